Context: an optimization exercise on an open-source flow, tuned for small area, a short achievable clock period and few clock cycles per item. The choices shown serve that exercise and are no tape-out recipe. At most, simulation tests tie the RTL to the original design; equivalence was not proved. Runs are listed by start time; runs that overlapped did not see each other's results, and the first one shown may already differ from the original design. The series may have gaps, and a smaller design here may also do less where the tests do not look. No functional check of the RTL was part of runs 2 to 6 and 9.

===== flow/run.sh =====
#!/bin/bash
# synth_recipe.tcl (not shown) runs the flow's synth.tcl, then flattens the netlist and writes it again
# the make line also repeats each setting of config.mk as NAME=value (left out here)
make -C /OpenROAD-flow-scripts/flow DESIGN_CONFIG=/design/flow/config.mk WORK_HOME=/design/flow/orfs CLKGATE_MAP_FILE= SYNTH_SCRIPT=/design/flow/synth_recipe.tcl finish

===== flow/design.v =====
module halftone_step (
    input  wire        clk,
    input  wire        rst,           
    input  wire        in_valid,
    output wire        in_ready,
    input  wire        in_mode,       
    input  wire [15:0] in_v,          
    input  wire [15:0] in_e_line,     
    input  wire [15:0] in_e_held,     
    input  wire [7:0]  in_th,         
    input  wire        in_missing,    
    input  wire [7:0]  in_md,         
    input  wire [71:0] in_lv,         
    input  wire [4:0]  in_wr,         
    input  wire [4:0]  in_wdl,        
    input  wire [4:0]  in_wdr,        
    output reg         out_valid,
    input  wire        out_ready,
    output reg  [2:0]  out_level,
    output reg         out_sat,       
    output reg  [15:0] out_right,
    output reg  [15:0] out_dleft,
    output reg  [15:0] out_dright,
    output reg  [15:0] out_down
);
    assign in_ready = !out_valid || out_ready;
    wire accept = in_valid && in_ready;
    wire [11:0] lv [0:7];
    assign lv[0] = 12'd0;
    assign lv[1] = in_lv[11:0];
    assign lv[2] = in_lv[23:12];
    assign lv[3] = in_lv[35:24];
    assign lv[4] = in_lv[47:36];
    assign lv[5] = in_lv[59:48];
    assign lv[6] = in_lv[71:60];
    assign lv[7] = 12'd4095;
    wire signed [18:0] u_ed = $signed({3'b000, in_v}) + $signed(in_e_line) + $signed(in_e_held);
    wire signed [18:0] u    = in_mode ? u_ed : $signed({3'b000, in_v});
    reg [2:0] lvl;
    integer i;
    always @(*) begin
        lvl = 3'd0;
        for (i = 1; i < 7; i = i + 1)
            if (u >= $signed({3'b000, lv[i], 4'b0000}))
                lvl = i[2:0];
    end
    wire [11:0] lv_lo = lv[lvl];
    wire [11:0] lv_hi = lv[lvl + 3'd1];
    wire [11:0] lv_d  = lv_hi - lv_lo;
    wire        top   = u >= $signed({3'b000, 12'd4095, 4'b0000});
    wire [15:0] above = u[15:0] - {lv_lo, 4'b0000};
    wire [19:0] frac  = ({above, 4'b0000}) / {8'd0, lv_d};
    wire [2:0]  out_th = top ? 3'd7 : ((frac > {12'd0, in_th}) ? lvl + 3'd1 : lvl);
    wire signed [8:0]  th_c = $signed({1'b0, in_th}) - 9'sd128;
    wire signed [31:0] m_p  = th_c * $signed({1'b0, in_md}) * $signed({1'b0, lv_d});
    wire signed [31:0] m    = m_p >>> 12;
    wire signed [31:0] mid  = $signed({15'd0, lv_lo, 3'b000}) + $signed({15'd0, lv_hi, 3'b000});
    wire [2:0] out_ed = (in_missing || u < 0) ? 3'd0 :
                        top                   ? 3'd7 :
                        ($signed({{13{u[18]}}, u}) > mid + m) ? lvl + 3'd1 : lvl;
    wire [2:0] level = in_mode ? out_ed : out_th;
    wire [11:0] lv_out = lv[level];
    wire signed [19:0] err_f = $signed({u[18], u}) - $signed({4'b0000, lv_out, 4'b0000});
    wire        sat = (err_f > 20'sd32767) || (err_f < -20'sd32768);
    wire signed [15:0] err = (err_f > 20'sd32767)  ? 16'sh7fff :
                             (err_f < -20'sd32768) ? 16'sh8000 : err_f[15:0];
    wire signed [21:0] right_p  = err * $signed({1'b0, in_wr});
    wire signed [21:0] dleft_p  = err * $signed({1'b0, in_wdl});
    wire signed [21:0] dright_p = err * $signed({1'b0, in_wdr});
    wire signed [17:0] right  = right_p  >>> 4;
    wire signed [17:0] dleft  = dleft_p  >>> 4;
    wire signed [17:0] dright = dright_p >>> 4;
    wire signed [17:0] down   = $signed({{2{err[15]}}, err}) - right - dleft - dright;
    always @(posedge clk) begin
        if (rst) begin
            out_valid <= 1'b0;
        end else if (accept) begin
            out_valid <= 1'b1;
        end else if (out_ready) begin
            out_valid <= 1'b0;
        end
        if (accept) begin
            out_level  <= level;
            out_sat    <= in_mode & sat;
            out_right  <= in_mode ? right[15:0]  : 16'd0;
            out_dleft  <= in_mode ? dleft[15:0]  : 16'd0;
            out_dright <= in_mode ? dright[15:0] : 16'd0;
            out_down   <= in_mode ? down[15:0]   : 16'd0;
        end
    end
endmodule

===== flow/constraint.sdc =====
create_clock -name core_clock -period 85.0 [get_ports {clk}]
set_input_delay 17.0000 -clock core_clock [delete_from_list [all_inputs] [get_ports {clk}]]
set_output_delay 17.0000 -clock core_clock [all_outputs]
set_load 0.01 [all_outputs]

===== flow/config.mk =====
export PLATFORM = sky130hd
export DESIGN_NAME = halftone_step
export DESIGN_NICKNAME = halftone_step
export VERILOG_FILES = /design/flow/design.v
export SDC_FILE = /design/flow/constraint.sdc
export NUM_CORES = 4
export LEC_CHECK = 0
export CAP_MARGIN = 20
export CORE_MARGIN = 2
export CORE_UTILIZATION = 40
export SLEW_MARGIN = 20

==> impl_metrics.csv, run 1 <==
group,metric,value,unit
yosys,synth_edf_count,68,
drt,drt_pre_antenna_iters,8,
yosys,avgSynthCellArea,8.05,um2
clock_network,cts_tree,"built",
yosys,syn-cell-area,39300,um2
drt,wl_per_cell,18.7,um
yosys,synth_seq_cells,69,
grt,grt_pass1_vias,35400,
timing,period_share,0.953,
floorplan,rows,115,
yosys,ys_types,112,
worst_setup_path,path_class,"input pin to register",
worst_setup_path,cp_data_arrival_time,81.09,ns
drt,ant_nets,0,
floorplan,fp.dieArea,101000,um2
timing,worst_slew_pin_slew,1.11,ns
grt,grt_util_met3,0.0176,
clock_network,clk_path_buf_depth,2,
worst_setup_path,crit_top_cell,"o21a_1",
clock_network,cts-htree-levels,3,
placed_design,routabilityCongestion,1.01,
placed_design,portBuffers,226,
timing,skew,0.0260,ns
clock_network,clock_latency,0.37,ns
grt,busiest_layer,"met2",
clock_network,clockRootBuffer,"clkbuf_16",
drt,drt_iter0_markers,2253,
worst_setup_path,worstPathMaxFanout,18,
grt,grt_max_degree,79,
cells_and_area,drive_above_1_share,0.0688,
floorplan,core,98000,um2
timing,hold_ws,0.527,ns
yosys,yosysTopAreaCellShare,0.226,
run,maxCapViolCount,0,
drt,vias_per_cell,5.48,
timing,fin_crit,81.01,ns
worst_hold_path,hold_class,"register to register",
placed_design,hpwl,98500,um
status,status,"no timing/DRC/antenna violations",
clock_network,clock_sinks,69,
timing,drv_slew,0,
timing,relSlewSlack,0.240,
worst_setup_path,critPathCaptureType,"register",
clock_network,path_clk_slew,0.06,ns
placed_design,post-place-ws,-0.0954,ns
cells_and_area,finalNetCount,6282,
worst_setup_path,critPathSlowestCell,"a2111oi_0",
grt,grt_pass1_wl,193000,um
floorplan,io_pins,227,
yosys,yosys.area.top_type,"fa_1",
clock_network,numCtsBuffers,9,
cells_and_area,fillerInstances,9749,
worst_hold_path,holdPathStages,2,
worst_setup_path,r2r_cells,2,
yosys,synth_nets,6062,
yosys,synth_cells,4889,
timing,setup_slack,3.99,ns
grt,met2_usage,0.408,
drt,drcViolationCount,0,
cells_and_area,syn_to_final_growth,12.7,%
clock_network,ctsHoldBuffers,0,
worst_setup_path,crit_required,85.08,ns
yosys,synth_area_leaders,"fa_1, ha_1, inv_1",
timing,finalSetupViolations,0,
drt,wirelength,120000,um
floorplan,die_w,318,um
floorplan,die_h,318,um
timing,timing.final.hold_violations,0,
grt,grtUsageTotal,0.237,
yosys,synthFlopType,"edfxtp_1",
worst_setup_path,slowest_delay,0.81,ns
grt,grt-ovfl-total,0,
grt,use_met1,0.325,
drt,routed-via-count,35100,
timing,clock.fmax,0.0123,GHz
yosys,synthArstFlopShare,0,
worst_setup_path,crit_path_start_kind,"input pin",
yosys,ys_seq_area_frac,0.0524,
grt,antenna_found_initial,2,
yosys,ys_warn_count,1,
floorplan,start_util,0.401,
[cell type report]
type                            count  area [um2]  area share
Antenna cell                        2        5.00    0.000113
Clock inverter                      6        65.1     0.00147
Sequential cell                    69        2060      0.0465
Inverter                          796        3000      0.0678
Clock buffer                       10         229     0.00517
Timing Repair Buffer              357        3250      0.0734
Multi-Input combinational cell   3876       34100       0.769
Tap cell                         1287        1610      0.0363
[per-stage QoR]
step / cell area, um2 / utilization / instances / setup TNS, ns
final: 44300 / 0.452 / 6403 / 0
after global routing: 44300 / 0.452 / 6401 / -0.228
after detailed placement: 43500 / 0.444 / 6355 / -0.0954
after CTS: 43800 / 0.447 / 6371 / 0
after global placement: 43500 / 0.443 / 6355 / 0
after floorplan: 39300 / - / 4889 / 0
[cells in the final DEF (no fill, tap or decap), types with 27 or more instances in the layout]
master,n
o21ai_0,148
nand3_1,41
xnor2_1,183
nor2b_1,133
nor2_1,351
and2_1,249
edfxtp_1,68
nor3_1,97
mux2i_1,27
nand2b_1,62
clkdlybuf4s50_1,225
a21o_1,90
fa_1,444
xor2_1,68
o31ai_1,32
a21oi_1,300
buf_4,128
mux2_2,55
and3_1,32
o21a_1,80
nand4_1,45
ha_1,566
o21bai_1,64
inv_1,785
nand2_1,337
[sequential cells by signal, indices dropped and copies added (netlist names)]
signal / cells
out_dleft: 16
out_dright: 16
out_valid: 1
out_sat: 1
out_level: 3
out_right: 16
out_down: 16
[cell families after synthesis]
kind of cell	Yosys count	synth area share
flops	69	0.0524
mux	91	0.0254
simple gates	1462	0.187
fa+ha+maj	1016	0.408
buf+inv	944	0.0917
xor+xnor	259	0.0579
compound gates	1048	0.178
[worst paths after layout]
check             startpoint       endpoint  slack, ns
setup / recovery     in_v[1]   out_down[15]       3.99
hold reg to reg    out_valid      out_valid       0.53
setup reg to reg   out_valid  out_dright[0]      83.41
hold / removal     out_valid      out_valid       0.53
[synth_stat cells, drive strengths merged, types with 45 or more instances]
cell type and number:
a21o 91, a21oi 308, and2 254, clkbuf 128
edfxtp 68, fa 445, ha 571, inv 795
mux2 61, nand2 337, nand2b 63, nand4 45
nor2 354, nor2b 135, nor3 103, o21a 84
o21ai 171, o21bai 64, xnor2 188, xor2 71
[repair_timing]
| action | 4_1_cts | 5_1_grt |
|---|---|---|
| endpoints found under the hold margin | 0 | 0 |
| gates cloned | 0 | 0 |
| resized for setup | 2 | 95 |
| pin swaps | 0 | 9 |
| endpoints found under the setup margin | 1 | 64 |
| setup buffers | 0 | 30 |
[per-layer routing]
metal	share of wire	up-vias	routed length (um)
li1	-	16900	-
met1	0.46	17000	54800
met2	0.47	987	56300
met3	0.049	190	5820
met4	0.026	0	3120
met5	0	-	0
[worst max-delay path: cells and delay by family]
| family | cells | cell delay [ns] |
|---|---|---|
| adder cells (fa/ha/maj) | 35 | 11.76 |
| buffers and inverters | 27 | 4.22 |
| AND/OR/NAND/NOR | 78 | 13.33 |
| XOR/XNOR | 5 | 0.90 |
| multiplexers | 10 | 3.34 |
| AO/OA/AOI/OAI | 155 | 30.43 |
Testbench counts, summed over its fixed seeds: cycles 32,008, items 32,000.
Power of run 1 is not shown: default switching activity piles up to over one toggle a cycle in this logic, so the estimate is an artifact.
==> inputs of run 2 (changes only) <==
==> flow/design.v (replaced) <==
module halftone_step (
    input  wire        clk,
    input  wire        rst,
    input  wire        in_valid,
    output wire        in_ready,
    input  wire        in_mode,
    input  wire [15:0] in_v,
    input  wire [15:0] in_e_line,
    input  wire [15:0] in_e_held,
    input  wire [7:0]  in_th,
    input  wire        in_missing,
    input  wire [7:0]  in_md,
    input  wire [71:0] in_lv,
    input  wire [4:0]  in_wr,
    input  wire [4:0]  in_wdl,
    input  wire [4:0]  in_wdr,
    output reg         out_valid,
    input  wire        out_ready,
    output reg  [2:0]  out_level,
    output reg         out_sat,
    output reg  [15:0] out_right,
    output reg  [15:0] out_dleft,
    output reg  [15:0] out_dright,
    output reg  [15:0] out_down
);
    function automatic [19:0] radd(input [19:0] x, input [19:0] y, input cin);
        integer k;
        reg cy;
        begin
            cy = cin;
            for (k = 0; k < 20; k = k + 1) begin
                radd[k] = x[k] ^ y[k] ^ cy;
                cy = (x[k] & y[k]) | (x[k] & cy) | (y[k] & cy);
            end
        end
    endfunction
    reg        r_v;
    reg        r_mode, r_miss;
    reg [15:0] r_val, r_el, r_eh;
    reg [7:0]  r_th, r_md;
    reg [71:0] r_lv;
    reg [14:0] r_w;
    reg        m_v, k_v, o_v;
    assign in_ready = !r_v || !k_v;
    always @(posedge clk) begin
        if (in_ready) begin
            r_mode <= in_mode;
            r_miss <= in_missing;
            r_val  <= in_v;
            r_el   <= in_e_line;
            r_eh   <= in_e_held;
            r_th   <= in_th;
            r_md   <= in_md;
            r_lv   <= in_lv;
            r_w    <= {in_wdr, in_wdl, in_wr};
        end
    end
    wire [11:0] lv1 = r_lv[11:0],  lv2 = r_lv[23:12], lv3 = r_lv[35:24];
    wire [11:0] lv4 = r_lv[47:36], lv5 = r_lv[59:48], lv6 = r_lv[71:60];
    wire [15:0] em = r_mode ? r_el : 16'd0;
    wire [15:0] hm = r_mode ? r_eh : 16'd0;
    wire [18:0] u  = {3'b000, r_val} + {{3{em[15]}}, em} + {{3{hm[15]}}, hm};
    wire        neg = u[18];
    wire        big = u[17] | u[16];           
    wire [11:0] uh  = u[15:4];
    wire c1 = !neg && (big || uh >= lv1);
    wire c2 = !neg && (big || uh >= lv2);
    wire c3 = !neg && (big || uh >= lv3);
    wire c4 = !neg && (big || uh >= lv4);
    wire c5 = !neg && (big || uh >= lv5);
    wire c6 = !neg && (big || uh >= lv6);
    wire top = !neg && (big || &uh);
    wire s6 = c6;
    wire s5 = c5 & !c6;
    wire s4 = c4 & !c5 & !c6;
    wire s3 = c3 & !c4 & !c5 & !c6;
    wire s2 = c2 & !c3 & !c4 & !c5 & !c6;
    wire s1 = c1 & !c2 & !c3 & !c4 & !c5 & !c6;
    wire s0 = !(c1 | c2 | c3 | c4 | c5 | c6);
    wire [2:0] L = {s4 | s5 | s6, s2 | s3 | s6, s1 | s3 | s5};
    wire [11:0] lo = ({12{s1}} & lv1) | ({12{s2}} & lv2) | ({12{s3}} & lv3)
                   | ({12{s4}} & lv4) | ({12{s5}} & lv5) | ({12{s6}} & lv6);
    wire [11:0] hi = ({12{s0}} & lv1) | ({12{s1}} & lv2) | ({12{s2}} & lv3)
                   | ({12{s3}} & lv4) | ({12{s4}} & lv5) | ({12{s5}} & lv6) | {12{s6}};
    wire [11:0] d  = hi - lo;
    wire [19:0] e_lo_w = radd({u[18], u}, ~{4'b0000, lo, 4'b0000}, 1'b1);
    wire [19:0] e_hi_w = radd({u[18], u}, ~{4'b0000, hi, 4'b0000}, 1'b1);
    wire [18:0] e_lo = e_lo_w[18:0];
    wire [18:0] e_hi = e_hi_w[18:0];
    wire [15:0] a    = e_lo[15:0];
    wire [15:0] thmd = r_th * r_md;
    wire [8:0]  md_c = 9'd256 - {1'b0, r_md};
    wire [19:0] q_w  = radd({4'd0, thmd}, {4'd0, md_c, 7'd0}, 1'b0);
    wire [7:0]  th1  = r_th + 8'd1;
    wire [15:0] K    = r_mode ? q_w[15:0] : {th1, 8'd0};
    wire [19:0] k3_w = radd({4'd0, K}, {3'd0, K, 1'b0}, 1'b0);
    wire [17:0] K1 = {2'b00, K}, K2 = {1'b0, K, 1'b0}, K3 = k3_w[17:0];
    function automatic [17:0] ksel(input [1:0] g, input [17:0] x1, input [17:0] x2, input [17:0] x3);
        ksel = ({18{g == 2'd1}} & x1) | ({18{g == 2'd2}} & x2) | ({18{g == 2'd3}} & x3);
    endfunction
    wire [27:0] Kd = {10'd0, ksel(d[1:0],   K1, K2, K3)}
                   + {8'd0,  ksel(d[3:2],   K1, K2, K3), 2'd0}
                   + {6'd0,  ksel(d[5:4],   K1, K2, K3), 4'd0}
                   + {4'd0,  ksel(d[7:6],   K1, K2, K3), 6'd0}
                   + {2'd0,  ksel(d[9:8],   K1, K2, K3), 8'd0}
                   + {       ksel(d[11:10], K1, K2, K3), 10'd0};
    wire no_up = !r_mode && (&r_th);
    wire up = !no_up && ({a, 11'd0, !r_mode} > Kd);
    wire zero = r_mode && (r_miss || neg);
    wire [2:0] level = zero ? 3'd0 : top ? 3'd7 : L + {2'b00, up};
    wire [18:0] ef  = zero ? u : (top || up) ? e_hi : e_lo;
    wire sat_p = (ef[18:15] != 4'b0000) && (ef[18:15] != 4'b1111);
    wire sat   = r_mode && sat_p;
    wire [15:0] err = !r_mode ? 16'd0 :
                      sat_p   ? (ef[18] ? 16'h8000 : 16'h7fff) : ef[15:0];
    reg [15:0] m_err, k_err;
    reg        m_sat, k_sat;
    reg [2:0]  m_lvl, k_lvl;
    reg [14:0] m_w,   k_w;
    wire r_move = r_v && !k_v;                  
    wire pop    = m_v && (!o_v || out_ready);   
    always @(posedge clk) begin
        if ((r_move && (!m_v || pop)) || (pop && k_v)) begin
            m_err <= k_v ? k_err : err;
            m_sat <= k_v ? k_sat : sat;
            m_lvl <= k_v ? k_lvl : level;
            m_w   <= k_v ? k_w   : r_w;
        end
        if (r_move && m_v && !pop) begin
            k_err <= err;
            k_sat <= sat;
            k_lvl <= level;
            k_w   <= r_w;
        end
    end
    wire [15:0] e  = m_err;
    wire [4:0]  wr = m_w[4:0], wdl = m_w[9:5], wdr = m_w[14:10];
    wire [4:0]  wd = 5'd16 - wr - wdl - wdr;
    wire [17:0] e1 = {{2{e[15]}}, e}, e2 = {e[15], e, 1'b0};
    wire [19:0] e3_w = radd({{4{e[15]}}, e}, {{3{e[15]}}, e, 1'b0}, 1'b0);
    wire [17:0] e3 = e3_w[17:0];
    function automatic [19:0] mulw(input [4:0] w, input [17:0] x1, input [17:0] x2, input [17:0] x3);
        reg [17:0] l;
        reg [19:0] lo_r, hi_r;
        begin
            l    = ksel(w[1:0], x1, x2, x3);
            lo_r = {{2{l[17]}}, l};
            hi_r = {ksel(w[3:2], x1, x2, x3) | ({18{w[4]}} & {x1[15:0], 2'b00}), 2'b00};
            mulw = radd(lo_r, hi_r, 1'b0);
        end
    endfunction
    wire [19:0] p_r  = mulw(wr,  e1, e2, e3);
    wire [19:0] p_dl = mulw(wdl, e1, e2, e3);
    wire [19:0] p_dr = mulw(wdr, e1, e2, e3);
    wire [19:0] p_d0 = mulw(wd,  e1, e2, e3);
    wire [5:0]  rem  = {2'b00, p_r[3:0]} + {2'b00, p_dl[3:0]} + {2'b00, p_dr[3:0]};
    wire [19:0] p_dn = radd(p_d0, {14'd0, rem}, 1'b0);
    always @(posedge clk) begin
        if (pop) begin
            out_level  <= m_lvl;
            out_sat    <= m_sat;
            out_right  <= p_r[19:4];
            out_dleft  <= p_dl[19:4];
            out_dright <= p_dr[19:4];
            out_down   <= p_dn[19:4];
        end
    end
    always @(posedge clk) begin
        if (rst) begin
            r_v <= 1'b0;
            m_v <= 1'b0;
            k_v <= 1'b0;
            o_v <= 1'b0;
        end else begin
            if (in_ready) r_v <= in_valid;
            else if (r_move) r_v <= 1'b0;
            m_v <= (m_v && !pop) || k_v || r_move;
            k_v <= k_v ? !pop : (r_move && m_v && !pop);
            o_v <= pop || (o_v && !out_ready);
        end
    end
    always @(*) out_valid = o_v;
endmodule
==> impl_metrics.csv, run 2 <==
group,metric,value,unit
status,status,"no timing/DRC/antenna violations",
yosys,syn-cell-area,29400,um2
clock_network,path_clk_slew,0.06,ns
grt,grt_pass1_wl,133000,um
drt,wirelength,85000,um
timing,drv_slew,0,
placed_design,hpwl,65100,um
yosys,synthTopCellsByCount,"inv_1, edfxtp_1, nor2_1, ha_1, nand2_1",
cells_and_area,final-seq-area,8820,um2
yosys,synth_compound_area_frac,0.177,
yosys,ys_types,98,
grt,grt_max_degree,82,
drt,ant_nets,0,
worst_setup_path,critPathCaptureType,"output port",
yosys,synthFlopType,"edfxtp_1",
yosys,synth_fa_ha_area_frac,0.269,
worst_setup_path,slowest_delay,0.68,ns
cells_and_area,drive_above_1_share,0.0655,
yosys,yosysTopAreaCellShare,0.297,
cells_and_area,largest_reg_flops,72,
cells_and_area,finalNetCount,3808,
yosys,yosys.area.top_type,"edfxtp_1",
drt,drcViolationCount,0,
drt,vias_per_cell,5.67,
run,maxCapViolCount,0,
timing,clock.fmax,0.0508,GHz
drt,routed-via-count,23500,
timing,rsz0062_at_grt,"false",
yosys,synth-xor-area-share,0.0261,
yosys,synth_nets,3684,
clock_network,cts_resized,0,
floorplan,die_h,275,um
clock_network,clock_latency,0.57,ns
timing,period_share,0.232,
grt,grt-ovfl-total,0,
yosys,synth_most_common_cell,"inv_1",
cells_and_area,mostFrequentLayoutCells,"inv_1, edfxtp_1, nor2_1",
floorplan,io_pins,227,
worst_setup_path,path_class,"register to output port",
clock_network,numCtsBuffers,34,
clock_network,cts_tree,"built",
worst_hold_path,hold_class,"register to register",
cells_and_area,multi_input_area,18500,um2
yosys,synthArstFlopShare,0,
worst_setup_path,cp_data_arrival_time,2.70,ns
drt,drt_iter0_markers,2101,
cells_and_area,syn_to_final_growth,14.8,%
clock_network,clock_sinks,295,
yosys,synth_comb_area_leader,"adder cells",
worst_setup_path,crit_chain,"nand2_4 > buf_6 > clkdlybuf4s50_1",
floorplan,die_w,275,um
cells_and_area,regMostFlops,"r_lv",
worst_setup_path,crit_required,68.00,ns
floorplan,start_util,0.403,
timing,hold_ws,0.452,ns
grt,grt_pass1_vias,23600,
clock_network,post_cts_buffers,0,
drt,wl_per_cell,20.5,um
yosys,synth_cells,3041,
clock_network,clockRootBuffer,"clkbuf_16",
yosys,synth_edf_count,291,
yosys,muxShareOfSynthArea,0.0326,
cells_and_area,n_antenna_cell,0,
yosys,ys_seq_area_frac,0.300,
timing,skew,0.0204,ns
clock_network,ctsHoldBuffers,0,
timing,finalSetupViolations,0,
timing,worst_slew_pin_slew,1.11,ns
grt,antenna_found_initial,1,
yosys,synth_seq_cells,295,
clock_network,clk_path_buf_depth,3,
floorplan,fp.dieArea,75600,um2
timing,fin_crit,19.70,ns
yosys,yosys.area_share.simple,0.122,
timing,timing.final.hold_violations,0,
floorplan,core,72800,um2
grt,grtUsageTotal,0.224,
worst_setup_path,crit_path_start_kind,"register",
yosys,avgSynthCellArea,9.66,um2
floorplan,rows,99,
placed_design,portBuffers,226,
placed_design,routabilityCongestion,0.946,
cells_and_area,fillerInstances,6794,
drt,drt_pre_antenna_iters,7,
worst_setup_path,worstPathMaxFanout,81,
worst_setup_path,critPathSlowestCell,"clkdlybuf4s50_1",
timing,relSlewSlack,0.258,
timing,fin_setup_tns,0,ns
cells_and_area,final_common_cell,"inv_1",
clock_network,cts-htree-levels,2,
yosys,ys_warn_count,1,
yosys,synth_area_leaders,"edfxtp_1, fa_1, ha_1",
-- run 2: cell count changes in the layout (fill, tap and decap cells not counted), sizes merged, moves of 112 or more --
cell,before,now
inv,794,357
xnor2,188,44
and2,254,74
edfxtp,68,291
fa,445,241
nor2b,135,23
ha,571,245
-- run 2: layout make-up --
cell class | instances | share of cell area
multi-input combinational | 2190 | 0.548
sequential | 295 | 0.261
timing repair buffer | 289 | 0.0812
inverter | 355 | 0.0395
tap | 959 | 0.0356
clock buffer | 36 | 0.0254
clock inverter | 25 | 0.00875
-- run 2: cell families (layout without fill, tap and decap cells) --
kind of cell | Yosys count | after routing
DFF | 295 | 295
buffers and inverters | 556 | 705
AOI/OAI and AO/OA | 763 | 763
xor gates and xnor gates | 85 | 85
muxes | 91 | 91
and+or+nand+nor | 763 | 763
adders and majority gates | 488 | 488
-- run 2: path summary, 6_finish.rpt --
check / from / to / slack [ns] / cells past startpoint
setup / recovery: k_v / in_ready / 65.30 / 3
hold / removal: r_w[14] / k_w[14] / 0.45 / 0
setup reg to reg: r_mode / m_err[14] / 66.19 / 71
hold reg to reg: r_w[14] / k_w[14] / 0.45 / 0
-- run 2: routing by layer --
| metal | part of all wire | wire length (um) | vias up | global-route usage |
|---|---|---|---|---|
| li1 | - | - | 11000 | - |
| met1 | 0.42 | 35800 | 11400 | 0.295 |
| met2 | 0.49 | 41300 | 1012 | 0.383 |
| met3 | 0.063 | 5370 | 188 | 0.0287 |
| met4 | 0.031 | 2600 | 0 | 0.0686 |
| met5 | 0 | 0 | - | 0 |
-- run 2: worst max-delay path: cells and delay by family, from the launching register on --
family	cells	cell delay, ns
buffers and inverters	2	1.22
flip-flops	1	0.62
AND/OR/NAND/NOR	1	0.17
-- run 2: metrics by stage --
| stage | worst slack [ns] | cell area [um2] | util | cells |
|---|---|---|---|---|
| floorplan | 63.85 | 29400 | - | 3041 |
| global placement | 65.67 | 32600 | 0.447 | 4088 |
| detailed placement | 65.59 | 32600 | 0.447 | 4088 |
| CTS | 64.97 | 33700 | 0.463 | 4149 |
| global route | 64.81 | 33700 | 0.463 | 4149 |
| finish | 65.30 | 33700 | 0.463 | 4149 |
Power of run 2 is left out for the same reason.
==> inputs of run 3 (changes only) <==
--- a/flow/design.v
+++ b/flow/design.v
@@ -41,9 +41,11 @@
     reg [71:0] r_lv;
     reg [14:0] r_w;
     reg        m_v, k_v, o_v;
-    assign in_ready = !r_v || !k_v;
-    always @(posedge clk) begin
-        if (in_ready) begin
+    reg        rdy;                             
+    wire       r_load = !r_v || !k_v;           
+    assign in_ready = rdy;
+    always @(posedge clk) begin
+        if (r_load) begin
             r_mode <= in_mode;
             r_miss <= in_missing;
             r_val  <= in_v;
@@ -63,12 +65,22 @@
     wire        neg = u[18];
     wire        big = u[17] | u[16];           
     wire [11:0] uh  = u[15:4];
-    wire c1 = !neg && (big || uh >= lv1);
-    wire c2 = !neg && (big || uh >= lv2);
-    wire c3 = !neg && (big || uh >= lv3);
-    wire c4 = !neg && (big || uh >= lv4);
-    wire c5 = !neg && (big || uh >= lv5);
-    wire c6 = !neg && (big || uh >= lv6);
+    function automatic ge12(input [11:0] x, input [11:0] y);
+        integer k;
+        reg b;
+        begin
+            b = 1'b0;
+            for (k = 0; k < 12; k = k + 1)
+                b = (!x[k] & y[k]) | (!x[k] & b) | (y[k] & b);
+            ge12 = !b;
+        end
+    endfunction
+    wire c1 = !neg && (big || ge12(uh, lv1));
+    wire c2 = !neg && (big || ge12(uh, lv2));
+    wire c3 = !neg && (big || ge12(uh, lv3));
+    wire c4 = !neg && (big || ge12(uh, lv4));
+    wire c5 = !neg && (big || ge12(uh, lv5));
+    wire c6 = !neg && (big || ge12(uh, lv6));
     wire top = !neg && (big || &uh);
     wire s6 = c6;
     wire s5 = c5 & !c6;
@@ -98,14 +110,15 @@
     function automatic [17:0] ksel(input [1:0] g, input [17:0] x1, input [17:0] x2, input [17:0] x3);
         ksel = ({18{g == 2'd1}} & x1) | ({18{g == 2'd2}} & x2) | ({18{g == 2'd3}} & x3);
     endfunction
-    wire [27:0] Kd = {10'd0, ksel(d[1:0],   K1, K2, K3)}
-                   + {8'd0,  ksel(d[3:2],   K1, K2, K3), 2'd0}
-                   + {6'd0,  ksel(d[5:4],   K1, K2, K3), 4'd0}
-                   + {4'd0,  ksel(d[7:6],   K1, K2, K3), 6'd0}
-                   + {2'd0,  ksel(d[9:8],   K1, K2, K3), 8'd0}
-                   + {       ksel(d[11:10], K1, K2, K3), 10'd0};
+    wire [28:0] t = {11'd0, ksel(d[1:0],   K1, K2, K3)}
+                  + {9'd0,  ksel(d[3:2],   K1, K2, K3), 2'd0}
+                  + {7'd0,  ksel(d[5:4],   K1, K2, K3), 4'd0}
+                  + {5'd0,  ksel(d[7:6],   K1, K2, K3), 6'd0}
+                  + {3'd0,  ksel(d[9:8],   K1, K2, K3), 8'd0}
+                  + {1'd0,  ksel(d[11:10], K1, K2, K3), 10'd0}
+                  - {1'b0, a, 11'd0, !r_mode};
     wire no_up = !r_mode && (&r_th);
-    wire up = !no_up && ({a, 11'd0, !r_mode} > Kd);
+    wire up = !no_up && t[28];
     wire zero = r_mode && (r_miss || neg);
     wire [2:0] level = zero ? 3'd0 : top ? 3'd7 : L + {2'b00, up};
     wire [18:0] ef  = zero ? u : (top || up) ? e_hi : e_lo;
@@ -155,8 +168,9 @@
     wire [19:0] p_d0 = mulw(wd,  e1, e2, e3);
     wire [5:0]  rem  = {2'b00, p_r[3:0]} + {2'b00, p_dl[3:0]} + {2'b00, p_dr[3:0]};
     wire [19:0] p_dn = radd(p_d0, {14'd0, rem}, 1'b0);
-    always @(posedge clk) begin
-        if (pop) begin
+    wire o_load = !o_v || out_ready;
+    always @(posedge clk) begin
+        if (o_load) begin
             out_level  <= m_lvl;
             out_sat    <= m_sat;
             out_right  <= p_r[19:4];
@@ -165,18 +179,21 @@
             out_down   <= p_dn[19:4];
         end
     end
+    wire r_v_n = r_load ? (in_valid && rdy) : r_v;
+    wire k_v_n = k_v ? !pop : (r_move && m_v && !pop);
     always @(posedge clk) begin
         if (rst) begin
             r_v <= 1'b0;
             m_v <= 1'b0;
             k_v <= 1'b0;
             o_v <= 1'b0;
+            rdy <= 1'b0;
         end else begin
-            if (in_ready) r_v <= in_valid;
-            else if (r_move) r_v <= 1'b0;
+            r_v <= r_v_n;
             m_v <= (m_v && !pop) || k_v || r_move;
-            k_v <= k_v ? !pop : (r_move && m_v && !pop);
+            k_v <= k_v_n;
             o_v <= pop || (o_v && !out_ready);
+            rdy <= !r_v_n || !k_v_n;
         end
     end
     always @(*) out_valid = o_v;
--- a/flow/config.mk
+++ b/flow/config.mk
@@ -7,5 +7,5 @@
 export LEC_CHECK = 0
 export CAP_MARGIN = 20
 export CORE_MARGIN = 2
-export CORE_UTILIZATION = 40
+export CORE_UTILIZATION = 60
 export SLEW_MARGIN = 20
==> impl_metrics.csv, run 3 <==
group,metric,value,unit
timing,period_share,0.220,
timing,fin_setup_tns,0,ns
yosys,synth_fa_ha_area_frac,0.260,
worst_setup_path,crit_required,85.21,ns
placed_design,portBuffers,226,
drt,routed-via-count,23300,
yosys,synth_most_common_cell,"nand2_1",
clock_network,clock_sinks,296,
timing,drv_slew,0,
yosys,yosys.area_share.simple,0.122,
yosys,syn-cell-area,28600,um2
worst_setup_path,path_class,"input pin to register",
worst_setup_path,worstPathMaxFanout,71,
yosys,synth_area_leaders,"edfxtp_1, fa_1, ha_1",
clock_network,clockRootBuffer,"clkbuf_16",
yosys,yosys.area.top_type,"edfxtp_1",
yosys,synth_edf_count,291,
drt,wl_per_cell,21.8,um
timing,rsz0062_at_grt,"false",
grt,grt_max_degree,80,
cells_and_area,final-seq-area,8840,um2
cells_and_area,finalNetCount,3620,
yosys,ys_seq_area_frac,0.310,
drt,ant_nets,0,
yosys,synthArstFlopShare,0,
cells_and_area,n_antenna_cell,0,
worst_hold_path,hold_class,"register to register",
grt,grt_pass1_wl,127000,um
clock_network,cts_resized,0,
cells_and_area,mostFrequentLayoutCells,"nand2_1, edfxtp_1, fa_1",
worst_setup_path,r2r-end,"m_err[8]",
clock_network,ctsHoldBuffers,0,
grt,grt-ovfl-total,0,
yosys,synth-xor-area-share,0.0230,
cells_and_area,fillerInstances,3674,
worst_setup_path,crit_path_start_kind,"input pin",
floorplan,fp.dieArea,49300,um2
yosys,ys_types,97,
timing,timing.final.hold_violations,0,
yosys,synth_comb_area_leader,"adder cells",
drt,drt_pre_antenna_iters,7,
timing,clock.fmax,0.0534,GHz
cells_and_area,largest_reg_flops,72,
cells_and_area,syn_to_final_growth,12.9,%
grt,antenna_found_initial,0,
run,maxCapViolCount,0,
cells_and_area,drive_above_1_share,0.0595,
clock_network,cts-htree-levels,2,
timing,finalSetupViolations,0,
worst_hold_path,worstHoldStart,"r_w[4]",
placed_design,hpwl,59600,um
worst_setup_path,r2r_cells,53,
timing,skew,0.0230,ns
yosys,avgSynthCellArea,9.66,um2
drt,vias_per_cell,6.37,
worst_hold_path,holdPathStages,0,
drt,drcViolationCount,0,
floorplan,rows,79,
floorplan,start_util,0.611,
worst_setup_path,cp_data_arrival_time,18.92,ns
yosys,synthTopCellsByCount,"nand2_1, edfxtp_1, fa_1, inv_1, o21ai_0",
worst_setup_path,rrSetupSlack,68.34,ns
timing,worst_slew_pin_slew,1.14,ns
floorplan,io_pins,227,
floorplan,core,46800,um2
floorplan,die_w,222,um
yosys,ys_warn_count,1,
yosys,synth_nets,3544,
grt,grt_pass1_vias,23000,
clock_network,cts_tree,"built",
cells_and_area,final_common_cell,"nand2_1",
worst_hold_path,min_to,"k_w[4]",
clock_network,clock_latency,0.57,ns
yosys,yosysTopAreaCellShare,0.306,
worst_setup_path,reg2reg_from,"r_mode",
grt,grtUsageTotal,0.325,
timing,relSlewSlack,0.240,
placed_design,routabilityCongestion,0.970,
cells_and_area,regMostFlops,"r_lv",
clock_network,clk_path_buf_depth,3,
status,status,"no timing/DRC/antenna violations",
timing,fin_crit,18.71,ns
yosys,synth_compound_area_frac,0.197,
clock_network,numCtsBuffers,34,
clock_network,path_clk_slew,0.06,ns
worst_setup_path,critPathCaptureType,"register",
yosys,synthFlopType,"edfxtp_1",
floorplan,die_h,222,um
drt,wirelength,79900,um
cells_and_area,multi_input_area,17900,um2
yosys,muxShareOfSynthArea,0.0234,
drt,drt_iter0_markers,2956,
yosys,synth_seq_cells,296,
clock_network,post_cts_buffers,0,
yosys,synth_cells,2957,
==> run 3: changes by cell type in the layout (fill, tap and decap cells not counted), sizes merged, moves of 18 or more <==
cell and change:
mux2i -23, o22ai -20, o21ai +93, a21oi -54, inv -113, nor2 -56, nand2 +89, o2111ai +18
o31ai +30, a32oi +22, ha -70
==> run 3: logic make-up (layout without fill, tap and decap cells) <==
| group | count (synthesis) | after routing |
|---|---|---|
| buf+inv | 481 | 581 |
| mux | 63 | 63 |
| fa+ha+maj | 441 | 441 |
| simple gates | 770 | 770 |
| flops | 296 | 296 |
| compound gates | 835 | 835 |
| xor+xnor | 71 | 71 |
==> run 3: critical path: stages <==
cell,delay [ns]
clkdlybuf4s50_1,0.41
nor2b_1,0.38
inv_2,0.04
buf_4,0.35
nor3_2,0.28
buf_4,0.43
==> run 3: metrics by stage <==
stage | util | cell area (um2) | setup WS [ns] | hold WS [ns] | instances
finish | 0.689 | 32200 | 66.29 | 0.449 | 3664
global route | 0.689 | 32200 | 66.10 | 0.463 | 3664
CTS | 0.689 | 32200 | 66.24 | 0.451 | 3662
detailed placement | 0.665 | 31100 | 65.66 | 0.434 | 3602
global placement | 0.665 | 31100 | 65.75 | 0.440 | 3602
floorplan | - | 28600 | 63.70 | 0.400 | 2957
==> run 3: worst max-delay path by stage <==
stage              start   endpoint  slack, ns
6_report       out_ready  k_err[10]      66.29
5_1_grt        out_ready  k_err[12]      66.10
4_1_cts        out_ready  k_err[12]      66.24
3_5_place_dp   out_ready  k_err[12]      65.66
3_3_place_gp   out_ready   k_lvl[0]      65.75
2_1_floorplan  out_ready   k_err[0]      63.70
==> run 3: cell type report <==
class                           instances  share of cell area
Clock buffer                           40              0.0278
Tap cell                              607              0.0236
Clock inverter                         20             0.00711
Sequential cell                       296               0.274
Timing Repair Buffer                  278              0.0825
Multi-Input combinational cell       2180               0.556
Inverter                              243              0.0284
==> run 3: per-layer routing <==
metal	up-vias	GRT usage	part of all wire
met5	-	0	0
met4	0	0.137	0.043
met3	213	0.0444	0.078
met2	1223	0.529	0.47
met1	11200	0.439	0.41
li1	10700	-	-
Power of run 3 is left out for the same reason.
==> inputs of run 4 (changes only) <==
--- a/flow/config.mk
+++ b/flow/config.mk
@@ -8,4 +8,5 @@
 export CAP_MARGIN = 20
 export CORE_MARGIN = 2
 export CORE_UTILIZATION = 60
+export CTS_BUF_LIST = sky130_fd_sc_hd__clkbuf_4 sky130_fd_sc_hd__clkbuf_8
 export SLEW_MARGIN = 20
==> impl_metrics.csv, run 4 <==
group,metric,value,unit
grt,grt_pass1_wl,126000,um
worst_setup_path,worstPathMaxFanout,71,
worst_setup_path,r2r_cells,53,
worst_setup_path,r2r-end,"m_err[8]",
worst_setup_path,rrSetupSlack,68.29,ns
clock_network,ctsHoldBuffers,0,
cells_and_area,drive_above_1_share,0.0687,
floorplan,fp.dieArea,49300,um2
floorplan,core,46800,um2
drt,vias_per_cell,6.37,
drt,m1WireLength,32800,um
grt,antenna_found_initial,0,
floorplan,io_pins,227,
drt,dr.max_layer_used,"met4",
drt,dr_wl_met3,6050,um
cells_and_area,regMostFlops,"r_lv",
worst_setup_path,path_class,"input pin to register",
worst_setup_path,critPathCaptureType,"register",
drt,wl_per_cell,21.6,um
timing,fin_setup_tns,0,ns
drt,met2WireLength,37600,um
worst_setup_path,crit_path_start_kind,"input pin",
clock_network,cts_resized,0,
cells_and_area,finalNetCount,3634,
cells_and_area,largest_reg_flops,72,
yosys,ys_warn_count,1,
floorplan,die_w,222,um
grt,grtUsageTotal,0.323,
yosys,ys_types,97,
clock_network,post_cts_buffers,0,
clock_network,clk_path_buf_depth,3,
cells_and_area,final_common_cell,"nand2_1",
worst_setup_path,cp_data_arrival_time,18.92,ns
yosys,avgSynthCellArea,9.66,um2
placed_design,post-place-ws,65.66,ns
yosys,yosys.area.top_type,"edfxtp_1",
yosys,ys_seq_area_frac,0.310,
clock_network,cts-htree-levels,2,
yosys,synth_edf_count,291,
cells_and_area,fillerInstances,3709,
timing,setup_slack,66.35,ns
grt,grt-ovfl-total,0,
timing,skew,0.0577,ns
drt,routed-via-count,23500,
timing,period_share,0.219,
floorplan,start_util,0.611,
yosys,synthTopCellsByCount,"nand2_1, edfxtp_1, fa_1, inv_1, o21ai_0",
yosys,synth_nets,3544,
cells_and_area,instances_no_fill,3694,
clock_network,numCtsBuffers,49,
worst_setup_path,reg2reg_from,"r_mode",
clock_network,cts_tree,"built",
worst_hold_path,hold_class,"register to register",
clock_network,clockRootBuffer,"clkbuf_8",
yosys,synth_area_leaders,"edfxtp_1, fa_1, ha_1",
grt,grt_pass1_vias,23000,
yosys,synth_most_common_cell,"nand2_1",
timing,hold_ws,0.440,ns
worst_hold_path,holdPathStages,0,
timing,relSlewSlack,0.256,
clock_network,clock_sinks,296,
run,maxCapViolCount,0,
yosys,synthArstFlopShare,0,
timing,drv_slew,0,
cells_and_area,mostFrequentLayoutCells,"nand2_1, edfxtp_1, fa_1",
placed_design,portBuffers,226,
timing,rsz0062_at_grt,"false",
cells_and_area,n_antenna_cell,0,
timing,finalSetupViolations,0,
placed_design,routabilityCongestion,0.970,
drt,wirelength,79700,um
status,status,"no timing/DRC/antenna violations",
drt,drcViolationCount,0,
yosys,syn-cell-area,28600,um2
cells_and_area,syn_to_final_growth,12.7,%
worst_hold_path,min_to,"k_w[4]",
timing,fin_crit,18.65,ns
drt,ant_nets,0,
floorplan,die_h,222,um
timing,timing.final.hold_violations,0,
clock_network,path_clk_slew,0.06,ns
timing,worst_slew_pin_slew,1.11,ns
yosys,synth_seq_cells,296,
timing,clock.fmax,0.0536,GHz
placed_design,place_inst,3602,
yosys,synth_cells,2957,
grt,grt_max_degree,80,
yosys,synthFlopType,"edfxtp_1",
clock_network,clock_latency,0.67,ns
placed_design,hpwl,59600,um
worst_setup_path,crit_required,85.27,ns
yosys,yosysTopAreaCellShare,0.306,
drt,drt_pre_antenna_iters,8,
drt,drt_iter0_markers,2918,
floorplan,rows,79,
worst_hold_path,worstHoldStart,"r_w[4]",
## run 4: cell counts after synthesis
Identical to the previous run, type by type.
## run 4: worst max path at each step
stage                      to  cells after the start      start
floorplan            k_err[0]                      3  out_ready
global placement     k_lvl[0]                      6  out_ready
detailed placement  k_err[12]                      6  out_ready
CTS                  k_err[4]                      6  out_ready
global route            k_sat                      6  out_ready
finish                  k_sat                      6  out_ready
## run 4: area by class of cell
| cell class | instances | area [um2] | area share |
|---|---|---|---|
| clock buffer | 65 | 820 | 0.0255 |
| clock inverter | 26 | 255 | 0.00793 |
| inverter | 243 | 915 | 0.0284 |
| multi-input combinational | 2180 | 17900 | 0.557 |
| sequential | 296 | 8840 | 0.275 |
| tap | 607 | 759 | 0.0236 |
| timing repair buffer | 277 | 2650 | 0.0825 |
## run 4: cells by family (layout without fill, tap and decap cells)
kind of cell	Yosys count	in the layout	share of synthesized area
compound gates	835	835	0.197
xor+xnor	71	71	0.0230
fa+ha+maj	441	441	0.260
buf+inv	481	611	0.0657
flops	296	296	0.310
mux	63	63	0.0234
simple gates	770	770	0.122
## run 4: layer usage
layer	vias to the layer above	global-route usage
li1	10700	-
met1	11400	0.439
met2	1207	0.526
met3	203	0.0433
met4	0	0.128
met5	-	0
## run 4: metrics by stage
step                       util  instance area, um2
after floorplan               -               28600
after global placement    0.665               31100
after detailed placement  0.665               31100
after CTS                 0.688               32100
after global routing      0.688               32200
final                     0.688               32200
## run 4: critical path, stage by stage
cell and delay, ns:
clkdlybuf4s50_1 0.41, nor2b_1 0.38, inv_2 0.04, buf_4 0.36, nor3_2 0.27, buf_4 0.43
Power of run 4 is left out for the same reason.
==> inputs of run 5 (changes only) <==
--- a/flow/design.v
+++ b/flow/design.v
@@ -34,9 +34,16 @@
             end
         end
     endfunction
+    wire [15:0] in_em = in_mode ? in_e_line : 16'd0;
+    wire [15:0] in_hm = in_mode ? in_e_held : 16'd0;
+    wire [15:0] in_s  = in_v ^ in_em ^ in_hm;
+    wire [15:0] in_c  = (in_v & in_em) | (in_v & in_hm) | (in_em & in_hm);
+    wire        in_sx = in_em[15] ^ in_hm[15];
+    wire        in_cx = in_em[15] & in_hm[15];
     reg        r_v;
     reg        r_mode, r_miss;
-    reg [15:0] r_val, r_el, r_eh;
+    reg [15:0] r_s, r_c;                        
+    reg        r_sx, r_cx;
     reg [7:0]  r_th, r_md;
     reg [71:0] r_lv;
     reg [14:0] r_w;
@@ -48,9 +55,10 @@
         if (r_load) begin
             r_mode <= in_mode;
             r_miss <= in_missing;
-            r_val  <= in_v;
-            r_el   <= in_e_line;
-            r_eh   <= in_e_held;
+            r_s    <= in_s;
+            r_c    <= in_c;
+            r_sx   <= in_sx;
+            r_cx   <= in_cx;
             r_th   <= in_th;
             r_md   <= in_md;
             r_lv   <= in_lv;
@@ -59,9 +67,7 @@
     end
     wire [11:0] lv1 = r_lv[11:0],  lv2 = r_lv[23:12], lv3 = r_lv[35:24];
     wire [11:0] lv4 = r_lv[47:36], lv5 = r_lv[59:48], lv6 = r_lv[71:60];
-    wire [15:0] em = r_mode ? r_el : 16'd0;
-    wire [15:0] hm = r_mode ? r_eh : 16'd0;
-    wire [18:0] u  = {3'b000, r_val} + {{3{em[15]}}, em} + {{3{hm[15]}}, hm};
+    wire [18:0] u  = {{3{r_sx}}, r_s} + {{2{r_cx}}, r_c, 1'b0};
     wire        neg = u[18];
     wire        big = u[17] | u[16];           
     wire [11:0] uh  = u[15:4];
@@ -100,9 +106,8 @@
     wire [18:0] e_lo = e_lo_w[18:0];
     wire [18:0] e_hi = e_hi_w[18:0];
     wire [15:0] a    = e_lo[15:0];
-    wire [15:0] thmd = r_th * r_md;
-    wire [8:0]  md_c = 9'd256 - {1'b0, r_md};
-    wire [19:0] q_w  = radd({4'd0, thmd}, {4'd0, md_c, 7'd0}, 1'b0);
+    wire signed [16:0] pq = $signed({~r_th[7], r_th[6:0]}) * $signed({1'b0, r_md});
+    wire [15:0] q_w  = {~pq[15], pq[14:0]};
     wire [7:0]  th1  = r_th + 8'd1;
     wire [15:0] K    = r_mode ? q_w[15:0] : {th1, 8'd0};
     wire [19:0] k3_w = radd({4'd0, K}, {3'd0, K, 1'b0}, 1'b0);
@@ -126,29 +131,19 @@
     wire sat   = r_mode && sat_p;
     wire [15:0] err = !r_mode ? 16'd0 :
                       sat_p   ? (ef[18] ? 16'h8000 : 16'h7fff) : ef[15:0];
-    reg [15:0] m_err, k_err;
-    reg        m_sat, k_sat;
-    reg [2:0]  m_lvl, k_lvl;
-    reg [14:0] m_w,   k_w;
-    wire r_move = r_v && !k_v;                  
-    wire pop    = m_v && (!o_v || out_ready);   
-    always @(posedge clk) begin
-        if ((r_move && (!m_v || pop)) || (pop && k_v)) begin
-            m_err <= k_v ? k_err : err;
-            m_sat <= k_v ? k_sat : sat;
-            m_lvl <= k_v ? k_lvl : level;
-            m_w   <= k_v ? k_w   : r_w;
-        end
-        if (r_move && m_v && !pop) begin
-            k_err <= err;
-            k_sat <= sat;
-            k_lvl <= level;
-            k_w   <= r_w;
-        end
-    end
-    wire [15:0] e  = m_err;
-    wire [4:0]  wr = m_w[4:0], wdl = m_w[9:5], wdr = m_w[14:10];
-    wire [4:0]  wd = 5'd16 - wr - wdl - wdr;
+    reg [34:0] q0, q1;
+    reg        wp, rp;
+    wire [34:0] x_m  = {r_w, level, sat, err};
+    wire        r_move = r_v && !k_v;                  
+    wire        o_load = !o_v || out_ready;            
+    wire        pop    = m_v && o_load;                
+    always @(posedge clk) begin
+        if (r_move && !wp) q0 <= x_m;
+        if (r_move &&  wp) q1 <= x_m;
+    end
+    wire [34:0] hd = rp ? q1 : q0;
+    wire [15:0] e  = hd[15:0];
+    wire [4:0]  wr = hd[24:20], wdl = hd[29:25], wdr = hd[34:30];
     wire [17:0] e1 = {{2{e[15]}}, e}, e2 = {e[15], e, 1'b0};
     wire [19:0] e3_w = radd({{4{e[15]}}, e}, {{3{e[15]}}, e, 1'b0}, 1'b0);
     wire [17:0] e3 = e3_w[17:0];
@@ -165,22 +160,25 @@
     wire [19:0] p_r  = mulw(wr,  e1, e2, e3);
     wire [19:0] p_dl = mulw(wdl, e1, e2, e3);
     wire [19:0] p_dr = mulw(wdr, e1, e2, e3);
-    wire [19:0] p_d0 = mulw(wd,  e1, e2, e3);
-    wire [5:0]  rem  = {2'b00, p_r[3:0]} + {2'b00, p_dl[3:0]} + {2'b00, p_dr[3:0]};
-    wire [19:0] p_dn = radd(p_d0, {14'd0, rem}, 1'b0);
-    wire o_load = !o_v || out_ready;
+    wire [15:0] n1 = ~p_r[19:4], n2 = ~p_dl[19:4], n3 = ~p_dr[19:4];
+    wire [15:0] ds1 = e ^ n1 ^ n2;
+    wire [15:0] dc1 = {(e[14:0] & n1[14:0]) | (e[14:0] & n2[14:0]) | (n1[14:0] & n2[14:0]), 1'b1};
+    wire [15:0] ds2 = ds1 ^ dc1 ^ n3;
+    wire [15:0] dc2 = {(ds1[14:0] & dc1[14:0]) | (ds1[14:0] & n3[14:0]) | (dc1[14:0] & n3[14:0]), 1'b1};
+    wire [19:0] dn_w = radd({4'd0, ds2}, {4'd0, dc2}, 1'b1);
+    wire [15:0] dn = dn_w[15:0];
     always @(posedge clk) begin
         if (o_load) begin
-            out_level  <= m_lvl;
-            out_sat    <= m_sat;
+            out_level  <= hd[19:17];
+            out_sat    <= hd[16];
             out_right  <= p_r[19:4];
             out_dleft  <= p_dl[19:4];
             out_dright <= p_dr[19:4];
-            out_down   <= p_dn[19:4];
+            out_down   <= dn;
         end
     end
     wire r_v_n = r_load ? (in_valid && rdy) : r_v;
-    wire k_v_n = k_v ? !pop : (r_move && m_v && !pop);
+    wire k_v_n = (k_v && !pop) || (r_move && m_v && !pop);
     always @(posedge clk) begin
         if (rst) begin
             r_v <= 1'b0;
@@ -188,9 +186,13 @@
             k_v <= 1'b0;
             o_v <= 1'b0;
             rdy <= 1'b0;
+            wp  <= 1'b0;
+            rp  <= 1'b0;
         end else begin
             r_v <= r_v_n;
             m_v <= (m_v && !pop) || k_v || r_move;
+            wp  <= wp ^ r_move;
+            rp  <= rp ^ pop;
             k_v <= k_v_n;
             o_v <= pop || (o_v && !out_ready);
             rdy <= !r_v_n || !k_v_n;
==> flow/flow/run.sh (new file) <==
#!/bin/bash
# The standard layout (standard.sh, unchanged synthesis and steps), except that the
# port buffers that global placement inserts on every input and output are buf_2 cells
# rather than the default choice. make's full output goes to standard.log here.
set -euo pipefail
export BUFFER_PORTS_ARGS="-buffer_cell sky130_fd_sc_hd__buf_2"
bash standard.sh > standard.log 2>&1
==> flow/standard.sh (new file) <==
#!/bin/bash
# synth_recipe.tcl (not shown) runs the flow's synth.tcl, then flattens the netlist and writes it again
# the make line also repeats each setting of config.mk as NAME=value (left out here)
make -C /OpenROAD-flow-scripts/flow DESIGN_CONFIG=/design/flow/config.mk WORK_HOME=/design/flow/orfs CLKGATE_MAP_FILE= SYNTH_SCRIPT=/design/flow/synth_recipe.tcl "${@:-finish}"
--- a/flow/config.mk
+++ b/flow/config.mk
@@ -8,5 +8,7 @@
 export CAP_MARGIN = 20
 export CORE_MARGIN = 2
 export CORE_UTILIZATION = 60
-export CTS_BUF_LIST = sky130_fd_sc_hd__clkbuf_4 sky130_fd_sc_hd__clkbuf_8
+export CTS_BUF_LIST = sky130_fd_sc_hd__clkbuf_16
+export CTS_CLUSTER_DIAMETER = 100
+export CTS_CLUSTER_SIZE = 30
 export SLEW_MARGIN = 20
removed: flow/run.sh
==> impl_metrics.csv, run 5 <==
group,metric,value,unit
status,status,"no timing/DRC/antenna violations",
drt,wl_per_cell,21.3,um
timing,drv_slew,0,
yosys,ys_warn_count,1,
worst_hold_path,hold_class,"register to register",
yosys,synth_cells,2745,
yosys,yosysTopAreaCellShare,0.308,
timing,fin_crit,18.13,ns
floorplan,io_pins,227,
cells_and_area,final_common_cell,"inv_1",
worst_setup_path,crit_path_start_kind,"register",
yosys,ys_types,95,
yosys,ys_seq_area_frac,0.313,
clock_network,cts-htree-levels,1,
worst_setup_path,slowest_delay,0.43,ns
drt,drt_iter0_markers,2515,
cells_and_area,largest_reg_flops,72,
clock_network,path_clk_slew,0.11,ns
grt,antenna_found_initial,1,
cells_and_area,final-seq-area,8460,um2
cells_and_area,final_area,29200,um2
grt,grt_max_degree,86,
timing,fin_setup_tns,0,ns
grt,grt_pass1_vias,21800,
cells_and_area,mostFrequentLayoutCells,"inv_1, edfxtp_1, nand2_1, fa_1, buf_2",
timing,worst_slew_pin_slew,0.995,ns
yosys,syn-cell-area,27000,um2
drt,routed-via-count,22000,
timing,period_share,0.213,
run,maxCapViolCount,0,
clock_network,clk_path_buf_depth,3,
yosys,synthTopCellsByCount,"inv_1, edfxtp_1, nand2_1, fa_1, nor2_1",
grt,grt-ovfl-total,0,
yosys,synthArstFlopShare,0,
clock_network,numCtsBuffers,14,
worst_setup_path,cp_data_arrival_time,1.13,ns
drt,wirelength,74400,um
clock_network,cts_tree,"built",
floorplan,die_h,216,um
timing,finalSetupViolations,0,
worst_setup_path,crit_chain,"buf_2",
floorplan,rows,77,
cells_and_area,regMostFlops,"r_lv",
worst_setup_path,worstPathMaxFanout,1,
clock_network,ctsHoldBuffers,0,
timing,rsz0062_at_grt,"false",
drt,drt_pre_antenna_iters,6,
placed_design,placed_cell_area,28700,um2
cells_and_area,utilization,0.659,
worst_setup_path,critPathSlowestCell,"edfxtp_1",
clock_network,post_cts_buffers,0,
yosys,avgSynthCellArea,9.83,um2
yosys,synth_nets,3315,
floorplan,start_util,0.609,
timing,relSlewSlack,0.318,
yosys,yosys.area.top_type,"edfxtp_1",
worst_setup_path,crit_required,68.00,ns
floorplan,fp.dieArea,46700,um2
yosys,synth_most_common_cell,"inv_1",
clock_network,clock_sinks,284,
cells_and_area,multi_input_area,16700,um2
grt,grtUsageTotal,0.320,
clock_network,cts_resized,0,
grt,grt_pass1_wl,119000,um
cells_and_area,finalNetCount,3462,
floorplan,die_w,216,um
drt,vias_per_cell,6.30,
yosys,synthFlopType,"edfxtp_1",
placed_design,routabilityCongestion,0.961,
worst_setup_path,path_buf_inv,1,
yosys,synth_edf_count,277,
timing,hold_ws,0.459,ns
yosys,synth_area_leaders,"edfxtp_1, fa_1, ha_1",
timing,timing.final.hold_violations,0,
cells_and_area,top_regs,"r_lv (72), q0 (35), q1 (35)",
cells_and_area,drive_above_1_share,0.135,
drt,drcViolationCount,0,
placed_design,hpwl,56300,um
cells_and_area,syn_to_final_growth,8.23,%
placed_design,portBuffers,226,
cells_and_area,fillerInstances,3568,
clock_network,clock_latency,0.54,ns
drt,ant_nets,0,
worst_setup_path,cpLargestDelayFamily,"flip-flops",
worst_setup_path,path_class,"register to output port",
worst_setup_path,critPathCaptureType,"output port",
clock_network,clockRootBuffer,"clkbuf_16",
yosys,synth_seq_cells,284,
timing,clock.fmax,0.0552,GHz
floorplan,core,44300,um2
timing,skew,0.0343,ns
[run 5: cell count changes in the layout (fill, tap and decap cells not counted), moves of 53 or more]
cell,change
o21ai_0,-142
nand2_1,-67
o22ai_1,+70
inv_1,+87
clkdlybuf4s50_1,-226
clkbuf_8,-53
buf_2,+226
[run 5: path summary, 6_finish.rpt]
check | from | end | slack (ns) | depth (start not counted)
max | out_dright[2] | out_dright[2] | 66.87 | 1
min | r_w[3] | q0[23] | 0.46 | 0
max reg2reg | r_c[0] | q0[8] | 68.51 | 53
min reg2reg | r_w[3] | q0[23] | 0.46 | 0
[run 5: cell type report]
| type | count | area share |
|---|---|---|
| diodes | 1 | 0.0000857 |
| clock buffers | 15 | 0.0129 |
| well taps | 592 | 0.0254 |
| inverters | 343 | 0.0441 |
| flip-flops and latches | 284 | 0.290 |
| multi-input cells | 1971 | 0.573 |
| repair buffers | 278 | 0.0521 |
| clock inverters | 7 | 0.00296 |
[run 5: cell families after synthesis]
group                    after synthesis  synth area share
AO/OA/AOI/OAI                        709             0.180
AND/OR/NAND/NOR                      685             0.113
buffers and inverters                490            0.0691
adder cells (fa/ha/maj)              424             0.268
flip-flops                           284             0.313
multiplexers                          91            0.0354
XOR/XNOR                              62            0.0211
[run 5: stage by stage]
step                      setup slack, ns  std cells
after floorplan                     66.01       2745
after global placement              66.57       3467
after detailed placement            66.50       3468
after CTS                           66.87       3490
after global routing                66.86       3491
final                               66.87       3491
[run 5: routing by layer]
| layer | track usage | share of wire |
|---|---|---|
| met5 | 0 | 0 |
| met4 | 0.116 | 0.042 |
| met3 | 0.0435 | 0.086 |
| met2 | 0.516 | 0.46 |
| met1 | 0.446 | 0.41 |
Power of run 5 is left out for the same reason.
==> inputs of run 6 (changes only) <==
--- a/flow/config.mk
+++ b/flow/config.mk
@@ -8,7 +8,7 @@
 export CAP_MARGIN = 20
 export CORE_MARGIN = 2
 export CORE_UTILIZATION = 60
-export CTS_BUF_LIST = sky130_fd_sc_hd__clkbuf_16
-export CTS_CLUSTER_DIAMETER = 100
-export CTS_CLUSTER_SIZE = 30
+export CTS_BUF_LIST = sky130_fd_sc_hd__clkbuf_8
+export CTS_CLUSTER_DIAMETER = 60
+export CTS_CLUSTER_SIZE = 16
 export SLEW_MARGIN = 20
==> impl_metrics.csv, run 6 <==
group,metric,value,unit
status,status,"no timing/DRC/antenna violations",
drt,ant_nets,0,
clock_network,clk_path_buf_depth,3,
worst_setup_path,crit_chain,"buf_2",
cells_and_area,finalNetCount,3474,
clock_network,clockRootBuffer,"clkbuf_8",
worst_hold_path,hold_class,"register to register",
placed_design,portBuffers,226,
floorplan,fp.dieArea,46700,um2
yosys,ys_seq_area_frac,0.313,
timing,finalSetupViolations,0,
grt,use_met1,0.447,
yosys,muxShareOfSynthArea,0.0354,
cells_and_area,utilization,0.661,
cells_and_area,drive_above_1_share,0.140,
cells_and_area,final_common_cell,"inv_1",
timing,fin_setup_tns,0,ns
floorplan,io_pins,227,
cells_and_area,fillerInstances,3563,
worst_setup_path,critPathCaptureType,"output port",
worst_hold_path,min_to,"q0[30]",
clock_network,cts-htree-levels,1,
drt,wirelength,74200,um
worst_setup_path,critPathSlowestCell,"edfxtp_1",
placed_design,hpwl,56300,um
grt,grtUsageTotal,0.319,
yosys,ys_types,95,
drt,drt_pre_antenna_iters,8,
worst_setup_path,reg2reg_from,"r_s[4]",
drt,drt_iter0_markers,2505,
worst_setup_path,crit_path_start_kind,"register",
worst_setup_path,cp_data_arrival_time,1.20,ns
worst_hold_path,holdPathStages,0,
yosys,synth_area_leaders,"edfxtp_1, fa_1, ha_1",
grt,grt_pass1_vias,21800,
worst_setup_path,rrSetupSlack,68.51,ns
yosys,synth_nets,3315,
clock_network,cts_tree,"built",
yosys,synth_compound_area_frac,0.180,
timing,relSlewSlack,0.317,
timing,fin_crit,18.20,ns
yosys,synth_most_common_cell,"inv_1",
yosys,synth_seq_cells,284,
placed_design,routabilityCongestion,0.961,
worst_setup_path,path_buf_inv,1,
clock_network,cts_resized,0,
floorplan,die_h,216,um
yosys,avgSynthCellArea,9.83,um2
yosys,synth_comb_area_leader,"adder cells",
cells_and_area,regMostFlops,"r_lv",
drt,routed-via-count,22000,
drt,vias_per_cell,6.26,
clock_network,clock_sinks,284,
yosys,yosys.area_share.simple,0.113,
yosys,synth_cells,2745,
yosys,synthTopCellsByCount,"inv_1, edfxtp_1, nand2_1, fa_1, nor2_1",
drt,wl_per_cell,21.1,um
floorplan,core,44300,um2
floorplan,die_w,216,um
grt,grt-ovfl-total,0,
yosys,synthArstFlopShare,0,
placed_design,post-place-ws,66.50,ns
grt,antenna_found_initial,1,
worst_setup_path,r2r-end,"q0[5]",
cells_and_area,syn_to_final_growth,8.51,%
yosys,synth-xor-area-share,0.0211,
timing,clock.fmax,0.0550,GHz
clock_network,path_clk_slew,0.10,ns
yosys,yosysTopAreaCellShare,0.308,
worst_setup_path,worstPathMaxFanout,1,
drt,drcViolationCount,0,
timing,drv_slew,0,
timing,rsz0062_at_grt,"false",
clock_network,ctsHoldBuffers,0,
timing,worst_slew_pin_slew,0.996,ns
grt,grt_util_met3,0.0444,
yosys,synth_edf_count,277,
cells_and_area,mostFrequentLayoutCells,"inv_1, edfxtp_1, nand2_1, fa_1, buf_2",
clock_network,numCtsBuffers,26,
timing,period_share,0.214,
grt,grt_max_degree,86,
grt,grt_pass1_wl,118000,um
clock_network,post_cts_buffers,0,
timing,skew,0.0340,ns
clock_network,clock_latency,0.62,ns
worst_setup_path,path_class,"register to output port",
yosys,synthFlopType,"edfxtp_1",
cells_and_area,largest_reg_flops,72,
worst_setup_path,cpLargestDelayFamily,"flip-flops",
cells_and_area,top_regs,"r_lv (72), q0 (35), q1 (35)",
yosys,syn-cell-area,27000,um2
yosys,yosys.area.top_type,"edfxtp_1",
run,maxCapViolCount,0,
worst_setup_path,crit_required,68.00,ns
timing,timing.final.hold_violations,0,
floorplan,start_util,0.609,
floorplan,rows,77,
yosys,ys_warn_count,1,
grt,met2_usage,0.513,
grt,busiest_layer,"met2",
worst_hold_path,worstHoldStart,"r_w[10]",
timing,setup_slack,66.80,ns
yosys,synth_fa_ha_area_frac,0.268,
worst_setup_path,r2r_cells,50,
worst_setup_path,slowest_delay,0.42,ns
[run 6: cell counts after synthesis]
Identical to the previous run, type by type.
[run 6: kinds of logic (layout without fill, tap and decap cells)]
logic type | after synthesis | after routing
and+or+nand+nor | 685 | 685
buffers and inverters | 490 | 667
muxes | 91 | 91
xor gates and xnor gates | 62 | 62
other | 0 | 1
DFF | 284 | 284
AOI/OAI and AO/OA | 709 | 709
adders and majority gates | 424 | 424
[run 6: how the worst max path moves through the flow]
stage / cells after the start / from / end / slack (ns)
2_1_floorplan: 5 / out_ready / rp / 66.01
3_3_place_gp: 4 / in_mode / r_s[10] / 66.57
3_5_place_dp: 4 / in_mode / r_s[2] / 66.50
4_1_cts: 1 / out_dright[2] / out_dright[2] / 66.77
5_1_grt: 1 / out_dright[2] / out_dright[2] / 66.75
6_report: 1 / out_dright[2] / out_dright[2] / 66.80
[run 6: area by class of cell]
type	instances	area, um2	share of cell area
tap	592	741	0.0253
antenna	1	2.50	0.0000855
clock buffer	28	385	0.0132
multi-input combinational	1971	16700	0.571
sequential	284	8460	0.289
timing repair buffer	278	1520	0.0520
inverter	343	1290	0.0440
clock inverter	18	153	0.00521
[run 6: stage by stage]
step,instances,area (um2),hold slack (ns)
floorplan,2745,27000,0.421
global placement,3467,28700,0.427
detailed placement,3468,28700,0.432
CTS,3514,29300,0.456
global route,3515,29300,0.473
finish,3515,29300,0.457
[run 6: routing by layer]
metal  up-vias  part of all wire
li1      10000                 -
met1     10600              0.42
met2      1192              0.46
met3       217             0.084
met4         0             0.041
met5         -                 0
Power of run 6 is left out for the same reason.
==> inputs of run 7 (changes only) <==
--- a/flow/design.v
+++ b/flow/design.v
@@ -34,6 +34,46 @@
             end
         end
     endfunction
+    function automatic [19:0] bkadd(input [19:0] x, input [19:0] y, input cin);
+        reg [31:0] g, p, pg, G, P;
+        integer i, l;
+        begin
+            g = 32'd0;
+            p = 32'd0;
+            g[19:0] = x & y;
+            p[19:0] = x ^ y;
+            pg = p;
+            g[0] = g[0] | (p[0] & cin);
+            G = g;
+            P = p;
+            for (l = 1; l < 32; l = l * 2)
+                for (i = 2 * l - 1; i < 32; i = i + 2 * l) begin
+                    G[i] = G[i] | (P[i] & G[i - l]);
+                    P[i] = P[i] & P[i - l];
+                end
+            for (l = 8; l >= 1; l = l / 2)
+                for (i = 3 * l - 1; i < 32; i = i + 2 * l) begin
+                    G[i] = G[i] | (P[i] & G[i - l]);
+                    P[i] = P[i] & P[i - l];
+                end
+            bkadd = pg[19:0] ^ {G[18:0], cin};
+        end
+    endfunction
+    function automatic bkcarry(input [31:0] x, input [31:0] y, input cin);
+        reg [31:0] G, P;
+        integer i, l;
+        begin
+            G = x & y;
+            P = x ^ y;
+            G[0] = G[0] | (P[0] & cin);
+            for (l = 1; l < 32; l = l * 2)
+                for (i = 2 * l - 1; i < 32; i = i + 2 * l) begin
+                    G[i] = G[i] | (P[i] & G[i - l]);
+                    P[i] = P[i] & P[i - l];
+                end
+            bkcarry = G[31];
+        end
+    endfunction
     wire [15:0] in_em = in_mode ? in_e_line : 16'd0;
     wire [15:0] in_hm = in_mode ? in_e_held : 16'd0;
     wire [15:0] in_s  = in_v ^ in_em ^ in_hm;
@@ -67,7 +107,8 @@
     end
     wire [11:0] lv1 = r_lv[11:0],  lv2 = r_lv[23:12], lv3 = r_lv[35:24];
     wire [11:0] lv4 = r_lv[47:36], lv5 = r_lv[59:48], lv6 = r_lv[71:60];
-    wire [18:0] u  = {{3{r_sx}}, r_s} + {{2{r_cx}}, r_c, 1'b0};
+    wire [19:0] u_w = bkadd({{4{r_sx}}, r_s}, {{3{r_cx}}, r_c, 1'b0}, 1'b0);
+    wire [18:0] u   = u_w[18:0];
     wire        neg = u[18];
     wire        big = u[17] | u[16];           
     wire [11:0] uh  = u[15:4];
@@ -100,7 +141,8 @@
                    | ({12{s4}} & lv4) | ({12{s5}} & lv5) | ({12{s6}} & lv6);
     wire [11:0] hi = ({12{s0}} & lv1) | ({12{s1}} & lv2) | ({12{s2}} & lv3)
                    | ({12{s3}} & lv4) | ({12{s4}} & lv5) | ({12{s5}} & lv6) | {12{s6}};
-    wire [11:0] d  = hi - lo;
+    wire [19:0] d_w = bkadd({8'd0, hi}, {8'hff, ~lo}, 1'b1);
+    wire [11:0] d   = d_w[11:0];
     wire [19:0] e_lo_w = radd({u[18], u}, ~{4'b0000, lo, 4'b0000}, 1'b1);
     wire [19:0] e_hi_w = radd({u[18], u}, ~{4'b0000, hi, 4'b0000}, 1'b1);
     wire [18:0] e_lo = e_lo_w[18:0];
@@ -115,15 +157,26 @@
     function automatic [17:0] ksel(input [1:0] g, input [17:0] x1, input [17:0] x2, input [17:0] x3);
         ksel = ({18{g == 2'd1}} & x1) | ({18{g == 2'd2}} & x2) | ({18{g == 2'd3}} & x3);
     endfunction
-    wire [28:0] t = {11'd0, ksel(d[1:0],   K1, K2, K3)}
-                  + {9'd0,  ksel(d[3:2],   K1, K2, K3), 2'd0}
-                  + {7'd0,  ksel(d[5:4],   K1, K2, K3), 4'd0}
-                  + {5'd0,  ksel(d[7:6],   K1, K2, K3), 6'd0}
-                  + {3'd0,  ksel(d[9:8],   K1, K2, K3), 8'd0}
-                  + {1'd0,  ksel(d[11:10], K1, K2, K3), 10'd0}
-                  - {1'b0, a, 11'd0, !r_mode};
+    wire [28:0] p0 = {11'd0, ksel(d[1:0],   K1, K2, K3)};
+    wire [28:0] p1 = {9'd0,  ksel(d[3:2],   K1, K2, K3), 2'd0};
+    wire [28:0] p2 = {7'd0,  ksel(d[5:4],   K1, K2, K3), 4'd0};
+    wire [28:0] p3 = {5'd0,  ksel(d[7:6],   K1, K2, K3), 6'd0};
+    wire [28:0] p4 = {3'd0,  ksel(d[9:8],   K1, K2, K3), 8'd0};
+    wire [28:0] p5 = {1'd0,  ksel(d[11:10], K1, K2, K3), 10'd0};
+    wire [28:0] nx = ~{1'b0, a, 11'd0, !r_mode};
+    wire [28:0] t1s = p0 ^ p1 ^ p2;
+    wire [28:0] t1c = {(p0[27:0] & p1[27:0]) | (p0[27:0] & p2[27:0]) | (p1[27:0] & p2[27:0]), 1'b0};
+    wire [28:0] t2s = p3 ^ p4 ^ p5;
+    wire [28:0] t2c = {(p3[27:0] & p4[27:0]) | (p3[27:0] & p5[27:0]) | (p4[27:0] & p5[27:0]), 1'b0};
+    wire [28:0] t3s = t1s ^ t1c ^ t2s;
+    wire [28:0] t3c = {(t1s[27:0] & t1c[27:0]) | (t1s[27:0] & t2s[27:0]) | (t1c[27:0] & t2s[27:0]), 1'b0};
+    wire [28:0] t4s = t2c ^ nx ^ t3s;
+    wire [28:0] t4c = {(t2c[27:0] & nx[27:0]) | (t2c[27:0] & t3s[27:0]) | (nx[27:0] & t3s[27:0]), 1'b0};
+    wire [28:0] t5s = t3c ^ t4s ^ t4c;
+    wire [28:0] t5c = {(t3c[27:0] & t4s[27:0]) | (t3c[27:0] & t4c[27:0]) | (t4s[27:0] & t4c[27:0]), 1'b0};
+    wire t28 = t5s[28] ^ t5c[28] ^ bkcarry({4'hf, t5s[27:0]}, {4'd0, t5c[27:0]}, 1'b1);
     wire no_up = !r_mode && (&r_th);
-    wire up = !no_up && t[28];
+    wire up = !no_up && t28;
     wire zero = r_mode && (r_miss || neg);
     wire [2:0] level = zero ? 3'd0 : top ? 3'd7 : L + {2'b00, up};
     wire [18:0] ef  = zero ? u : (top || up) ? e_hi : e_lo;
--- a/flow/config.mk
+++ b/flow/config.mk
@@ -8,7 +8,7 @@
 export CAP_MARGIN = 20
 export CORE_MARGIN = 2
 export CORE_UTILIZATION = 60
-export CTS_BUF_LIST = sky130_fd_sc_hd__clkbuf_8
-export CTS_CLUSTER_DIAMETER = 60
-export CTS_CLUSTER_SIZE = 16
+export CTS_BUF_LIST = sky130_fd_sc_hd__clkbuf_16
+export CTS_CLUSTER_DIAMETER = 100
+export CTS_CLUSTER_SIZE = 30
 export SLEW_MARGIN = 20
==> impl_metrics.csv, run 7 <==
group,metric,value,unit
timing,finalSetupViolations,0,
yosys,ys_types,75,
yosys,yosys.area_share.simple,0.107,
worst_setup_path,critPathSlowestCell,"edfxtp_1",
placed_design,place_inst,3306,
worst_setup_path,slowest_delay,0.43,ns
placed_design,routabilityCongestion,0.926,
yosys,synthTopCellsByCount,"inv_1, fa_1, edfxtp_1, nand2_1, nor2_1",
cells_and_area,n_antenna_cell,0,
yosys,yosysTopAreaCellShare,0.319,
drt,vias_per_cell,6.10,
grt,grtUsageTotal,0.304,
cells_and_area,finalNetCount,3307,
yosys,avgSynthCellArea,10.1,um2
worst_setup_path,crit_chain,"buf_2",
floorplan,core,43000,um2
timing,drv_slew,0,
cells_and_area,largest_reg_flops,72,
cells_and_area,final_common_cell,"inv_1",
worst_setup_path,crit_required,68.00,ns
floorplan,start_util,0.607,
floorplan,die_w,213,um
grt,antenna_found_initial,0,
worst_setup_path,r2r_cells,47,
status,status,"no timing/DRC/antenna violations",
clock_network,cts_tree,"built",
worst_setup_path,worstPathMaxFanout,1,
yosys,ys_seq_area_frac,0.324,
placed_design,placed_cell_area,27800,um2
floorplan,io_pins,227,
worst_setup_path,cp_data_arrival_time,1.12,ns
floorplan,fp.dieArea,45200,um2
yosys,synth-xor-area-share,0.0187,
timing,fin_setup_tns,0,ns
timing,rsz0062_at_grt,"false",
yosys,synthFlopType,"edfxtp_1",
yosys,muxShareOfSynthArea,0.0378,
worst_setup_path,crit_start,"out_right[0]",
yosys,synth_fa_ha_area_frac,0.279,
clock_network,ctsHoldBuffers,0,
yosys,syn-cell-area,26100,um2
yosys,yosys.area.top_type,"edfxtp_1",
clock_network,path_clk_slew,0.11,ns
placed_design,portBuffers,226,
timing,relSlewSlack,0.229,
clock_network,clock_sinks,284,
drt,wl_per_cell,20.2,um
timing,clock.fmax,0.0552,GHz
drt,drcViolationCount,0,
worst_setup_path,critPathCaptureType,"output port",
worst_setup_path,path_class,"register to output port",
yosys,synth_most_common_cell,"inv_1",
cells_and_area,top_regs,"r_lv (72), q0 (35), q1 (35)",
cells_and_area,final_area,28400,um2
cells_and_area,regMostFlops,"r_lv",
floorplan,die_h,213,um
drt,ant_nets,0,
grt,grt_pass1_vias,20200,
worst_hold_path,hold_class,"register to register",
yosys,synth_nets,3159,
grt,grt_max_degree,80,
cells_and_area,syn_to_final_growth,8.66,%
clock_network,clock_latency,0.54,ns
timing,worst_slew_pin_slew,1.15,ns
drt,drt_pre_antenna_iters,9,
yosys,ys_warn_count,1,
cells_and_area,instances_no_fill,3333,
timing,fin_crit,18.12,ns
floorplan,rows,76,
worst_setup_path,rrSetupSlack,69.38,ns
clock_network,clockRootBuffer,"clkbuf_16",
timing,hold_ws,0.459,ns
clock_network,cts-htree-levels,1,
worst_setup_path,reg2reg_from,"r_c[1]",
drt,drt_iter0_markers,2363,
run,maxCapViolCount,0,
yosys,synth_comb_area_leader,"adder cells",
clock_network,numCtsBuffers,16,
yosys,synthArstFlopShare,0,
yosys,synth_cells,2591,
clock_network,clk_path_buf_depth,3,
grt,grt-ovfl-total,0,
drt,wirelength,67200,um
timing,timing.final.hold_violations,0,
worst_setup_path,crit_path_start_kind,"register",
timing,skew,0.0369,ns
clock_network,cts_resized,0,
cells_and_area,fillerInstances,3491,
clock_network,post_cts_buffers,0,
yosys,synth_compound_area_frac,0.161,
worst_setup_path,r2r-end,"q0[11]",
placed_design,hpwl,52000,um
worst_setup_path,cp_num_cells,1,
timing,period_share,0.213,
worst_setup_path,path_buf_inv,1,
cells_and_area,drive_above_1_share,0.139,
cells_and_area,mostFrequentLayoutCells,"inv_1, fa_1, edfxtp_1",
worst_setup_path,cpLargestDelayFamily,"flip-flops",
drt,routed-via-count,20300,
yosys,synth_edf_count,277,
grt,grt_pass1_wl,108000,um
yosys,synth_seq_cells,284,
worst_setup_path,endpoint,"out_right[0]",
yosys,synth_area_leaders,"edfxtp_1, fa_1, ha_1",
[run 7: cell types whose count changed after synthesis, moves of 19 or more]
| cell | previous run | this run |
|---|---|---|
| o21ai_0 | 89 | 123 |
| ha_1 | 153 | 132 |
| a22oi_1 | 6 | 25 |
| a222oi_1 | 7 | 32 |
| nor2_1 | 211 | 162 |
| a21o_1 | 41 | 16 |
| inv_1 | 317 | 342 |
| fa_1 | 260 | 279 |
| a21oi_1 | 204 | 151 |
[run 7: cells by family (layout without fill, tap and decap cells)]
group | Yosys count | count (layout)
AOI/OAI and AO/OA | 629 | 629
xor gates and xnor gates | 54 | 54
adders and majority gates | 416 | 416
buffers and inverters | 494 | 651
DFF | 284 | 284
muxes | 92 | 92
and+or+nand+nor | 622 | 622
[run 7: metal layers]
metal | vias to the layer above | track usage | share of wire
li1 | 9364 | - | -
met1 | 9856 | 0.434 | 0.43
met2 | 968 | 0.485 | 0.47
met3 | 149 | 0.0329 | 0.069
met4 | 0 | 0.107 | 0.035
met5 | - | 0 | 0
[run 7: worst min path at each step]
stage | startpoint | slack [ns] | depth (start not counted) | to
after floorplan | r_w[0] | 0.42 | 0 | q0[20]
after global placement | r_w[7] | 0.42 | 0 | q0[27]
after CTS | r_w[7] | 0.46 | 0 | q1[27]
final | r_w[6] | 0.46 | 0 | q1[26]
after detailed placement | r_w[7] | 0.43 | 0 | q0[27]
after global routing | r_w[3] | 0.47 | 0 | q1[23]
[run 7: layout make-up]
class | count | area (um2) | area share
Timing Repair Buffer | 269 | 1450 | 0.0513
Clock inverter | 10 | 138 | 0.00485
Sequential cell | 284 | 8460 | 0.298
Clock buffer | 17 | 425 | 0.0150
Tap cell | 585 | 732 | 0.0258
Inverter | 355 | 1330 | 0.0470
Multi-Input combinational cell | 1813 | 15800 | 0.558
[run 7: per-stage QoR]
| stage | worst slack (ns) | util |
|---|---|---|
| 3_5_place_dp | 66.52 | 0.647 |
| 5_1_grt | 66.83 | 0.660 |
| 6_report | 66.88 | 0.660 |
| 2_1_floorplan | 66.01 | - |
| 3_3_place_gp | 66.62 | 0.647 |
| 4_1_cts | 66.87 | 0.660 |
Testbench counts for the RTL of run 7, summed over its fixed seeds: cycles 32,024, items 32,000.
Power of run 7 is left out for the same reason.
==> inputs of run 8 (changes only) <==
==> flow/flow/run.sh (replaced) <==
#!/bin/bash
# The standard layout (standard.sh, unchanged synthesis and steps), except that the
# port buffers that global placement inserts on every input and output are buf_1 cells
# rather than the default choice. make's full output goes to standard.log here.
set -euo pipefail
export BUFFER_PORTS_ARGS="-buffer_cell sky130_fd_sc_hd__buf_1"
bash standard.sh > standard.log 2>&1
--- a/flow/config.mk
+++ b/flow/config.mk
@@ -5,9 +5,10 @@
 export SDC_FILE = /design/flow/constraint.sdc
 export NUM_CORES = 4
 export LEC_CHECK = 0
+export ABC_AREA = 1
 export CAP_MARGIN = 20
 export CORE_MARGIN = 2
-export CORE_UTILIZATION = 60
+export CORE_UTILIZATION = 65
 export CTS_BUF_LIST = sky130_fd_sc_hd__clkbuf_16
 export CTS_CLUSTER_DIAMETER = 100
 export CTS_CLUSTER_SIZE = 30
==> impl_metrics.csv, run 8 <==
group,metric,value,unit
status,status,"no timing/DRC/antenna violations",
floorplan,die_h,204,um
placed_design,routabilityCongestion,0.969,
timing,timing.final.hold_violations,0,
yosys,ys_warn_count,1,
timing,skew,0.0240,ns
yosys,synthFlopType,"edfxtp_1",
grt,grt_pass1_vias,20900,
drt,wirelength,68600,um
yosys,synth_compound_area_frac,0.133,
worst_setup_path,cpLargestDelayFamily,"flip-flops",
grt,busiest_layer,"met2",
yosys,yosys.area.top_type,"edfxtp_1",
clock_network,clk_path_buf_depth,3,
yosys,synth_edf_count,277,
timing,clock.fmax,0.0550,GHz
floorplan,core,39500,um2
drt,routed-via-count,21100,
drt,ant_nets,0,
yosys,synth_cells,2826,
clock_network,cts_resized,0,
worst_setup_path,crit_chain,"buf_1",
worst_setup_path,critPathSlowestCell,"edfxtp_1",
yosys,synthTopCellsByCount,"inv_1, nand2_1, fa_1, edfxtp_1, o22ai_1",
cells_and_area,top_regs,"r_lv (72), q0 (35), q1 (35)",
clock_network,cts-htree-levels,1,
yosys,muxShareOfSynthArea,0,
grt,met2_usage,0.546,
drt,drt_iter0_markers,2319,
yosys,ys_seq_area_frac,0.326,
placed_design,hpwl,53500,um
worst_setup_path,slowest_delay,0.49,ns
yosys,synth_area_leaders,"edfxtp_1, fa_1, inv_1",
yosys,ys_types,56,
drt,drcViolationCount,0,
cells_and_area,drive_above_1_share,0.0559,
grt,grtUsageTotal,0.339,
floorplan,rows,73,
timing,relSlewSlack,0.251,
worst_setup_path,crit_path_start_kind,"register",
timing,worst_slew_pin_slew,1.12,ns
yosys,yosys.area_share.simple,0.137,
timing,fin_setup_tns,0,ns
placed_design,placed_cell_area,27200,um2
floorplan,die_w,204,um
worst_setup_path,crit_required,68.00,ns
clock_network,ctsHoldBuffers,0,
grt,grt_max_degree,87,
yosys,synthArstFlopShare,0,
yosys,synth_most_common_cell,"inv_1",
clock_network,clockRootBuffer,"clkbuf_16",
yosys,synth-xor-area-share,0.0112,
worst_setup_path,cp_data_arrival_time,1.19,ns
timing,finalSetupViolations,0,
worst_setup_path,worstPathMaxFanout,1,
worst_setup_path,path_buf_inv,1,
yosys,syn-cell-area,25900,um2
clock_network,clock_latency,0.54,ns
yosys,yosysTopAreaCellShare,0.321,
timing,period_share,0.214,
cells_and_area,final_area,27800,um2
drt,drt_pre_antenna_iters,7,
timing,drv_slew,0,
worst_hold_path,hold_class,"register to register",
cells_and_area,syn_to_final_growth,7.26,%
timing,fin_crit,18.19,ns
clock_network,clock_sinks,284,
timing,rsz0062_at_grt,"false",
clock_network,numCtsBuffers,16,
cells_and_area,final_common_cell,"inv_1",
placed_design,portBuffers,226,
cells_and_area,finalNetCount,3566,
cells_and_area,mostFrequentLayoutCells,"inv_1, nand2_1, fa_1",
floorplan,fp.dieArea,41500,um2
worst_setup_path,path_class,"register to output port",
run,maxCapViolCount,0,
grt,grt_util_met3,0.0614,
floorplan,io_pins,227,
grt,use_met1,0.457,
clock_network,path_clk_slew,0.10,ns
grt,grt_pass1_wl,110000,um
cells_and_area,regMostFlops,"r_lv",
cells_and_area,largest_reg_flops,72,
yosys,avgSynthCellArea,9.18,um2
clock_network,post_cts_buffers,0,
drt,vias_per_cell,5.96,
drt,wl_per_cell,19.4,um
yosys,synth_fa_ha_area_frac,0.279,
grt,antenna_found_initial,1,
floorplan,start_util,0.656,
yosys,synth_nets,3394,
clock_network,cts_tree,"built",
yosys,synth_comb_area_leader,"adder cells",
worst_setup_path,critPathCaptureType,"output port",
yosys,synth_seq_cells,284,
grt,grt-ovfl-total,0,
cells_and_area,n_antenna_cell,0,
-- run 8: cell types whose count changed after synthesis, moves of 26 or more --
cell,previous run,this run
mux2i_1,48,0
nand3_1,47,75
inv_1,342,623
a221oi_1,9,35
and2_1,47,0
o21ai_0,123,95
clkbuf_1,119,78
or2_2,11,38
a222oi_1,32,0
nand2_1,258,431
o22ai_1,65,169
mux2_2,41,0
-- run 8: worst paths after layout --
path | from | endpoint | slack, ns | depth (start not counted)
setup / recovery | out_sat | out_sat | 66.81 | 1
hold / removal | r_w[1] | q0[21] | 0.46 | 0
setup reg to reg | r_th[0] | q1[8] | 70.44 | 55
hold reg to reg | r_w[1] | q0[21] | 0.46 | 0
-- run 8: layout make-up --
cell class / instances / area (um2)
multi-input cells: 1782 / 14600
fillers: 3057 / 11700
flip-flops and latches: 284 / 8460
inverters: 654 / 2460
repair buffers: 260 / 1100
well taps: 525 / 657
clock buffers: 17 / 425
clock inverters: 11 / 165
-- run 8: metal layers --
| layer | routed length, um | up-vias |
|---|---|---|
| met1 | 27300 | 9927 |
| met3 | 6550 | 223 |
| met4 | 3120 | 0 |
| met5 | 0 | - |
| li1 | - | 9651 |
| met2 | 31600 | 1253 |
-- run 8: cell families after synthesis --
family / Yosys count
compound gates: 556
buf+inv: 760
fa+ha+maj: 411
simple gates: 784
flops: 284
xor+xnor: 31
-- run 8: through the flow --
step	hold WS, ns	cells	utilization	setup WS [ns]
after global routing	0.465	3533	0.704	66.81
after CTS	0.455	3533	0.703	66.80
after floorplan	0.421	2826	-	65.86
after global placement	0.426	3505	0.688	66.65
after detailed placement	0.430	3505	0.688	66.45
final	0.459	3533	0.704	66.81
Power of run 8 is left out for the same reason.
==> inputs of run 9 (changes only) <==
--- a/flow/design.v
+++ b/flow/design.v
@@ -87,12 +87,12 @@
     reg [7:0]  r_th, r_md;
     reg [71:0] r_lv;
     reg [14:0] r_w;
-    reg        m_v, k_v, o_v;
+    reg  [1:0] q_n;                             
+    reg        o_v;
     reg        rdy;                             
-    wire       r_load = !r_v || !k_v;           
     assign in_ready = rdy;
     always @(posedge clk) begin
-        if (r_load) begin
+        begin
             r_mode <= in_mode;
             r_miss <= in_missing;
             r_s    <= in_s;
@@ -184,17 +184,17 @@
     wire sat   = r_mode && sat_p;
     wire [15:0] err = !r_mode ? 16'd0 :
                       sat_p   ? (ef[18] ? 16'h8000 : 16'h7fff) : ef[15:0];
-    reg [34:0] q0, q1;
-    reg        wp, rp;
+    reg [34:0] q0, q1, q2;
+    reg [2:0]  wp, rp;
     wire [34:0] x_m  = {r_w, level, sat, err};
-    wire        r_move = r_v && !k_v;                  
     wire        o_load = !o_v || out_ready;            
-    wire        pop    = m_v && o_load;                
-    always @(posedge clk) begin
-        if (r_move && !wp) q0 <= x_m;
-        if (r_move &&  wp) q1 <= x_m;
-    end
-    wire [34:0] hd = rp ? q1 : q0;
+    wire        pop    = (q_n != 2'd0) && o_load;      
+    always @(posedge clk) begin
+        if (r_v && wp[0]) q0 <= x_m;
+        if (r_v && wp[1]) q1 <= x_m;
+        if (r_v && wp[2]) q2 <= x_m;
+    end
+    wire [34:0] hd = ({35{rp[0]}} & q0) | ({35{rp[1]}} & q1) | ({35{rp[2]}} & q2);
     wire [15:0] e  = hd[15:0];
     wire [4:0]  wr = hd[24:20], wdl = hd[29:25], wdr = hd[34:30];
     wire [17:0] e1 = {{2{e[15]}}, e}, e2 = {e[15], e, 1'b0};
@@ -230,25 +230,23 @@
             out_down   <= dn;
         end
     end
-    wire r_v_n = r_load ? (in_valid && rdy) : r_v;
-    wire k_v_n = (k_v && !pop) || (r_move && m_v && !pop);
+    wire       r_v_n = in_valid && rdy;
+    wire [1:0] q_n_n = q_n + {1'b0, r_v} - {1'b0, pop};
     always @(posedge clk) begin
         if (rst) begin
             r_v <= 1'b0;
-            m_v <= 1'b0;
-            k_v <= 1'b0;
+            q_n <= 2'd0;
             o_v <= 1'b0;
             rdy <= 1'b0;
-            wp  <= 1'b0;
-            rp  <= 1'b0;
+            wp  <= 3'b001;
+            rp  <= 3'b001;
         end else begin
             r_v <= r_v_n;
-            m_v <= (m_v && !pop) || k_v || r_move;
-            wp  <= wp ^ r_move;
-            rp  <= rp ^ pop;
-            k_v <= k_v_n;
+            q_n <= q_n_n;
+            if (r_v) wp <= {wp[1:0], wp[2]};
+            if (pop) rp <= {rp[1:0], rp[2]};
             o_v <= pop || (o_v && !out_ready);
-            rdy <= !r_v_n || !k_v_n;
+            rdy <= ({1'b0, q_n_n} + {2'b00, r_v_n}) <= 3'd2;
         end
     end
     always @(*) out_valid = o_v;
==> impl_metrics.csv, run 9 <==
group,metric,value,unit
drt,drcViolationCount,0,
clock_network,cts-htree-levels,1,
yosys,ys_warn_count,1,
yosys,yosysTopAreaCellShare,0.213,
grt,grt_pass1_wl,113000,um
yosys,synth_compound_area_frac,0.125,
grt,use_met1,0.447,
yosys,synth_seq_cells,323,
clock_network,ctsHoldBuffers,0,
timing,worst_slew_pin_slew,1.02,ns
worst_setup_path,r2r-end,"q2[2]",
yosys,ys_types,56,
timing,clock.fmax,0.0511,GHz
worst_setup_path,path_buf_inv,5,
placed_design,post-place-ws,64.93,ns
floorplan,rows,73,
floorplan,fp.dieArea,41900,um2
grt,grt_util_met3,0.0487,
clock_network,clock_latency,0.55,ns
yosys,synth-xor-area-share,0.0107,
worst_setup_path,worstPathMaxFanout,70,
yosys,syn-cell-area,26200,um2
placed_design,place_inst,3648,
placed_design,hpwl,54900,um
yosys,muxShareOfSynthArea,0,
yosys,synthArstFlopShare,0,
worst_setup_path,rrSetupSlack,70.38,ns
timing,timing.final.hold_violations,0,
yosys,synth_edf_count,173,
floorplan,core,39700,um2
drt,wirelength,71000,um
yosys,synth_nets,3555,
placed_design,portBuffers,226,
drt,drt_iter0_markers,2087,
yosys,synthTopCellsByCount,"inv_1, nand2_1, fa_1, o22ai_1, edfxtp_1",
grt,grt-ovfl-total,0,
worst_setup_path,cp_data_arrival_time,20.00,ns
cells_and_area,finalNetCount,3713,
worst_hold_path,min_to,"q1[32]",
cells_and_area,syn_to_final_growth,6.58,%
drt,routed-via-count,21800,
timing,drv_slew,0,
run,maxCapViolCount,0,
yosys,synth_most_common_cell,"inv_1",
worst_setup_path,critPathCaptureType,"register",
timing,finalSetupViolations,0,
worst_setup_path,slowest_delay,0.67,ns
yosys,avgSynthCellArea,8.78,um2
drt,vias_per_cell,5.93,
clock_network,path_clk_slew,0.10,ns
worst_setup_path,reg2reg_from,"r_s[3]",
worst_setup_path,crit_required,85.44,ns
yosys,yosys.area_share.simple,0.155,
clock_network,numCtsBuffers,17,
cells_and_area,fillerInstances,3115,
timing,relSlewSlack,0.317,
yosys,synth_comb_area_leader,"adder cells",
timing,hold_ws,0.467,ns
floorplan,die_h,205,um
floorplan,die_w,205,um
clock_network,clk_path_buf_depth,3,
grt,antenna_found_initial,0,
cells_and_area,instances_no_fill,3676,
worst_setup_path,crit_start,"out_ready",
cells_and_area,n_antenna_cell,0,
cells_and_area,regMostFlops,"r_lv",
clock_network,clock_sinks,323,
yosys,synthFlopType,"edfxtp_1",
clock_network,cts_resized,0,
grt,grtUsageTotal,0.344,
cells_and_area,drive_above_1_share,0.0467,
worst_setup_path,path_class,"input pin to register",
cells_and_area,mostFrequentLayoutCells,"inv_1, nand2_1, fa_1",
yosys,synth_area_leaders,"fa_1, edfxtp_1, dfxtp_1",
worst_setup_path,critPathSlowestCell,"buf_4",
floorplan,io_pins,227,
cells_and_area,final_common_cell,"inv_1",
grt,grt_max_degree,71,
yosys,ys_seq_area_frac,0.313,
cells_and_area,largest_reg_flops,72,
clock_network,clockRootBuffer,"clkbuf_16",
status,status,"no timing/DRC/antenna violations",
placed_design,routabilityCongestion,0.969,
worst_setup_path,cp_num_cells,14,
worst_setup_path,r2r_cells,63,
drt,wl_per_cell,19.3,um
worst_hold_path,holdPathStages,0,
yosys,synth_cells,2984,
timing,fin_crit,19.56,ns
grt,met2_usage,0.581,
timing,fin_setup_tns,0,ns
grt,busiest_layer,"met2",
grt,grt_pass1_vias,21800,
timing,skew,0.0370,ns
yosys,synth_fa_ha_area_frac,0.278,
worst_hold_path,worstHoldStart,"r_w[12]",
drt,drt_pre_antenna_iters,6,
worst_hold_path,hold_class,"register to register",
worst_setup_path,crit_path_start_kind,"input pin",
worst_setup_path,cpLargestDelayFamily,"buffers and inverters",
worst_setup_path,crit_chain,"buf_1 > inv_1 > nand2_2 > buf_4 > o21ai_0 > inv_1 > ha_1 > inv_1 > ha_1 > xor2_1 > xor2_1 > ha_1 > nor3b_1 > o21a_1",
floorplan,start_util,0.659,
clock_network,post_cts_buffers,0,
timing,rsz0062_at_grt,"false",
yosys,yosys.area.top_type,"fa_1",
timing,setup_slack,65.44,ns
timing,period_share,0.230,
drt,ant_nets,0,
clock_network,cts_tree,"built",
-- run 9: changes by cell type after synthesis, sizes merged, moves of 13 or more --
cell,change
nand3,+40
inv,+29
o21ai,-40
dfxtp,+143
edfxtp,-104
nand2,+101
or2,-27
o221ai,+13
-- run 9: metal layers --
metal	vias up	wire, um
met5	-	0
met4	0	3340
met3	223	6070
met2	1194	34000
met1	10400	27600
li1	9970	-
-- run 9: cells by family (layout without fill, tap and decap cells) --
| logic type | count (synthesis) | count (layout) |
|---|---|---|
| AO/OA/AOI/OAI | 517 | 517 |
| XOR/XNOR | 30 | 30 |
| flip-flops | 323 | 323 |
| adder cells (fa/ha/maj) | 414 | 414 |
| AND/OR/NAND/NOR | 906 | 906 |
| buffers and inverters | 794 | 961 |
-- run 9: worst max path at each step --
stage	end	slack [ns]
after detailed placement	rdy	64.93
after global placement	rdy	65.17
final	rdy	65.44
after floorplan	rdy	64.36
after global routing	rdy	65.28
after CTS	rdy	65.49
-- run 9: metrics by stage --
step / utilization / area [um2]
after floorplan: - / 26200
after global placement: 0.688 / 27400
after detailed placement: 0.689 / 27400
after CTS: 0.703 / 27900
after global routing: 0.703 / 27900
final: 0.703 / 27900
-- run 9: area by class of cell --
class                      count  area, um2  share of cell area
multi-input combinational   1867      14900               0.534
sequential                   323       8200               0.294
inverter                     681       2560              0.0916
timing repair buffer         252       1040              0.0374
tap                          525        657              0.0235
clock buffer                  17        425              0.0152
clock inverter                11        138             0.00493
Power of run 9 is left out for the same reason.
==> inputs of run 10 (changes only) <==
==> flow/design.v: back to that of run 7 <==
--- a/flow/config.mk
+++ b/flow/config.mk
@@ -8,7 +8,7 @@
 export ABC_AREA = 1
 export CAP_MARGIN = 20
 export CORE_MARGIN = 2
-export CORE_UTILIZATION = 65
+export CORE_UTILIZATION = 75
 export CTS_BUF_LIST = sky130_fd_sc_hd__clkbuf_16
 export CTS_CLUSTER_DIAMETER = 100
 export CTS_CLUSTER_SIZE = 30
==> impl_metrics.csv, run 10 <==
group,metric,value,unit
drt,routed-via-count,22300,
yosys,synth_nets,3394,
yosys,synth_cells,2826,
worst_setup_path,critPathSlowestCell,"dfxtp_1",
worst_hold_path,hold_class,"register to register",
drt,drcViolationCount,0,
cells_and_area,finalNetCount,3566,
grt,grt_pass1_vias,22800,
timing,rsz0062_at_grt,"false",
placed_design,routabilityCongestion,0.946,
clock_network,cts_resized,0,
grt,grt-ovfl-total,0,
placed_design,placed_cell_area,27100,um2
yosys,synth_most_common_cell,"inv_1",
clock_network,clock_sinks,284,
clock_network,post_cts_buffers,0,
yosys,synth_area_leaders,"edfxtp_1, fa_1, inv_1",
grt,antenna_found_initial,2,
cells_and_area,syn_to_final_growth,6.56,%
floorplan,die_h,190,um
yosys,synthTopCellsByCount,"inv_1, nand2_1, fa_1, edfxtp_1, o22ai_1",
clock_network,clock_latency,0.54,ns
floorplan,start_util,0.757,
placed_design,hpwl,57000,um
worst_setup_path,worstPathMaxFanout,3,
worst_setup_path,path_class,"register to output port",
yosys,yosys.area_share.simple,0.137,
floorplan,die_w,190,um
grt,grt_max_degree,86,
timing,clock.fmax,0.0551,GHz
yosys,syn-cell-area,25900,um2
worst_setup_path,crit_chain,"buf_1",
status,status,"no timing/DRC/antenna violations",
clock_network,clockRootBuffer,"clkbuf_16",
timing,skew,0.0319,ns
yosys,ys_types,56,
yosys,synth_fa_ha_area_frac,0.279,
clock_network,numCtsBuffers,15,
yosys,synth_edf_count,277,
timing,period_share,0.214,
clock_network,path_clk_slew,0.11,ns
drt,drt_pre_antenna_iters,12,
yosys,avgSynthCellArea,9.18,um2
yosys,yosys.area.top_type,"edfxtp_1",
cells_and_area,drive_above_1_share,0.0546,
worst_setup_path,slowest_delay,0.42,ns
cells_and_area,final_common_cell,"inv_1",
cells_and_area,regMostFlops,"r_lv",
worst_setup_path,cpLargestDelayFamily,"flip-flops",
cells_and_area,final_area,27600,um2
drt,ant_nets,0,
timing,fin_crit,18.16,ns
timing,fin_setup_tns,0,ns
clock_network,ctsHoldBuffers,0,
yosys,ys_seq_area_frac,0.326,
cells_and_area,largest_reg_flops,72,
floorplan,io_pins,227,
yosys,muxShareOfSynthArea,0,
floorplan,core,34300,um2
cells_and_area,top_regs,"r_lv (72), q0 (35), q1 (35)",
clock_network,clk_path_buf_depth,3,
timing,drv_slew,0,
drt,vias_per_cell,6.44,
yosys,synthArstFlopShare,0,
timing,timing.final.hold_violations,0,
worst_setup_path,cp_data_arrival_time,1.16,ns
worst_setup_path,path_buf_inv,1,
yosys,synth_compound_area_frac,0.133,
worst_setup_path,critPathCaptureType,"output port",
drt,drt_iter0_markers,2884,
timing,relSlewSlack,0.256,
drt,wirelength,75200,um
floorplan,rows,68,
clock_network,cts_tree,"built",
placed_design,portBuffers,226,
timing,finalSetupViolations,0,
worst_setup_path,rrSetupSlack,70.30,ns
yosys,synth_comb_area_leader,"adder cells",
yosys,yosysTopAreaCellShare,0.321,
yosys,synth_seq_cells,284,
clock_network,cts-htree-levels,1,
drt,wl_per_cell,21.7,um
worst_setup_path,crit_path_start_kind,"register",
worst_setup_path,crit_required,68.00,ns
cells_and_area,mostFrequentLayoutCells,"inv_1, nand2_1, fa_1",
grt,grtUsageTotal,0.425,
grt,grt_pass1_wl,119000,um
yosys,synth-xor-area-share,0.0112,
floorplan,fp.dieArea,36100,um2
yosys,synthFlopType,"edfxtp_1",
run,maxCapViolCount,0,
yosys,ys_warn_count,1,
timing,worst_slew_pin_slew,1.11,ns
## run 10: routing by layer
metal  global-route usage  vias up  wire length, um
met2                0.688     1838            35000
met1                0.534    10300            26100
li1                     -     9653                -
met5                    0        -                9
met3               0.0926      474             8740
met4                0.242        2             5360
## run 10: path summary, 6_finish.rpt
check          start        end  depth (start not counted)
max              o_v  out_valid                          1
min          r_w[10]     q1[30]                          0
max reg2reg   r_s[3]     q0[13]                         68
min reg2reg  r_w[10]     q1[30]                          0
## run 10: logic make-up after synthesis
logic type,after synthesis
AOI/OAI and AO/OA,556
xor gates and xnor gates,31
adders and majority gates,411
buffers and inverters,760
DFF,284
and+or+nand+nor,784
## run 10: through the flow
| stage | utilization | hold WS [ns] | std cells | setup WS (ns) |
|---|---|---|---|---|
| 6_report | 0.806 | 0.465 | 3460 | 66.84 |
| 5_1_grt | 0.806 | 0.483 | 3459 | 66.82 |
| 4_1_cts | 0.806 | 0.462 | 3458 | 66.84 |
| 3_5_place_dp | 0.792 | 0.440 | 3435 | 66.53 |
| 3_3_place_gp | 0.791 | 0.423 | 3433 | 66.68 |
| 2_1_floorplan | - | 0.421 | 2826 | 65.86 |
## run 10: final cells by class
cell class | count | area (um2)
inverters | 654 | 2460
multi-input cells | 1782 | 14600
flip-flops and latches | 284 | 8460
repair buffers | 261 | 1120
fillers | 2058 | 6640
clock inverters | 8 | 110
clock buffers | 15 | 375
diodes | 1 | 2.50
well taps | 455 | 569
Testbench counts for the RTL of run 10, summed over its fixed seeds: cycles 32,024, items 32,000.
Power of run 10 is left out for the same reason.
==> inputs of run 11 (changes only) <==
==> flow/run.sh (new file) <==
#!/bin/bash
# synth_recipe.tcl (not shown) runs the flow's synth.tcl, then flattens the netlist and writes it again
# the make line also repeats each setting of config.mk as NAME=value (left out here)
make -C /OpenROAD-flow-scripts/flow DESIGN_CONFIG=/design/flow/config.mk WORK_HOME=/design/flow/orfs CLKGATE_MAP_FILE= SYNTH_SCRIPT=/design/flow/synth_recipe.tcl finish
--- a/flow/config.mk
+++ b/flow/config.mk
@@ -8,7 +8,7 @@
 export ABC_AREA = 1
 export CAP_MARGIN = 20
 export CORE_MARGIN = 2
-export CORE_UTILIZATION = 75
+export CORE_UTILIZATION = 65
 export CTS_BUF_LIST = sky130_fd_sc_hd__clkbuf_16
 export CTS_CLUSTER_DIAMETER = 100
 export CTS_CLUSTER_SIZE = 30
removed: flow/flow/run.sh
removed: flow/standard.sh
==> impl_metrics.csv, run 11 <==
group,metric,value,unit
worst_setup_path,crit_path_start_kind,"register",
worst_setup_path,cp_data_arrival_time,1.56,ns
placed_design,placed_cell_area,28700,um2
grt,antenna_found_initial,0,
yosys,syn-cell-area,25900,um2
worst_setup_path,r2r_cells,55,
worst_setup_path,crit_start,"out_sat",
worst_hold_path,worstHoldStart,"r_w[1]",
timing,period_share,0.218,
clock_network,ctsHoldBuffers,0,
timing,drv_slew,0,
clock_network,clk_path_buf_depth,3,
timing,setup_slack,66.44,ns
worst_setup_path,reg2reg_from,"r_md[3]",
clock_network,clock_latency,0.54,ns
floorplan,core,39500,um2
worst_setup_path,worstPathMaxFanout,1,
grt,grt_max_degree,80,
worst_setup_path,cpLargestDelayFamily,"buffers and inverters",
cells_and_area,drive_above_1_share,0.0556,
cells_and_area,largest_reg_flops,72,
worst_setup_path,critPathSlowestCell,"clkdlybuf4s50_1",
drt,drcViolationCount,0,
placed_design,place_inst,3506,
drt,drt_iter0_markers,2658,
clock_network,path_clk_slew,0.11,ns
floorplan,rows,73,
placed_design,post-place-ws,65.69,ns
yosys,synth_most_common_cell,"inv_1",
grt,grtUsageTotal,0.342,
worst_setup_path,path_buf_inv,1,
clock_network,post_cts_buffers,0,
yosys,synth_cells,2826,
cells_and_area,top_regs,"r_lv (72), q0 (35), q1 (35)",
worst_setup_path,crit_required,68.00,ns
timing,relSlewSlack,0.275,
cells_and_area,multi_input_area,14600,um2
yosys,yosysTopAreaCellShare,0.321,
grt,grt-ovfl-total,0,
cells_and_area,final-seq-area,8460,um2
yosys,ys_types,56,
yosys,synth_area_leaders,"edfxtp_1, fa_1, inv_1",
cells_and_area,finalNetCount,3566,
clock_network,cts-htree-levels,1,
worst_setup_path,path_class,"register to output port",
worst_hold_path,holdPathStages,0,
grt,grt_pass1_vias,21400,
yosys,synth_nets,3394,
drt,wl_per_cell,19.8,um
yosys,ys_seq_area_frac,0.326,
timing,timing.final.hold_violations,0,
timing,fin_setup_tns,0,ns
timing,clock.fmax,0.0539,GHz
status,status,"no timing/DRC/antenna violations",
floorplan,fp.dieArea,41500,um2
clock_network,cts_resized,0,
worst_setup_path,cp_num_cells,1,
clock_network,cts_tree,"built",
drt,vias_per_cell,6.01,
floorplan,die_h,204,um
timing,finalSetupViolations,0,
worst_hold_path,hold_class,"register to register",
yosys,ys_warn_count,1,
timing,worst_slew_pin_slew,1.08,ns
yosys,synth_edf_count,277,
drt,ant_nets,0,
floorplan,io_pins,227,
cells_and_area,final_area,29100,um2
floorplan,die_w,204,um
run,maxCapViolCount,0,
drt,wirelength,69800,um
grt,grt_pass1_wl,112000,um
timing,fin_crit,18.56,ns
cells_and_area,instances_no_fill,3529,
timing,skew,0.0420,ns
drt,drt_pre_antenna_iters,7,
cells_and_area,n_antenna_cell,0,
clock_network,clockRootBuffer,"clkbuf_16",
yosys,synthTopCellsByCount,"inv_1, nand2_1, fa_1, edfxtp_1, o22ai_1",
clock_network,numCtsBuffers,15,
worst_setup_path,critPathCaptureType,"output port",
floorplan,start_util,0.656,
yosys,synthFlopType,"edfxtp_1",
clock_network,clock_sinks,284,
cells_and_area,syn_to_final_growth,12.3,%
worst_setup_path,slowest_delay,0.57,ns
placed_design,portBuffers,226,
cells_and_area,fillerInstances,2847,
yosys,avgSynthCellArea,9.18,um2
drt,routed-via-count,21200,
placed_design,hpwl,55100,um
cells_and_area,final_common_cell,"inv_1",
yosys,synthArstFlopShare,0,
cells_and_area,regMostFlops,"r_lv",
worst_setup_path,crit_chain,"clkdlybuf4s50_1",
placed_design,routabilityCongestion,0.960,
yosys,yosys.area.top_type,"edfxtp_1",
yosys,synth_seq_cells,284,
worst_setup_path,rrSetupSlack,70.36,ns
cells_and_area,mostFrequentLayoutCells,"inv_1, nand2_1, fa_1",
timing,rsz0062_at_grt,"false",
==> run 11: logic make-up (layout without fill, tap and decap cells) <==
logic type / after synthesis / in the layout / synth area share
and+or+nand+nor: 784 / 784 / 0.137
buffers and inverters: 760 / 938 / 0.114
AOI/OAI and AO/OA: 556 / 556 / 0.133
adders and majority gates: 411 / 411 / 0.279
DFF: 284 / 284 / 0.326
xor gates and xnor gates: 31 / 31 / 0.0112
==> run 11: path summary, 6_finish.rpt <==
path | to
worst max-delay path | out_sat
worst min register to register | q0[21]
worst max register to register | q0[5]
worst min-delay path | q0[21]
==> run 11: worst register-to-register path: cells and delay by family, from the launching register on <==
family	cells	cell delay [ns]
DFF	1	0.58
buffers and inverters	11	1.18
adders and majority gates	21	8.31
and+or+nand+nor	17	2.99
AOI/OAI and AO/OA	6	1.32
==> run 11: through the flow <==
stage / hold slack [ns] / utilization
final: 0.451 / 0.737
after global routing: 0.461 / 0.737
after global placement: 0.426 / 0.724
after floorplan: 0.421 / -
after detailed placement: 0.430 / 0.724
after CTS: 0.456 / 0.736
==> run 11: routing by layer <==
metal	wire (um)	up-vias	GRT usage
met5	0	-	0
met4	3510	0	0.148
met3	6260	248	0.0518
met2	33300	1207	0.573
met1	26700	10100	0.446
li1	-	9648	-
==> run 11: final cells by class <==
type	instances	share of cell area
multi-input cells	1782	0.500
flip-flops and latches	284	0.290
repair buffers	261	0.0865
inverters	654	0.0844
well taps	525	0.0226
clock buffers	15	0.0129
clock inverters	8	0.00348
Power of run 11 is left out for the same reason.
==> inputs of run 12 (changes only) <==
==> flow/flow/run.sh (new file) <==
#!/bin/bash
# The standard layout (standard.sh, unchanged synthesis and steps), except that the
# port buffers that global placement inserts on every input and output are buf_1 cells
# rather than the default choice. make's full output goes to standard.log here.
set -euo pipefail
export BUFFER_PORTS_ARGS="-buffer_cell sky130_fd_sc_hd__buf_1"
bash standard.sh > standard.log 2>&1
==> flow/standard.sh (new file) <==
#!/bin/bash
# synth_recipe.tcl (not shown) runs the flow's synth.tcl, then flattens the netlist and writes it again
# the make line also repeats each setting of config.mk as NAME=value (left out here)
make -C /OpenROAD-flow-scripts/flow DESIGN_CONFIG=/design/flow/config.mk WORK_HOME=/design/flow/orfs CLKGATE_MAP_FILE= SYNTH_SCRIPT=/design/flow/synth_recipe.tcl "${@:-finish}"
--- a/flow/config.mk
+++ b/flow/config.mk
@@ -6,10 +6,10 @@
 export NUM_CORES = 4
 export LEC_CHECK = 0
 export ABC_AREA = 1
-export CAP_MARGIN = 20
+export CAP_MARGIN = 0
 export CORE_MARGIN = 2
-export CORE_UTILIZATION = 65
+export CORE_UTILIZATION = 70
 export CTS_BUF_LIST = sky130_fd_sc_hd__clkbuf_16
 export CTS_CLUSTER_DIAMETER = 100
 export CTS_CLUSTER_SIZE = 30
-export SLEW_MARGIN = 20
+export SLEW_MARGIN = 0
removed: flow/run.sh
==> impl_metrics.csv, run 12 <==
group,metric,value,unit
timing,fin_crit,18.11,ns
timing,drv_slew,0,
clock_network,post_cts_buffers,0,
cells_and_area,top_regs,"r_lv (72), q0 (35), q1 (35)",
cells_and_area,finalNetCount,3567,
worst_setup_path,crit_start,"o_v",
timing,finalSetupViolations,0,
timing,clock.fmax,0.0552,GHz
placed_design,routabilityCongestion,0.964,
timing,fin_setup_tns,0,ns
grt,grt_max_degree,86,
worst_setup_path,crit_path_start_kind,"register",
status,status,"no timing/DRC/antenna violations",
clock_network,clock_sinks,284,
yosys,ys_seq_area_frac,0.326,
worst_setup_path,crit_required,68.00,ns
yosys,avgSynthCellArea,9.18,um2
worst_setup_path,r2r_cells,69,
cells_and_area,drive_above_1_share,0.0546,
drt,vias_per_cell,6.14,
worst_setup_path,critPathSlowestCell,"dfxtp_1",
worst_setup_path,crit_chain,"buf_1",
grt,grt_pass1_wl,111000,um
worst_setup_path,path_buf_inv,1,
worst_setup_path,slowest_delay,0.39,ns
yosys,ys_types,56,
floorplan,core,36500,um2
cells_and_area,largest_reg_flops,72,
clock_network,clk_path_buf_depth,3,
grt,grt_pass1_vias,21700,
worst_hold_path,holdPathStages,0,
yosys,synth_most_common_cell,"inv_1",
clock_network,cts_resized,0,
timing,rsz0062_at_grt,"false",
yosys,synthTopCellsByCount,"inv_1, nand2_1, fa_1, edfxtp_1, o22ai_1",
yosys,ys_warn_count,1,
drt,drcViolationCount,0,
cells_and_area,final_common_cell,"inv_1",
timing,relSlewSlack,0.161,
placed_design,hpwl,53700,um
yosys,synth_seq_cells,284,
yosys,synth_area_leaders,"edfxtp_1, fa_1, inv_1",
cells_and_area,regMostFlops,"r_lv",
clock_network,cts_tree,"built",
worst_hold_path,min_to,"q1[29]",
yosys,synthFlopType,"edfxtp_1",
yosys,synth_edf_count,277,
timing,period_share,0.213,
worst_setup_path,worstPathMaxFanout,3,
drt,drt_iter0_markers,2397,
clock_network,cts-htree-levels,1,
drt,routed-via-count,21300,
worst_hold_path,hold_class,"register to register",
yosys,synthArstFlopShare,0,
drt,ant_nets,0,
clock_network,clockRootBuffer,"clkbuf_16",
placed_design,portBuffers,226,
grt,grtUsageTotal,0.364,
run,maxCapViolCount,0,
worst_setup_path,reg2reg_from,"r_s[3]",
grt,grt-ovfl-total,0,
yosys,syn-cell-area,25900,um2
cells_and_area,n_antenna_cell,0,
yosys,yosys.area.top_type,"edfxtp_1",
grt,antenna_found_initial,0,
drt,wl_per_cell,19.7,um
worst_setup_path,cp_data_arrival_time,1.11,ns
clock_network,ctsHoldBuffers,0,
timing,setup_slack,66.89,ns
floorplan,die_h,197,um
timing,skew,0.0313,ns
floorplan,die_w,197,um
timing,timing.final.hold_violations,0,
clock_network,path_clk_slew,0.11,ns
worst_hold_path,worstHoldStart,"r_w[9]",
floorplan,fp.dieArea,38600,um2
timing,worst_slew_pin_slew,1.25,ns
worst_setup_path,cp_num_cells,1,
cells_and_area,syn_to_final_growth,6.61,%
floorplan,start_util,0.710,
cells_and_area,mostFrequentLayoutCells,"inv_1, nand2_1, fa_1",
yosys,synth_cells,2826,
drt,drt_pre_antenna_iters,7,
floorplan,io_pins,227,
clock_network,clock_latency,0.54,ns
worst_setup_path,cpLargestDelayFamily,"flip-flops",
worst_setup_path,critPathCaptureType,"output port",
placed_design,post-place-ws,66.52,ns
yosys,synth_nets,3394,
worst_setup_path,r2r-end,"q0[5]",
clock_network,numCtsBuffers,15,
worst_setup_path,rrSetupSlack,70.46,ns
cells_and_area,fillerInstances,2594,
worst_setup_path,path_class,"register to output port",
drt,wirelength,68500,um
yosys,yosysTopAreaCellShare,0.321,
floorplan,rows,70,
-- run 12: cell counts after synthesis --
Identical to the previous run, type by type.
-- run 12: area by class of cell --
cell class,instances,area (um2),area share
sequential,284,8460,0.306
timing repair buffer,262,1120,0.0404
inverter,654,2460,0.0888
multi-input combinational,1782,14500,0.526
clock buffer,15,375,0.0136
tap,468,586,0.0212
clock inverter,7,120,0.00434
-- run 12: worst register-to-register path: cells and delay by family (launching register included) --
kind	cells	cell delay [ns]
fa+ha+maj	10	4.61
simple gates	37	5.06
compound gates	11	2.45
flops	1	0.43
buf+inv	11	1.75
-- run 12: worst max-delay path by stage --
stage / to / slack, ns
floorplan: rp / 65.86
global placement: rp / 66.68
detailed placement: rp / 66.52
CTS: out_valid / 66.88
global route: rp / 66.79
finish: out_valid / 66.89
-- run 12: layer usage --
metal  global-route usage  vias to the layer above  part of all wire
li1                     -                     9651                 -
met1                0.480                    10000              0.38
met2                0.600                     1372              0.47
met3               0.0484                      259             0.096
met4                0.182                        0             0.056
met5                    0                        -                 0
-- run 12: cells by family after synthesis --
family	share of synthesized area
XOR/XNOR	0.0112
buffers and inverters	0.114
AO/OA/AOI/OAI	0.133
AND/OR/NAND/NOR	0.137
adder cells (fa/ha/maj)	0.279
flip-flops	0.326
-- run 12: metrics by stage --
stage / std cells / hold WS [ns] / util / area, um2
floorplan: 2826 / 0.421 / - / 25900
global placement: 3450 / 0.423 / 0.744 / 27200
detailed placement: 3450 / 0.433 / 0.744 / 27200
CTS: 3472 / 0.457 / 0.757 / 27700
global route: 3472 / 0.466 / 0.757 / 27700
finish: 3472 / 0.457 / 0.757 / 27700
Power of run 12 is left out for the same reason.
==> inputs of run 13 (changes only) <==
--- a/flow/design.v
+++ b/flow/design.v
@@ -88,6 +88,7 @@
     reg [71:0] r_lv;
     reg [14:0] r_w;
     reg        m_v, k_v, o_v;
+    reg        o_e;                             
     reg        rdy;                             
     wire       r_load = !r_v || !k_v;           
     assign in_ready = rdy;
@@ -188,7 +189,7 @@
     reg        wp, rp;
     wire [34:0] x_m  = {r_w, level, sat, err};
     wire        r_move = r_v && !k_v;                  
-    wire        o_load = !o_v || out_ready;            
+    wire        o_load = o_e || out_ready;             
     wire        pop    = m_v && o_load;                
     always @(posedge clk) begin
         if (r_move && !wp) q0 <= x_m;
@@ -238,6 +239,7 @@
             m_v <= 1'b0;
             k_v <= 1'b0;
             o_v <= 1'b0;
+            o_e <= 1'b1;
             rdy <= 1'b0;
             wp  <= 1'b0;
             rp  <= 1'b0;
@@ -248,6 +250,7 @@
             rp  <= rp ^ pop;
             k_v <= k_v_n;
             o_v <= pop || (o_v && !out_ready);
+            o_e <= !pop && (o_e || out_ready);
             rdy <= !r_v_n || !k_v_n;
         end
     end
--- a/flow/config.mk
+++ b/flow/config.mk
@@ -6,10 +6,10 @@
 export NUM_CORES = 4
 export LEC_CHECK = 0
 export ABC_AREA = 1
-export CAP_MARGIN = 0
+export CAP_MARGIN = 20
 export CORE_MARGIN = 2
-export CORE_UTILIZATION = 70
+export CORE_UTILIZATION = 75
 export CTS_BUF_LIST = sky130_fd_sc_hd__clkbuf_16
 export CTS_CLUSTER_DIAMETER = 100
 export CTS_CLUSTER_SIZE = 30
-export SLEW_MARGIN = 0
+export SLEW_MARGIN = 20
==> impl_metrics.csv, run 13 <==
group,metric,value,unit
status,status,"no timing/DRC/antenna violations",
timing,timing.final.hold_violations,0,
clock_network,clock_sinks,285,
drt,wl_per_cell,21.0,um
timing,drv_slew,0,
drt,routed-via-count,22200,
clock_network,clk_path_buf_depth,3,
floorplan,start_util,0.765,
worst_setup_path,critPathCaptureType,"output port",
yosys,synth_cells,2841,
cells_and_area,syn_to_final_growth,6.73,%
worst_setup_path,crit_required,68.00,ns
cells_and_area,finalNetCount,3579,
drt,wirelength,72800,um
cells_and_area,fillerInstances,2025,
yosys,avgSynthCellArea,9.08,um2
timing,rsz0062_at_grt,"false",
timing,worst_slew_pin_slew,1.15,ns
drt,drcViolationCount,0,
yosys,synth_compound_area_frac,0.133,
clock_network,clock_latency,0.55,ns
run,maxCapViolCount,0,
drt,drt_iter0_markers,3277,
grt,grt_max_degree,77,
cells_and_area,largest_reg_flops,72,
worst_setup_path,crit_chain,"buf_1",
worst_setup_path,critPathSlowestCell,"edfxtp_1",
worst_hold_path,holdPathStages,0,
yosys,synth_seq_cells,285,
worst_setup_path,path_buf_inv,1,
worst_hold_path,min_to,"q0[26]",
cells_and_area,regMostFlops,"r_lv",
yosys,ys_seq_area_frac,0.329,
grt,grt-ovfl-total,0,
cells_and_area,final-seq-area,8480,um2
yosys,ys_warn_count,1,
timing,clock.fmax,0.0551,GHz
floorplan,fp.dieArea,35900,um2
clock_network,clockRootBuffer,"clkbuf_16",
drt,ant_nets,0,
floorplan,die_w,189,um
cells_and_area,final_common_cell,"inv_1",
worst_setup_path,r2r-end,"q1[9]",
worst_setup_path,crit_path_start_kind,"register",
yosys,synth_nets,3409,
floorplan,core,33700,um2
yosys,muxShareOfSynthArea,0.000388,
timing,period_share,0.214,
timing,relSlewSlack,0.231,
worst_setup_path,reg2reg_from,"r_s[3]",
placed_design,hpwl,55200,um
worst_setup_path,slowest_delay,0.34,ns
yosys,yosysTopAreaCellShare,0.322,
yosys,synthTopCellsByCount,"inv_1, nand2_1, fa_1, edfxtp_1, o22ai_1",
timing,fin_crit,18.16,ns
cells_and_area,utilization,0.817,
cells_and_area,top_regs,"r_lv (72), q0 (35), q1 (35)",
worst_setup_path,cp_data_arrival_time,1.16,ns
yosys,synthFlopType,"edfxtp_1",
yosys,synth-xor-area-share,0.0102,
yosys,synth_edf_count,277,
worst_setup_path,path_class,"register to output port",
clock_network,ctsHoldBuffers,0,
placed_design,portBuffers,226,
floorplan,rows,67,
timing,hold_ws,0.453,ns
drt,drt_pre_antenna_iters,10,
worst_setup_path,worstPathMaxFanout,1,
yosys,synth_fa_ha_area_frac,0.281,
grt,grtUsageTotal,0.421,
clock_network,cts-htree-levels,1,
placed_design,routabilityCongestion,1.00,
clock_network,cts_tree,"built",
drt,vias_per_cell,6.41,
yosys,yosys.area_share.simple,0.133,
yosys,yosys.area.top_type,"edfxtp_1",
floorplan,die_h,189,um
clock_network,cts_resized,0,
grt,grt_pass1_wl,118000,um
clock_network,post_cts_buffers,0,
cells_and_area,mostFrequentLayoutCells,"inv_1, nand2_1, fa_1",
worst_setup_path,rrSetupSlack,69.94,ns
yosys,synth_most_common_cell,"inv_1",
yosys,syn-cell-area,25800,um2
yosys,synth_comb_area_leader,"adder cells",
timing,finalSetupViolations,0,
grt,grt_pass1_vias,23000,
worst_hold_path,worstHoldStart,"r_w[6]",
yosys,synth_area_leaders,"edfxtp_1, fa_1, inv_1",
grt,antenna_found_initial,1,
worst_setup_path,r2r_cells,70,
clock_network,numCtsBuffers,16,
cells_and_area,multi_input_area,14400,um2
cells_and_area,drive_above_1_share,0.0414,
timing,fin_setup_tns,0,ns
floorplan,io_pins,227,
yosys,ys_types,51,
timing,skew,0.0354,ns
yosys,synthArstFlopShare,0,
worst_hold_path,hold_class,"register to register",
worst_setup_path,cpLargestDelayFamily,"flip-flops",
clock_network,path_clk_slew,0.11,ns
[run 13: cell count changes after synthesis, moves of 8 or more]
cell | before | now
inv_1 | 623 | 635
nand4_2 | 10 | 0
inv_2 | 13 | 5
nand4_1 | 25 | 35
nand2_1 | 431 | 460
nor2_1 | 147 | 155
[run 13: routing by layer]
metal / global-route usage / vias to the layer above / routed length (um)
li1: - / 9692 / -
met1: 0.519 / 10300 / 25000
met2: 0.684 / 1792 / 34200
met3: 0.103 / 473 / 8350
met4: 0.243 / 0 / 5220
met5: 0 / - / 0
[run 13: layout make-up]
cell class | instances | share of cell area
Multi-Input combinational cell | 1796 | 0.522
Sequential cell | 285 | 0.308
Inverter | 655 | 0.0894
Timing Repair Buffer | 257 | 0.0393
Tap cell | 448 | 0.0204
Clock buffer | 17 | 0.0155
Clock inverter | 10 | 0.00500
Antenna cell | 1 | 0.0000909
[run 13: cells by family (layout without fill, tap and decap cells)]
kind of cell / after synthesis / after routing
XOR/XNOR: 28 / 28
flip-flops: 285 / 285
AO/OA/AOI/OAI: 551 / 551
other: 0 / 1
AND/OR/NAND/NOR: 805 / 805
adder cells (fa/ha/maj): 411 / 411
buffers and inverters: 760 / 939
multiplexers: 1 / 1
[run 13: through the flow]
| stage | setup WS, ns | instance area, um2 | instances |
|---|---|---|---|
| finish | 66.84 | 27500 | 3469 |
| global route | 66.85 | 27500 | 3468 |
| CTS | 66.50 | 27500 | 3468 |
| detailed placement | 65.96 | 27000 | 3441 |
| global placement | 66.14 | 27000 | 3441 |
| floorplan | 66.20 | 25800 | 2841 |
[run 13: how the worst max path moves through the flow]
stage	start	endpoint	slack, ns	depth (start not counted)
global route	out_sat	out_sat	66.85	1
floorplan	out_ready	out_dleft[0]	66.20	2
global placement	in_mode	r_s[10]	66.14	4
CTS	in_mode	r_s[11]	66.50	4
finish	out_sat	out_sat	66.84	1
detailed placement	in_mode	r_s[12]	65.96	4
Testbench counts for the RTL of run 13, summed over its fixed seeds: cycles 32,024, items 32,000.
Power of run 13 is left out for the same reason.
==> inputs of run 14 (changes only) <==
--- a/flow/config.mk
+++ b/flow/config.mk
@@ -6,10 +6,10 @@
 export NUM_CORES = 4
 export LEC_CHECK = 0
 export ABC_AREA = 1
-export CAP_MARGIN = 20
+export CAP_MARGIN = 0
 export CORE_MARGIN = 2
-export CORE_UTILIZATION = 75
+export CORE_UTILIZATION = 70
 export CTS_BUF_LIST = sky130_fd_sc_hd__clkbuf_16
 export CTS_CLUSTER_DIAMETER = 100
 export CTS_CLUSTER_SIZE = 30
-export SLEW_MARGIN = 20
+export SLEW_MARGIN = 0
==> impl_metrics.csv, run 14 <==
group,metric,value,unit
clock_network,cts_resized,0,
timing,fin_setup_tns,0,ns
yosys,yosysTopAreaCellShare,0.322,
grt,grt_pass1_wl,112000,um
yosys,ys_warn_count,1,
placed_design,placed_cell_area,27000,um2
clock_network,cts_tree,"built",
yosys,synth_area_leaders,"edfxtp_1, fa_1, inv_1",
clock_network,clk_path_buf_depth,3,
timing,worst_slew_pin_slew,1.32,ns
yosys,ys_seq_area_frac,0.329,
placed_design,portBuffers,226,
cells_and_area,finalNetCount,3578,
yosys,avgSynthCellArea,9.08,um2
cells_and_area,multi_input_area,14400,um2
floorplan,io_pins,227,
timing,drv_slew,0,
timing,period_share,0.218,
worst_setup_path,crit_required,85.31,ns
cells_and_area,mostFrequentLayoutCells,"inv_1, nand2_1, fa_1",
drt,wirelength,68900,um
yosys,synth_nets,3409,
drt,wl_per_cell,19.8,um
worst_setup_path,crit_path_start_kind,"input pin",
grt,grtUsageTotal,0.370,
grt,grt-ovfl-total,0,
floorplan,die_w,196,um
cells_and_area,final_common_cell,"inv_1",
floorplan,core,36400,um2
cells_and_area,final_area,27500,um2
floorplan,rows,70,
drt,drt_iter0_markers,2519,
timing,skew,0.0263,ns
timing,relSlewSlack,0.119,
drt,vias_per_cell,6.14,
worst_setup_path,cp_data_arrival_time,18.82,ns
yosys,yosys.area.top_type,"edfxtp_1",
cells_and_area,drive_above_1_share,0.0401,
yosys,ys_types,51,
floorplan,start_util,0.708,
yosys,synth_seq_cells,285,
cells_and_area,regMostFlops,"r_lv",
yosys,synth_most_common_cell,"inv_1",
cells_and_area,top_regs,"r_lv (72), q0 (35), q1 (35)",
grt,antenna_found_initial,0,
cells_and_area,syn_to_final_growth,6.51,%
cells_and_area,n_antenna_cell,0,
worst_setup_path,critPathCaptureType,"register",
drt,drcViolationCount,0,
worst_hold_path,hold_class,"register to register",
timing,rsz0062_at_grt,"false",
placed_design,hpwl,54200,um
placed_design,routabilityCongestion,0.955,
yosys,syn-cell-area,25800,um2
timing,clock.fmax,0.0540,GHz
run,maxCapViolCount,0,
clock_network,numCtsBuffers,15,
clock_network,ctsHoldBuffers,0,
grt,grt_pass1_vias,21800,
cells_and_area,largest_reg_flops,72,
cells_and_area,fillerInstances,2620,
yosys,synthFlopType,"edfxtp_1",
clock_network,cts-htree-levels,1,
worst_setup_path,path_class,"input pin to register",
yosys,synthArstFlopShare,0,
cells_and_area,final-seq-area,8480,um2
floorplan,die_h,196,um
clock_network,clockRootBuffer,"clkbuf_16",
yosys,synthTopCellsByCount,"inv_1, nand2_1, fa_1, edfxtp_1, o22ai_1",
drt,ant_nets,0,
yosys,synth_cells,2841,
clock_network,path_clk_slew,0.11,ns
status,status,"no timing/DRC/antenna violations",
timing,timing.final.hold_violations,0,
drt,drt_pre_antenna_iters,8,
yosys,synth_edf_count,277,
drt,routed-via-count,21400,
placed_design,post-place-ws,65.96,ns
grt,grt_max_degree,82,
floorplan,fp.dieArea,38400,um2
timing,setup_slack,66.49,ns
timing,finalSetupViolations,0,
clock_network,clock_latency,0.54,ns
timing,fin_crit,18.51,ns
worst_setup_path,worstPathMaxFanout,33,
clock_network,clock_sinks,285,
clock_network,post_cts_buffers,0,
-- run 14: cell types whose count changed in the layout (fill, tap and decap cells not counted), sizes merged --
cell    delta
clkinv     -2
inv        +3
diode      -1
clkbuf     -3
buf        +1
-- run 14: path summary, 6_finish.rpt --
check          start     end  slack (ns)  depth (start not counted)
min           r_w[9]  q0[29]        0.46                          0
min reg2reg   r_w[9]  q0[29]        0.46                          0
max reg2reg   r_s[3]   q1[9]       70.09                         61
max          in_mode  r_s[5]       66.49                          4
-- run 14: per-layer routing --
layer | vias up | part of all wire | track usage
li1 | 9687 | - | -
met1 | 10100 | 0.38 | 0.478
met2 | 1303 | 0.47 | 0.609
met3 | 285 | 0.094 | 0.0653
met4 | 0 | 0.056 | 0.187
met5 | - | 0 | 0
-- run 14: metrics by stage --
stage	util	instances	hold slack (ns)
2_1_floorplan	-	2841	0.421
5_1_grt	0.754	3487	0.467
6_report	0.754	3487	0.458
4_1_cts	0.754	3487	0.460
3_3_place_gp	0.741	3461	0.423
3_5_place_dp	0.741	3461	0.437
-- run 14: cell families (layout without fill, tap and decap cells) --
| logic type | Yosys count | count (layout) | share of synthesized area |
|---|---|---|---|
| buf+inv | 760 | 938 | 0.114 |
| mux | 1 | 1 | 0.000388 |
| flops | 285 | 285 | 0.329 |
| xor+xnor | 28 | 28 | 0.0102 |
| fa+ha+maj | 411 | 411 | 0.281 |
| simple gates | 805 | 805 | 0.133 |
| compound gates | 551 | 551 | 0.133 |
-- run 14: cell type report --
cell class              instances  share of cell area
inverters                     655              0.0896
clock inverters                11             0.00419
well taps                     468              0.0213
multi-input cells            1796               0.523
flip-flops and latches        285               0.309
clock buffers                  15              0.0137
repair buffers                257              0.0393
-- run 14: worst max-delay path, cell delays in order --
cell and delay (ns):
buf_1 0.94, nand2_1 0.24, fa_1 0.59, inv_1 0.04
Power of run 14 is left out for the same reason.
==> inputs of run 15 (changes only) <==
--- a/flow/config.mk
+++ b/flow/config.mk
@@ -6,10 +6,10 @@
 export NUM_CORES = 4
 export LEC_CHECK = 0
 export ABC_AREA = 1
-export CAP_MARGIN = 0
+export CAP_MARGIN = 20
 export CORE_MARGIN = 2
 export CORE_UTILIZATION = 70
 export CTS_BUF_LIST = sky130_fd_sc_hd__clkbuf_16
 export CTS_CLUSTER_DIAMETER = 100
 export CTS_CLUSTER_SIZE = 30
-export SLEW_MARGIN = 0
+export SLEW_MARGIN = 20
==> impl_metrics.csv, run 15 <==
group,metric,value,unit
grt,grtUsageTotal,0.370,
clock_network,post_cts_buffers,0,
drt,ant_nets,0,
cells_and_area,drive_above_1_share,0.0407,
placed_design,hpwl,54200,um
timing,drv_slew,0,
clock_network,ctsHoldBuffers,0,
cells_and_area,syn_to_final_growth,6.53,%
yosys,yosys.area.top_type,"edfxtp_1",
drt,vias_per_cell,6.15,
timing,skew,0.0256,ns
timing,relSlewSlack,0.219,
timing,fin_crit,18.11,ns
status,status,"no timing/DRC/antenna violations",
drt,drcViolationCount,0,
drt,routed-via-count,21500,
floorplan,io_pins,227,
timing,period_share,0.213,
worst_setup_path,crit_chain,"buf_1",
worst_setup_path,slowest_delay,0.41,ns
clock_network,clock_sinks,285,
worst_setup_path,path_buf_inv,1,
worst_setup_path,critPathCaptureType,"output port",
worst_setup_path,path_class,"register to output port",
cells_and_area,largest_reg_flops,72,
yosys,syn-cell-area,25800,um2
timing,fin_setup_tns,0,ns
clock_network,cts_resized,0,
grt,grt-ovfl-total,0,
cells_and_area,instances_no_fill,3487,
drt,drt_iter0_markers,2519,
placed_design,routabilityCongestion,0.955,
cells_and_area,final-seq-area,8480,um2
clock_network,clk_path_buf_depth,3,
cells_and_area,final_common_cell,"inv_1",
grt,grt_pass1_vias,21800,
yosys,synth_edf_count,277,
worst_setup_path,worstPathMaxFanout,1,
worst_setup_path,crit_path_start_kind,"register",
yosys,avgSynthCellArea,9.08,um2
floorplan,start_util,0.708,
worst_setup_path,cpLargestDelayFamily,"flip-flops",
timing,worst_slew_pin_slew,1.17,ns
cells_and_area,regMostFlops,"r_lv",
worst_setup_path,critPathSlowestCell,"edfxtp_1",
yosys,synth_nets,3409,
yosys,synth_seq_cells,285,
placed_design,place_inst,3461,
drt,wl_per_cell,19.8,um
drt,drt_pre_antenna_iters,10,
timing,clock.fmax,0.0552,GHz
cells_and_area,mostFrequentLayoutCells,"inv_1, nand2_1, fa_1",
yosys,yosysTopAreaCellShare,0.322,
drt,wirelength,69100,um
timing,hold_ws,0.463,ns
floorplan,fp.dieArea,38400,um2
yosys,synth_area_leaders,"edfxtp_1, fa_1, inv_1",
clock_network,path_clk_slew,0.11,ns
worst_setup_path,cp_data_arrival_time,1.11,ns
cells_and_area,top_regs,"r_lv (72), q0 (35), q1 (35)",
placed_design,post-place-ws,65.96,ns
placed_design,portBuffers,226,
clock_network,cts_tree,"built",
cells_and_area,n_antenna_cell,0,
yosys,synthFlopType,"edfxtp_1",
cells_and_area,finalNetCount,3578,
yosys,ys_seq_area_frac,0.329,
grt,grt_max_degree,82,
grt,antenna_found_initial,0,
floorplan,die_w,196,um
floorplan,rows,70,
run,maxCapViolCount,0,
clock_network,cts-htree-levels,1,
cells_and_area,fillerInstances,2619,
timing,setup_slack,66.89,ns
timing,finalSetupViolations,0,
timing,rsz0062_at_grt,"false",
clock_network,clock_latency,0.54,ns
grt,grt_pass1_wl,112000,um
worst_setup_path,crit_required,68.00,ns
floorplan,die_h,196,um
yosys,synth_cells,2841,
clock_network,numCtsBuffers,15,
clock_network,clockRootBuffer,"clkbuf_16",
yosys,ys_warn_count,1,
cells_and_area,multi_input_area,14400,um2
timing,timing.final.hold_violations,0,
worst_hold_path,hold_class,"register to register",
yosys,synthTopCellsByCount,"inv_1, nand2_1, fa_1, edfxtp_1, o22ai_1",
yosys,ys_types,51,
floorplan,core,36400,um2
yosys,synthArstFlopShare,0,
yosys,synth_most_common_cell,"inv_1",
==> run 15: stage by stage <==
step / instance area (um2) / utilization
global placement: 27000 / 0.741
floorplan: 25800 / -
detailed placement: 27000 / 0.741
global route: 27500 / 0.754
finish: 27500 / 0.754
CTS: 27500 / 0.754
==> run 15: logic make-up after synthesis <==
logic type	share of synthesized area
AND/OR/NAND/NOR	0.133
AO/OA/AOI/OAI	0.133
buffers and inverters	0.114
multiplexers	0.000388
flip-flops	0.329
XOR/XNOR	0.0102
adder cells (fa/ha/maj)	0.281
==> run 15: path summary, 6_finish.rpt <==
check               start            to  slack, ns  cells past startpoint
max reg2reg        r_s[3]         q1[9]      70.07                     66
max          out_down[15]  out_down[15]      66.89                      1
min reg2reg        r_w[9]        q0[29]       0.46                      0
min                r_w[9]        q0[29]       0.46                      0
==> run 15: layout make-up <==
type | count | share of cell area
clock inverters | 11 | 0.00419
inverters | 655 | 0.0896
well taps | 468 | 0.0213
repair buffers | 257 | 0.0394
multi-input cells | 1796 | 0.523
flip-flops and latches | 285 | 0.309
clock buffers | 15 | 0.0137
==> run 15: routing by layer <==
metal,global-route usage,part of all wire,vias to the layer above
met2,0.609,0.47,1344
met3,0.0653,0.097,305
met5,0,0,-
li1,-,-,9684
met1,0.478,0.37,10100
met4,0.187,0.057,0
Power of run 15 is left out for the same reason.

[what the ideal ports hide]
The flow's constraints put no driver on any port. The routed layouts listed below were extracted and timed again, unchanged, in two steps.
Step 1 (the two cells are an assumption about what drives the block):
set clk [get_ports {clk}]
set_driving_cell -lib_cell sky130_fd_sc_hd__clkbuf_16 $clk
set_driving_cell -lib_cell sky130_fd_sc_hd__buf_2 [delete_from_list [all_inputs] $clk]
Step 2 times the ports against the registers' clock, not the clock port: input delays grow and output delays shrink by t, the midpoint of the rising clock arrivals with the driver on.
Three values: ideal ports, drivers, drivers and shift; two values: the first two.
run	t (ns)	slack for setup (ns)	worst hold slack (ns)	latest minus earliest clock arrival (ns)	pins driven straight from the clock port
run 1	0.405	3.988 / 4.015 / 3.610	0.527 / 0.527 / 0.527	0.036 / 0.036	1
run 2	0.627	65.300 / 65.236 / 65.679	0.452 / 0.452 / 0.452	0.025 / 0.025	1
run 3	0.613	66.289 / 66.323 / 65.710	0.449 / 0.449 / 0.449	0.023 / 0.023	1
run 4	0.693	66.349 / 66.379 / 65.686	0.440 / 0.440 / 0.440	0.058 / 0.058	1
run 5	0.586	66.875 / 66.814 / 66.418	0.459 / 0.459 / 0.459	0.036 / 0.036	1
run 6	0.652	66.803 / 66.752 / 66.400	0.457 / 0.457 / 0.457	0.034 / 0.034	1
run 7	0.595	66.880 / 66.819 / 66.583	0.459 / 0.459 / 0.459	0.054 / 0.054	1
run 8	0.591	66.805 / 66.746 / 66.505	0.459 / 0.459 / 0.459	0.026 / 0.026	1
run 9	0.582	65.436 / 65.463 / 64.881	0.467 / 0.467 / 0.467	0.040 / 0.040	1
run 10	0.583	66.843 / 66.788 / 66.539	0.465 / 0.465 / 0.465	0.034 / 0.034	1
run 11	0.578	66.438 / 66.380 / 66.114	0.451 / 0.451 / 0.451	0.042 / 0.043	1
run 12	0.583	66.890 / 66.831 / 66.420	0.457 / 0.457 / 0.457	0.037 / 0.037	1
run 13	0.589	66.843 / 66.786 / 66.462	0.453 / 0.453 / 0.453	0.044 / 0.044	1
run 14	0.583	66.486 / 66.506 / 65.923	0.458 / 0.458 / 0.458	0.029 / 0.029	1
run 15	0.583	66.893 / 66.839 / 66.479	0.463 / 0.463 / 0.463	0.031 / 0.031	1
After both steps setup and hold are still met in every run listed. The setup slack of run 4, which loses most, moves by +0.030 ns with the drivers and by -0.663 ns with both steps.
